Context: an optimization exercise on an open-source flow, tuned for small area, a short achievable clock period and few clock cycles per item. The choices shown serve that exercise and are no tape-out recipe. Only simulation tests tie the RTL to the original design; equivalence was not proved. Runs are listed by start time; runs that overlapped did not see each other's results, and the first one shown may already differ from the original design. Some runs may be left out. An edit can pass the tests and still lose a function that they never use. No activity file was given, so power comes from the tool's default toggle rates.

[flow/config.mk]
export PLATFORM = sky130hd
export DESIGN_NAME = comb_alu
export DESIGN_NICKNAME = comb_alu
export VERILOG_FILES = /design/flow/design.v
export SDC_FILE = /design/flow/constraint.sdc
export NUM_CORES = 4
export LEC_CHECK = 0
export CAP_MARGIN = 20
export CORE_MARGIN = 2
export CORE_UTILIZATION = 40
export PLACE_DENSITY = 0.55
export SLEW_MARGIN = 20
[flow/constraint.sdc]
create_clock -name core_clock -period 24.0 [get_ports {clk}]
set_input_delay 4.8000 -clock core_clock [delete_from_list [all_inputs] [get_ports {clk}]]
set_output_delay 4.8000 -clock core_clock [all_outputs]
set_load 0.01 [all_outputs]
[flow/design.v]
module comb_alu (
    input  wire        clk,
    input  wire        rst,         
    input  wire        in_valid,
    output wire        in_ready,
    input  wire [3:0]  in_op,       
    input  wire [2:0]  in_fmt,      
    input  wire        in_wrap,     
    input  wire        in_last,
    input  wire [31:0] in_data,     
    input  wire [23:0] in_rank,     
    input  wire [31:0] in_index,    
    output reg         out_valid,
    input  wire        out_ready,
    output reg  [31:0] out_data,
    output reg  [23:0] out_rank,
    output reg  [31:0] out_index,
    output reg  [3:0]  out_flags    
);
    localparam OP_SUM = 4'd0, OP_MAX = 4'd1, OP_MIN = 4'd2, OP_AND = 4'd3,
               OP_OR = 4'd4, OP_XOR = 4'd5, OP_COUNT = 4'd6,
               OP_ARGMAX = 4'd7, OP_ARGMIN = 4'd8;
    localparam AW  = 304;           
    localparam NCH = 38;            
    localparam NW  = 10;            
    function [31:0] fmt_mask;
        input [2:0] f;
        case (f)
            3'd0, 3'd3, 3'd4: fmt_mask = 32'h0000_00FF;
            3'd1, 3'd5, 3'd6: fmt_mask = 32'h0000_FFFF;
            default:          fmt_mask = 32'hFFFF_FFFF;
        endcase
    endfunction
    function [31:0] fmt_sign;
        input [2:0] f;
        case (f)
            3'd0, 3'd3, 3'd4: fmt_sign = 32'h0000_0080;
            3'd1, 3'd5, 3'd6: fmt_sign = 32'h0000_8000;
            default:          fmt_sign = 32'h8000_0000;
        endcase
    endfunction
    function [4:0] fmt_mbits;
        input [2:0] f;
        case (f)
            3'd3:    fmt_mbits = 5'd3;
            3'd4:    fmt_mbits = 5'd2;
            3'd5:    fmt_mbits = 5'd10;
            3'd6:    fmt_mbits = 5'd7;
            default: fmt_mbits = 5'd23;
        endcase
    endfunction
    function [31:0] fmt_nan;
        input [2:0] f;
        case (f)
            3'd3:    fmt_nan = 32'h0000_007F;
            3'd4:    fmt_nan = 32'h0000_007E;
            3'd5:    fmt_nan = 32'h0000_7E00;
            3'd6:    fmt_nan = 32'h0000_7FC0;
            default: fmt_nan = 32'h7FC0_0000;
        endcase
    endfunction
    function [31:0] fmt_inf;
        input [2:0] f;
        case (f)
            3'd4:    fmt_inf = 32'h0000_007C;
            3'd5:    fmt_inf = 32'h0000_7C00;
            3'd6:    fmt_inf = 32'h0000_7F80;
            default: fmt_inf = 32'h7F80_0000;
        endcase
    endfunction
    function [31:0] fmt_max;
        input [2:0] f;
        case (f)
            3'd3:    fmt_max = 32'h0000_007E;
            3'd4:    fmt_max = 32'h0000_007B;
            3'd5:    fmt_max = 32'h0000_7BFF;
            3'd6:    fmt_max = 32'h0000_7F7F;
            default: fmt_max = 32'h7F7F_FFFF;
        endcase
    endfunction
    function [1:0] elem_kind;
        input [2:0]  f;
        input [31:0] r;
        begin
            elem_kind = 2'd0;
            case (f)
                3'd3: if (r[6:0] == 7'h7F) elem_kind = 2'd2;
                3'd4: if (r[6:2] == 5'h1F)  elem_kind = (r[1:0]  != 0) ? 2'd2 : 2'd1;
                3'd5: if (r[14:10] == 5'h1F) elem_kind = (r[9:0] != 0) ? 2'd2 : 2'd1;
                3'd6: if (r[14:7] == 8'hFF) elem_kind = (r[6:0]  != 0) ? 2'd2 : 2'd1;
                3'd7: if (r[30:23] == 8'hFF) elem_kind = (r[22:0] != 0) ? 2'd2 : 2'd1;
                default: elem_kind = 2'd0;
            endcase
        end
    endfunction
    function [31:0] order_key;
        input [2:0]  f;
        input [31:0] r;
        begin
            if (f < 3'd3)
                order_key = r ^ fmt_sign(f);
            else if ((r & fmt_sign(f)) != 32'd0)
                order_key = ~r & fmt_mask(f);
            else
                order_key = r | fmt_sign(f);
        end
    endfunction
    reg        in_ready_r;
    reg        nxt_first;           
    reg [1:0]  n_out;               
    reg [1:0]  n_unc;               
    reg        guar;                
    reg        rdy_a, rdy_b;        
    reg        f1_v, f2_v;
    assign in_ready = in_ready_r;
    wire take      = in_valid & in_ready_r;
    wire take_last = take & in_last;
    wire xfer      = out_valid & out_ready;
    wire can_cap   = ~f1_v & ~f2_v & (~out_valid | out_ready);
    wire cap_a     = rdy_a & can_cap;
    wire cap_b     = rdy_b & can_cap & ~rdy_a;
    wire cap       = cap_a | cap_b;
    wire [1:0] n_out_nx = n_out + {1'b0, take_last} - {1'b0, xfer};
    wire [1:0] n_unc_nx = n_unc + {1'b0, take_last} - {1'b0, cap};
    wire       guar_nx  = take_last ? (n_out_nx == 2'd1) : guar;
    reg        i_v, i_last, i_first, i_wrap;
    reg [3:0]  i_op;
    reg [2:0]  i_fmt;
    reg [31:0] i_data;
    reg [23:0] i_rank;
    reg [31:0] i_index;
    always @(posedge clk) begin
        i_data  <= in_data;
        i_rank  <= in_rank;
        i_index <= in_index;
        i_op    <= in_op;
        i_fmt   <= in_fmt;
        i_wrap  <= in_wrap;
        i_last  <= in_last;
        i_first <= nxt_first;
        if (rst) begin
            i_v        <= 1'b0;
            nxt_first  <= 1'b1;
            in_ready_r <= 1'b1;
            n_out      <= 2'd0;
            n_unc      <= 2'd0;
            guar       <= 1'b0;
        end else begin
            i_v <= take;
            if (take) nxt_first <= in_last;
            n_out <= n_out_nx;
            n_unc <= n_unc_nx;
            guar  <= guar_nx;
            in_ready_r <= ~(take_last && in_op == OP_SUM) &&
                          (n_unc_nx == 2'd0 || (n_unc_nx == 2'd1 && guar_nx));
        end
    end
    wire [31:0] i_raw  = i_data & fmt_mask(i_fmt);
    wire        i_sum  = (i_op == OP_SUM);
    wire        i_isfp = (i_fmt >= 3'd3);
    wire [1:0]  i_kind = elem_kind(i_fmt, i_raw);
    wire        i_neg  = (i_raw & fmt_sign(i_fmt)) != 32'd0;
    reg [7:0]  d_e;
    reg [23:0] d_sig;
    reg [63:0] d_win;
    reg        d_fill, d_cin;
    reg [7:0]  d_p;
    reg [31:0] d_int;
    always @(*) begin
        d_e   = 8'd0;
        d_sig = 24'd0;
        case (i_fmt)
            3'd3: begin d_e = {4'd0, i_raw[6:3]};   d_sig = {21'd0, i_raw[2:0]}; end
            3'd4: begin d_e = {3'd0, i_raw[6:2]};   d_sig = {22'd0, i_raw[1:0]}; end
            3'd5: begin d_e = {3'd0, i_raw[14:10]}; d_sig = {14'd0, i_raw[9:0]}; end
            3'd6: begin d_e = i_raw[14:7];          d_sig = {17'd0, i_raw[6:0]}; end
            default: begin d_e = i_raw[30:23];      d_sig = {1'b0, i_raw[22:0]}; end
        endcase
        if (d_e != 8'd0)
            d_sig = d_sig | (24'd1 << fmt_mbits(i_fmt));
        d_p = (d_e == 8'd0) ? 8'd0 : d_e - 8'd1;
        case (i_fmt)
            3'd0:    d_int = {{24{i_raw[7]}},  i_raw[7:0]};
            3'd1:    d_int = {{16{i_raw[15]}}, i_raw[15:0]};
            default: d_int = i_raw;
        endcase
        if (i_isfp) begin
            if (i_kind != 2'd0) begin
                d_win  = 64'd0;
                d_fill = 1'b0;
                d_cin  = 1'b0;
            end else begin
                d_win  = ({40'd0, d_sig} << d_p[4:0]) ^ {64{i_neg}};
                d_fill = i_neg;
                d_cin  = i_neg;
            end
        end else begin
            d_win  = {{32{d_int[31]}}, d_int};
            d_fill = d_int[31];
            d_cin  = 1'b0;
            d_p    = 8'd0;
        end
    end
    wire [2:0] d_q = d_p[7:5];
    reg        w_add, w_clr, w_last, w_res, w_fill, w_cin, w_wrap;
    reg [2:0]  w_fmt;
    reg [31:0] w_e, w_o;            
    reg [NW-1:0] w_win;
    reg        w_nan, w_pinf, w_ninf, w_plus;
    integer    k;
    always @(posedge clk) begin
        w_e    <= d_q[0] ? d_win[63:32] : d_win[31:0];
        w_o    <= d_q[0] ? d_win[31:0]  : d_win[63:32];
        w_fmt  <= i_fmt;
        w_wrap <= i_wrap;
        w_nan  <= (i_kind == 2'd2);
        w_pinf <= (i_kind == 2'd1) && !i_neg;
        w_ninf <= (i_kind == 2'd1) && i_neg;
        w_plus <= (i_raw != fmt_sign(i_fmt));
        w_clr  <= i_first;
        w_last <= i_last;
        w_fill <= i_v && i_sum && d_fill;
        w_cin  <= i_v && i_sum && d_cin;
        for (k = 0; k < NW; k = k + 1)
            w_win[k] <= i_v && i_sum && (k == d_q || k == d_q + 1);
        if (rst) begin
            w_add <= 1'b0;
            w_res <= 1'b0;
        end else begin
            w_add <= i_v && i_sum;
            w_res <= w_add && w_last;
        end
    end
    reg [AW-1:0]  acc;
    reg [NCH-1:0] cy;               
    reg           f_nan, f_pinf, f_ninf, f_plus;
    reg [2:0]     a_fmt;
    reg           a_wrap;
    wire clr = w_add & w_clr;
    reg [AW-1:0] x;
    always @(*) begin
        for (k = 0; k < AW; k = k + 1)
            x[k] = w_win[k/32] ? (((k/32) % 2 == 0) ? w_e[k%32] : w_o[k%32])
                               : w_fill;
    end
    reg [NCH-1:0] ch_g, ch_p, la_g, la_p, la_g2, la_p2;
    reg [NCH:0]   ch_c;
    integer lv, j, src;
    always @(*) begin
        for (j = 0; j < NCH; j = j + 1) begin
            ch_g[j] = (&acc[8*j +: 8]) & ((j == 0) ? 1'b0 : cy[(j == 0) ? 0 : j-1]);
            ch_p[j] = (&acc[8*j+1 +: 7]) & (acc[8*j] | ((j == 0) ? 1'b0 : cy[(j == 0) ? 0 : j-1]));
        end
        la_g = ch_g;
        la_p = ch_p;
        for (lv = 0; lv < 6; lv = lv + 1) begin
            la_g2 = la_g;
            la_p2 = la_p;
            for (j = 0; j < NCH; j = j + 1) begin
                if ((j >> lv) & 1) begin
                    src = ((j >> lv) << lv) - 1;
                    la_g2[j] = la_g[j] | (la_p[j] & la_g[src]);
                    la_p2[j] = la_p[j] & la_p[src];
                end
            end
            la_g = la_g2;
            la_p = la_p2;
        end
        ch_c[0] = 1'b0;
        for (j = 0; j < NCH; j = j + 1)
            ch_c[j+1] = la_g[j];
    end
    reg [AW-1:0]  acc_nx;
    reg [NCH-1:0] cy_nx;
    reg [8:0]     csum;
    reg [7:0]     ca, cb;
    reg           cc;
    always @(*) begin
        for (j = 0; j < NCH; j = j + 1) begin
            ca = acc[8*j +: 8] & {8{~clr}};
            cb = x[8*j +: 8];
            if (j == 0)
                cc = w_cin;
            else if (w_res) begin
                cb[0] = cy[(j == 0) ? 0 : j-1];
                cc    = ch_c[j];
            end else
                cc = cy[(j == 0) ? 0 : j-1] & ~clr;
            csum = {1'b0, ca} + {1'b0, cb} + {8'd0, cc};
            acc_nx[8*j +: 8] = csum[7:0];
            cy_nx[j] = csum[8] & ~w_res;
        end
    end
    always @(posedge clk) begin
        acc <= acc_nx;
        cy  <= cy_nx;
        if (w_add) begin
            f_nan  <= (clr ? 1'b0 : f_nan)  | w_nan;
            f_pinf <= (clr ? 1'b0 : f_pinf) | w_pinf;
            f_ninf <= (clr ? 1'b0 : f_ninf) | w_ninf;
            f_plus <= (clr ? 1'b0 : f_plus) | w_plus;
            a_fmt  <= w_fmt;
            a_wrap <= w_wrap;
        end
    end
    reg [31:0] best_raw;
    reg        best_nan, sel_nan;
    reg [23:0] best_rank;
    reg [31:0] best_index;
    reg [3:0]  b_op;
    reg [2:0]  b_fmt;
    wire        i_isnan   = (i_kind == 2'd2);
    wire [31:0] in_key    = order_key(i_fmt, i_raw);
    wire [31:0] best_key  = order_key(i_fmt, best_raw);
    wire        key_gt    = in_key > best_key;
    wire        key_lt    = in_key < best_key;
    wire        key_eq    = in_key == best_key;
    wire        rank_lt   = i_rank < best_rank;
    wire        arg_better = (i_op == OP_ARGMIN) ? key_lt : key_gt;
    wire        arg_wins  =
        (i_isnan && !best_nan) ||
        (i_isnan && best_nan && rank_lt) ||
        (!i_isnan && !best_nan && (arg_better || (key_eq && rank_lt)));
    always @(posedge clk) begin
        if (i_v && !i_sum) begin
            b_op  <= i_op;
            b_fmt <= i_fmt;
            case (i_op)
            OP_MAX, OP_MIN: begin
                sel_nan <= (i_first ? 1'b0 : sel_nan) | i_isnan;
                if (i_first || ((i_op == OP_MAX) ? key_gt : key_lt))
                    best_raw <= i_raw;
            end
            OP_AND: best_raw <= i_first ? i_raw : (best_raw & i_raw);
            OP_OR:  best_raw <= i_first ? i_raw : (best_raw | i_raw);
            OP_XOR: best_raw <= i_first ? i_raw : (best_raw ^ i_raw);
            OP_COUNT:
                best_raw <= (i_first ? 32'd0 : best_raw) + {31'd0, (i_raw != 32'd0)};
            OP_ARGMAX, OP_ARGMIN: begin
                if (i_first || arg_wins) begin
                    best_raw   <= i_raw;
                    best_nan   <= i_isnan;
                    best_rank  <= i_rank;
                    best_index <= i_index;
                end
            end
            default: ;
            endcase
        end
    end
    always @(posedge clk) begin
        if (rst) begin
            rdy_a <= 1'b0;
            rdy_b <= 1'b0;
            f1_v  <= 1'b0;
            f2_v  <= 1'b0;
            out_valid <= 1'b0;
        end else begin
            rdy_a <= (rdy_a & ~cap_a) | w_res;
            rdy_b <= (rdy_b & ~cap_b) | (i_v & i_last & ~i_sum);
            f1_v  <= cap;
            f2_v  <= f1_v;
            out_valid <= f2_v | (out_valid & ~out_ready);
        end
    end
    wire          a_s = acc[AW-1];
    reg [32*NW-1:0] wd;
    reg [NW-1:0]  w_any, w_nz, hsel, above;
    reg [31:0]    v_hi, v_lo;
    reg           lnz, a_zero;
    always @(*) begin
        for (k = 0; k < NW; k = k + 1) begin
            if (k == NW - 1)
                wd[32*k +: 32] = {{16{a_s}}, acc[AW-1:288]};
            else
                wd[32*k +: 32] = acc[32*k +: 32];
            w_any[k] = |wd[32*k +: 32];
            w_nz[k]  = a_s ? ~(&wd[32*k +: 32]) : w_any[k];
        end
        for (k = NW - 1; k >= 0; k = k - 1) begin
            if (k == NW - 1) above[k] = 1'b0;
            else             above[k] = above[k+1] | w_nz[k+1];
            hsel[k] = (k == 0) ? ~above[0] : (w_nz[k] & ~above[k]);
        end
        v_hi = 32'd0;
        v_lo = 32'd0;
        lnz  = 1'b0;
        for (k = 0; k < NW; k = k + 1) begin
            v_hi = v_hi | (wd[32*k +: 32] & {32{hsel[k]}});
            if (k < NW - 1)
                v_lo = v_lo | (wd[32*k +: 32] & {32{hsel[k+1]}});
            if (k < NW - 2)
                lnz = lnz | (w_any[k] & above[k+1]);
        end
        a_zero = ~a_s & ~(|w_nz);
    end
    reg [3:0] h_enc;
    always @(*) begin
        h_enc = 4'd0;
        for (k = 0; k < NW; k = k + 1)
            if (hsel[k]) h_enc = k[3:0];
    end
    wire [64:0] u_val = a_s ? ({1'b0, ~{v_hi, v_lo}} + {64'd0, ~lnz})
                            : {1'b0, v_hi, v_lo};
    reg        int_in;
    reg [31:0] int_res;
    reg [3:0]  int_fl;
    always @(*) begin
        case (a_fmt)
            3'd0:    int_in = (wd[31:7]  == {25{a_s}});
            3'd1:    int_in = (wd[31:15] == {17{a_s}});
            default: int_in = (wd[31]    == a_s);
        endcase
        int_in = int_in & ~(|w_nz[NW-1:1]);
        if (int_in || a_wrap) begin
            int_res = acc[31:0] & fmt_mask(a_fmt);
            int_fl  = 4'd0;
        end else begin
            int_res = a_s ? fmt_sign(a_fmt) : (fmt_sign(a_fmt) - 32'd1);
            int_fl  = 4'b0100;
        end
    end
    reg        p_norm;
    reg [31:0] p_data;
    reg [3:0]  p_fl;
    reg [1:0]  bk;
    always @(*) begin
        p_norm = 1'b0;
        p_data = 32'd0;
        p_fl   = 4'd0;
        bk     = elem_kind(b_fmt, best_raw);
        if (rdy_a) begin
            if (a_fmt < 3'd3) begin
                p_data = int_res;
                p_fl   = int_fl;
            end else if (f_nan || (f_pinf && f_ninf)) begin
                p_data = fmt_nan(a_fmt);
                p_fl   = 4'b0001;
            end else if (f_pinf) begin
                p_data = fmt_inf(a_fmt);
                p_fl   = 4'b0010;
            end else if (f_ninf) begin
                p_data = fmt_inf(a_fmt) | fmt_sign(a_fmt);
                p_fl   = 4'b0010;
            end else if (a_zero) begin
                p_data = f_plus ? 32'd0 : fmt_sign(a_fmt);
            end else
                p_norm = 1'b1;
        end else begin
            case (b_op)
            OP_MAX, OP_MIN, OP_ARGMAX, OP_ARGMIN: begin
                if ((b_op == OP_MAX || b_op == OP_MIN) ? sel_nan : best_nan) begin
                    p_data = fmt_nan(b_fmt);
                    p_fl   = 4'b0001;
                end else begin
                    p_data = best_raw;
                    p_fl   = {2'b00, bk == 2'd1, 1'b0};
                end
            end
            default: p_data = best_raw;
            endcase
        end
    end
    reg [64:0] f1_u;
    reg [3:0]  f1_h;
    reg        f1_lnz, f1_s, f1_norm;
    reg [2:0]  f1_fmt;
    reg [3:0]  f1_fl;
    always @(posedge clk) begin
        f1_u    <= p_norm ? u_val : {33'd0, p_data};
        f1_h    <= h_enc;
        f1_lnz  <= lnz;
        f1_s    <= a_s;
        f1_norm <= p_norm;
        f1_fmt  <= rdy_a ? a_fmt : b_fmt;
        f1_fl   <= p_fl;
        if (cap_b) begin
            out_rank  <= best_rank;
            out_index <= best_index;
        end
    end
    reg [5:0]  lz;
    always @(*) begin
        lz = 6'd32;
        for (k = 32; k <= 64; k = k + 1)
            if (f1_u[k]) lz = 64 - k;
    end
    wire [4:0]  f1_mb   = fmt_mbits(f1_fmt);
    wire        f1_h0   = (f1_h == 4'd0);
    wire [5:0]  sub_sh  = 6'd32 - {1'b0, f1_mb};
    wire [5:0]  sh      = (f1_h0 && lz > sub_sh) ? sub_sh : lz;
    wire [64:0] nrm     = f1_u << sh;
    wire [9:0]  pexp    = {1'b0, f1_h, 5'd0} + 10'd32 - {4'd0, lz} - {5'd0, f1_mb};
    wire [8:0]  eprime  = pexp[9] ? 9'd0 : pexp[8:0];
    reg [24:0] f2_n;
    reg        f2_st, f2_s, f2_norm;
    reg [8:0]  f2_e;
    reg [2:0]  f2_fmt;
    reg [3:0]  f2_fl;
    always @(posedge clk) begin
        if (f1_norm) begin
            f2_n <= nrm[64:40];
            f2_e <= eprime;
        end else begin
            f2_n <= f1_u[24:0];
            f2_e <= {2'b00, f1_u[31:25]};
        end
        f2_st   <= (|nrm[39:0]) | f1_lnz;
        f2_s    <= f1_s;
        f2_norm <= f1_norm;
        f2_fmt  <= f1_fmt;
        f2_fl   <= f1_fl;
    end
    reg [23:0] r_mant;
    reg        r_g, r_st;
    reg [33:0] r_raw;
    reg        r_ovf;
    reg [31:0] r_data;
    reg [3:0]  r_fl;
    always @(*) begin
        case (f2_fmt)
            3'd3: begin r_mant = {20'd0, f2_n[24:21]}; r_g = f2_n[20]; r_st = |f2_n[19:0]; end
            3'd4: begin r_mant = {21'd0, f2_n[24:22]}; r_g = f2_n[21]; r_st = |f2_n[20:0]; end
            3'd5: begin r_mant = {13'd0, f2_n[24:14]}; r_g = f2_n[13]; r_st = |f2_n[12:0]; end
            3'd6: begin r_mant = {16'd0, f2_n[24:17]}; r_g = f2_n[16]; r_st = |f2_n[15:0]; end
            default: begin r_mant = f2_n[24:1];        r_g = f2_n[0];  r_st = 1'b0; end
        endcase
        r_st  = r_st | f2_st;
        r_raw = ({25'd0, f2_e} << fmt_mbits(f2_fmt)) + {10'd0, r_mant}
              + {33'd0, r_g & (r_st | r_mant[0])};
        r_ovf = r_raw > {2'b00, fmt_max(f2_fmt)};
        if (!f2_norm) begin
            r_data = {f2_e[6:0], f2_n};
            r_fl   = f2_fl;
        end else begin
            if (r_ovf) begin
                if (f2_fmt == 3'd3) begin
                    r_data = fmt_max(f2_fmt);
                    r_fl   = 4'b1000;
                end else begin
                    r_data = fmt_inf(f2_fmt);
                    r_fl   = 4'b1010;
                end
            end else begin
                r_data = r_raw[31:0];
                r_fl   = 4'b0000;
            end
            if (f2_s)
                r_data = r_data | fmt_sign(f2_fmt);
        end
    end
    always @(posedge clk) begin
        if (f2_v) begin
            out_data  <= r_data;
            out_flags <= r_fl;
        end
    end
endmodule
[flow/run.sh]
#!/bin/bash
# synth_recipe.tcl (not shown) runs the flow's synth.tcl, then flattens the netlist and writes it again
# the make line also repeats each setting of config.mk as NAME=value (left out here)
make -C /OpenROAD-flow-scripts/flow DESIGN_CONFIG=/design/flow/config.mk WORK_HOME=/design/flow/orfs CLKGATE_MAP_FILE= SYNTH_SCRIPT=/design/flow/synth_recipe.tcl finish
==> results of run 1 <==
## power groups by stage
stage	Clock, mW	Sequential (mW)	Combinational [mW]
2_1_floorplan	0	2.05	1.45
5_1_grt	1.85	2.55	2.21
4_1_cts	1.80	2.51	1.99
3_3_place_gp	0	2.55	1.94
3_5_place_dp	0	2.54	1.98
6_report	1.77	2.57	2.03
## worst max-delay path by stage
stage	from	to	slack [ps]	cells past startpoint
floorplan	out_ready	out_index[0]$_DFFE_PP_	14180	4
global placement	f2_fmt[0]$_DFF_P_	out_data[30]$_DFFE_PP_	16240	28
detailed placement	f2_fmt[0]$_DFF_P_	out_data[30]$_DFFE_PP_	16220	28
CTS	f2_fmt[0]$_DFF_P_	out_data[30]$_DFFE_PP_	16180	25
global route	f2_fmt[0]$_DFF_P_	out_data[30]$_DFFE_PP_	15510	28
finish	f2_fmt[0]$_DFF_P_	out_data[30]$_DFFE_PP_	15920	25
## synth_stat cells (all sizes together), types with 71 or more instances
| library cell | count |
|---|---|
| a221oi | 79 |
| o21ai | 324 |
| nor4 | 148 |
| a22oi | 71 |
| nand2 | 1082 |
| nor2 | 727 |
| a21o | 106 |
| mux2i | 177 |
| o21bai | 115 |
| buf | 145 |
| nand3 | 215 |
| fa | 78 |
| a31oi | 72 |
| nand4 | 125 |
| dfxtp | 661 |
| ha | 474 |
| inv | 458 |
| nor3 | 149 |
| and2 | 290 |
| xnor2 | 336 |
| clkbuf | 355 |
| edfxtp | 197 |
| a21oi | 696 |
| nand2b | 83 |
| xor2 | 87 |
## final cells by class
cell class              count  area [um2]  share of cell area
inverters                 464        1740              0.0237
multi-input cells        6408       42900               0.585
clock inverters            62         833              0.0114
diodes                     17        42.5            0.000580
flip-flops and latches    858       19200               0.261
clock buffers             140        3010              0.0411
repair buffers            330        2960              0.0404
well taps                2175        2720              0.0371
## registers in the layout, summed over array words and instances, names as in the netlist, 25 cells and up
register / count
w_e: 32
i_index: 32
w_o: 32
out_index: 32
best_index: 32
f1_u: 65
cy: 37
out_data: 32
best_raw: 32
acc: 304
f2_n: 25
i_data: 32
## through the flow
stage	instance area [um2]	cells	setup WS, ps
floorplan	65600	8230	14180
global placement	69500	10200	16240
detailed placement	69500	10200	16220
CTS	73300	10400	16180
global route	73300	10400	15510
finish	73400	10500	15920
## cell usage in the layout (no fill, tap or decap), types with 87 or more instances in the layout
cell	instances
nand3_1	213
o21ai_0	315
and2_1	286
o21bai_1	115
nor3_1	136
a21o_1	106
edfxtp_1	197
clkdlybuf4s50_1	194
xnor2_1	336
nor4_1	131
mux2i_1	175
xor2_1	87
clkbuf_16	108
dfxtp_1	655
buf_4	136
nor2_1	717
ha_1	474
nand2_1	1079
a21oi_1	693
nand4_1	123
inv_1	456
## logic make-up after synthesis
logic type / count (synthesis)
adder cells (fa/ha/maj): 566
AND/OR/NAND/NOR: 3049
other: 1
buffers and inverters: 964
AO/OA/AOI/OAI: 2129
XOR/XNOR: 423
multiplexers: 236
flip-flops: 858
## metal layers
metal | global-route usage | part of all wire
met1 | 0.493 | 0.43
met2 | 0.525 | 0.42
met3 | 0.0724 | 0.096
met4 | 0.155 | 0.050
met5 | 0 | 0.00019
## worst reg2reg max path, cell delays in order, from the launching register on
cell      delay (ps)
dfxtp_1          820
and3b_1          650
a22oi_1          190
a31o_2           330
nor2_1           170
ha_1             210
a21o_1           130
a21oi_1          110
o21ai_0          330
nand2b_1         120
a21o_1           220
a211oi_1         600
a21o_1           210
a21oi_1           70
xnor2_1          160
ha_1             310
and3_1           160
nand3_1          120
nor4_1           370
nand4_1          200
or4_1            520
a21oi_1          430
nor2_1           220
nor2_2           750
mux2i_1          280
a21oi_1           90
==> notes.md, run 1 <==
cell family with most CP delay simple AND/OR/NAND/NOR gates; via count 65,700; Slew headroom 0.138; post-synthesis compound-gate area fraction 0.217; crit path time final 8080 ps; Logic pwr share 0.319; Gate Count Post-Synth 8,226; port bufs 194; Clock Latency Late Sink 800 ps; Max Fclk 124 MHz; fin. max-slew vios 0; worst hold start f1_s$_DFF_P_; first-pass GRT wire length 439,000 um; fillers 16,200; chip width 409 um; total CTS buffers 106; DRC viols 0; initial antenna violation count 20; hold depth 0; Clock transition at path regs 70 ps; Seq cells post-synth 858; vias per cell 6.28; Switching Fraction 0.435; R2R Setup Slk 15,920 ps; ys flop type dfxtp_1; Hold Fails Final Rpt 0; Routed WL per cell 29.3 um; Post-CTS Setup Inserts 0; Root Driver clkbuf_16; final WL 307,000 um; Initial Util 0.403; Async SR Flop Fraction 0; Total Negative Setup Slacks 0 ps; count of cell types in the netlist 109; CTS Hold Buffers Added 0; H-tree level count 3; Psw 2.77 mW; Initial DRC Count 8,796; Critical Path RT 24,500 ps; Pleak 31.3 nW; RSZ-0062 raised after global routing no; Internal 3.60 mW; Simple-Gate Fraction of Synth Area 0.221; num rows 148; CTS resizes 0; Area growth syn-to-layout 11.8%; EDFF count, synth 197; main combinational cell family by area after synthesis simple AND/OR/NAND/NOR gates; total grt overflow 0; vias in the first global route 60,800; XOR/XNOR Fraction of Synth Area 0.0565; crit-path max FO 20; largest cells by area after synthesis dfxtp_1 20%, ha_1 9.0%, edfxtp_1 9.0%; die area 167,000 um2; endpoints failing setup 0; post-route antenna net violation count 0; power per cell area 86.8 nW/um2; CTS tree built; Die Y 409 um; Mapped Area 65,600 um2; slowest CP cell dfxtp_1; R2R cell count 25; register area share after synthesis 0.292; worst-case clock buffer depth 3; kind of critical path reg2reg; post-synthesis adder-cell area fraction 0.116; CP arrival 8580 ps; Max IR drop VDD 78.7 uV; worst clock skew 44.6 ps; multiplexer area fraction after synthesis 0.0389; Seq pwr share 0.403; Max Cap Viol 0; I/O pin count 195; CP startpoint kind flip-flop; worst hold path class reg2reg; Final nets 8,821; Yosys warning count 1; actual slew at the worst max-slew pin 1290 ps; Core Region 163,000 um2; CP Capture Type flip-flop; Finished Core Util 0.451; most used cell, CP a21oi_1; WHS 327 ps; Overall Power 6.37 mW; reg-to-reg endpoint out_data[30]$_DFFE_PP_; hold endpoint f2_s$_DFF_P_; Buffers & Inverters on Critical Path 0; Crit Reg-Reg Startpoint f2_fmt[0]$_DFF_P_; status finished clean; # clock sinks 858; Final HPWL DP 236,000 um; first-pass iteration count of the detailed router 8; GRT Util Overall 0.354; Yosys top cell area share 0.202; gp weighted congestion 1.02; Clock power frac 0.277; crit share post-route 0.337; ratio of cells with drive above 1 in the final layout 0.0620; area leader, netlist dfxtp_1; pin count of the biggest net entering global routing 87; Avg Cell Area, Syn 7.97 um2; Largest stage delay, worst path 820 ps
Testbench counts, summed over its fixed seeds: cycles 42,965, items 42,001.
==> run 2, diff against run 1 <==
--- a/flow/design.v
+++ b/flow/design.v
@@ -106,4 +106,18 @@
         end
     endfunction
+    function [8:0] rip8;
+        input [7:0] a, b;
+        input       c;
+        integer n;
+        reg cr;
+        begin
+            cr = c;
+            for (n = 0; n < 8; n = n + 1) begin
+                rip8[n] = a[n] ^ b[n] ^ cr;
+                cr = (a[n] & b[n]) | (cr & (a[n] ^ b[n]));
+            end
+            rip8[8] = cr;
+        end
+    endfunction
     reg        in_ready_r;
     reg        nxt_first;           
@@ -130,5 +144,18 @@
     reg [23:0] i_rank;
     reg [31:0] i_index;
+    reg [7:0]  i_f;                 
+    reg        i_sum, i_mm, i_max, i_and, i_or, i_xor, i_cnt, i_arg, i_amin;
     always @(posedge clk) begin
+        for (k = 0; k < 8; k = k + 1)
+            i_f[k] <= (in_fmt == k);
+        i_sum   <= (in_op == OP_SUM) || (in_op == OP_COUNT);
+        i_mm    <= (in_op == OP_MAX) || (in_op == OP_MIN);
+        i_max   <= (in_op == OP_MAX);
+        i_and   <= (in_op == OP_AND);
+        i_or    <= (in_op == OP_OR);
+        i_xor   <= (in_op == OP_XOR);
+        i_cnt   <= (in_op == OP_COUNT);
+        i_arg   <= (in_op == OP_ARGMAX) || (in_op == OP_ARGMIN);
+        i_amin  <= (in_op == OP_ARGMIN);
         i_data  <= in_data;
         i_rank  <= in_rank;
@@ -152,13 +179,22 @@
             n_unc <= n_unc_nx;
             guar  <= guar_nx;
-            in_ready_r <= ~(take_last && in_op == OP_SUM) &&
+            in_ready_r <= ~(take_last && (in_op == OP_SUM || in_op == OP_COUNT)) &&
                           (n_unc_nx == 2'd0 || (n_unc_nx == 2'd1 && guar_nx));
         end
     end
-    wire [31:0] i_raw  = i_data & fmt_mask(i_fmt);
-    wire        i_sum  = (i_op == OP_SUM);
-    wire        i_isfp = (i_fmt >= 3'd3);
-    wire [1:0]  i_kind = elem_kind(i_fmt, i_raw);
-    wire        i_neg  = (i_raw & fmt_sign(i_fmt)) != 32'd0;
+    wire        i_w8   = i_f[0] | i_f[3] | i_f[4];
+    wire        i_w16  = i_f[1] | i_f[5] | i_f[6];
+    wire        i_w32  = i_f[2] | i_f[7];
+    wire        i_isfp = ~(i_f[0] | i_f[1] | i_f[2]);
+    wire [31:0] i_raw  = {i_data[31:16] & {16{i_w32}}, i_data[15:8] & {8{~i_w8}}, i_data[7:0]};
+    wire        i_neg  = (i_w8 & i_data[7]) | (i_w16 & i_data[15]) | (i_w32 & i_data[31]);
+    wire [31:0] i_sgn  = {i_w32, 15'd0, i_w16, 7'd0, i_w8, 7'd0};
+    wire        i_einf = (i_f[4] & (&i_data[6:2])) | (i_f[5] & (&i_data[14:10])) |
+                         (i_f[6] & (&i_data[14:7])) | (i_f[7] & (&i_data[30:23]));
+    wire        i_mnz  = (i_f[4] & (|i_data[1:0])) | (i_f[5] & (|i_data[9:0])) |
+                         (i_f[6] & (|i_data[6:0])) | (i_f[7] & (|i_data[22:0]));
+    wire        i_isnan = (i_f[3] & (&i_data[6:0])) | (i_einf & i_mnz);
+    wire        i_isinf = i_einf & ~i_mnz;
+    wire [1:0]  i_kind = {i_isnan, i_isinf};
     reg [7:0]  d_e;
     reg [23:0] d_sig;
@@ -170,19 +206,15 @@
         d_e   = 8'd0;
         d_sig = 24'd0;
-        case (i_fmt)
-            3'd3: begin d_e = {4'd0, i_raw[6:3]};   d_sig = {21'd0, i_raw[2:0]}; end
-            3'd4: begin d_e = {3'd0, i_raw[6:2]};   d_sig = {22'd0, i_raw[1:0]}; end
-            3'd5: begin d_e = {3'd0, i_raw[14:10]}; d_sig = {14'd0, i_raw[9:0]}; end
-            3'd6: begin d_e = i_raw[14:7];          d_sig = {17'd0, i_raw[6:0]}; end
-            default: begin d_e = i_raw[30:23];      d_sig = {1'b0, i_raw[22:0]}; end
-        endcase
-        if (d_e != 8'd0)
-            d_sig = d_sig | (24'd1 << fmt_mbits(i_fmt));
+        d_e   = ({8{i_f[3]}} & {4'd0, i_data[6:3]})  | ({8{i_f[4]}} & {3'd0, i_data[6:2]}) |
+                ({8{i_f[5]}} & {3'd0, i_data[14:10]}) | ({8{i_f[6]}} & i_data[14:7]) |
+                ({8{i_f[7]}} & i_data[30:23]);
+        d_sig = ({24{i_f[3]}} & {20'd0, d_e != 8'd0, i_data[2:0]}) |
+                ({24{i_f[4]}} & {21'd0, d_e != 8'd0, i_data[1:0]}) |
+                ({24{i_f[5]}} & {13'd0, d_e != 8'd0, i_data[9:0]}) |
+                ({24{i_f[6]}} & {16'd0, d_e != 8'd0, i_data[6:0]}) |
+                ({24{i_f[7]}} & {d_e != 8'd0, i_data[22:0]});
         d_p = (d_e == 8'd0) ? 8'd0 : d_e - 8'd1;
-        case (i_fmt)
-            3'd0:    d_int = {{24{i_raw[7]}},  i_raw[7:0]};
-            3'd1:    d_int = {{16{i_raw[15]}}, i_raw[15:0]};
-            default: d_int = i_raw;
-        endcase
+        d_int = {{16{i_neg & ~i_w32}} | i_data[31:16] & {16{i_w32}},
+                 {8{i_neg}} & {8{i_w8}} | i_data[15:8] & {8{~i_w8}}, i_data[7:0]};
         if (i_isfp) begin
             if (i_kind != 2'd0) begin
@@ -195,4 +227,9 @@
                 d_cin  = i_neg;
             end
+        end else if (i_cnt) begin
+            d_win  = {63'd0, i_raw != 32'd0};
+            d_fill = 1'b0;
+            d_cin  = 1'b0;
+            d_p    = 8'd0;
         end else begin
             d_win  = {{32{d_int[31]}}, d_int};
@@ -214,8 +251,8 @@
         w_fmt  <= i_fmt;
         w_wrap <= i_wrap;
-        w_nan  <= (i_kind == 2'd2);
-        w_pinf <= (i_kind == 2'd1) && !i_neg;
-        w_ninf <= (i_kind == 2'd1) && i_neg;
-        w_plus <= (i_raw != fmt_sign(i_fmt));
+        w_nan  <= i_isnan;
+        w_pinf <= i_isinf && !i_neg;
+        w_ninf <= i_isinf && i_neg;
+        w_plus <= (i_raw != i_sgn);
         w_clr  <= i_first;
         w_last <= i_last;
@@ -287,5 +324,5 @@
             end else
                 cc = cy[(j == 0) ? 0 : j-1] & ~clr;
-            csum = {1'b0, ca} + {1'b0, cb} + {8'd0, cc};
+            csum = rip8(ca, cb, cc);
             acc_nx[8*j +: 8] = csum[7:0];
             cy_nx[j] = csum[8] & ~w_res;
@@ -304,19 +341,38 @@
         end
     end
-    reg [31:0] best_raw;
+    reg [31:0] best;
     reg        best_nan, sel_nan;
     reg [23:0] best_rank;
     reg [31:0] best_index;
-    reg [3:0]  b_op;
+    reg        b_mm, b_arg;
     reg [2:0]  b_fmt;
-    wire        i_isnan   = (i_kind == 2'd2);
-    wire [31:0] in_key    = order_key(i_fmt, i_raw);
-    wire [31:0] best_key  = order_key(i_fmt, best_raw);
-    wire        key_gt    = in_key > best_key;
-    wire        key_lt    = in_key < best_key;
-    wire        key_eq    = in_key == best_key;
-    wire        rank_lt   = i_rank < best_rank;
-    wire        arg_better = (i_op == OP_ARGMIN) ? key_lt : key_gt;
-    wire        arg_wins  =
+    function [1:0] ucmp;
+        input [31:0] a, b;
+        reg [31:0] g, e;
+        integer n, l;
+        begin
+            for (n = 0; n < 32; n = n + 1) begin
+                g[n] = a[n] & ~b[n];
+                e[n] = ~(a[n] ^ b[n]);
+            end
+            for (l = 1; l < 32; l = l * 2)
+                for (n = 0; n < 32; n = n + 2 * l) begin
+                    g[n] = g[n + l] | (e[n + l] & g[n]);
+                    e[n] = e[n + l] & e[n];
+                end
+            ucmp = {g[0], e[0]};
+        end
+    endfunction
+    wire [31:0] in_key = i_isfp ? (i_neg ? (~i_raw & {{16{i_w32}}, {8{~i_w8}}, 8'hFF})
+                                         : (i_raw | i_sgn))
+                                : (i_raw ^ i_sgn);
+    wire [1:0]  kc       = ucmp(in_key, best);
+    wire        key_gt   = kc[1];
+    wire        key_eq   = kc[0];
+    wire        key_lt   = ~kc[1] & ~kc[0];
+    wire [1:0]  rc       = ucmp({8'd0, best_rank}, {8'd0, i_rank});
+    wire        rank_lt  = rc[1];
+    wire        arg_better = i_amin ? key_lt : key_gt;
+    wire        arg_wins =
         (i_isnan && !best_nan) ||
         (i_isnan && best_nan && rank_lt) ||
@@ -324,29 +380,36 @@
     always @(posedge clk) begin
         if (i_v && !i_sum) begin
-            b_op  <= i_op;
+            b_mm  <= i_mm;
+            b_arg <= i_arg;
             b_fmt <= i_fmt;
-            case (i_op)
-            OP_MAX, OP_MIN: begin
+            if (i_mm) begin
                 sel_nan <= (i_first ? 1'b0 : sel_nan) | i_isnan;
-                if (i_first || ((i_op == OP_MAX) ? key_gt : key_lt))
-                    best_raw <= i_raw;
+                if (i_first || (i_max ? key_gt : key_lt))
+                    best <= in_key;
             end
-            OP_AND: best_raw <= i_first ? i_raw : (best_raw & i_raw);
-            OP_OR:  best_raw <= i_first ? i_raw : (best_raw | i_raw);
-            OP_XOR: best_raw <= i_first ? i_raw : (best_raw ^ i_raw);
-            OP_COUNT:
-                best_raw <= (i_first ? 32'd0 : best_raw) + {31'd0, (i_raw != 32'd0)};
-            OP_ARGMAX, OP_ARGMIN: begin
-                if (i_first || arg_wins) begin
-                    best_raw   <= i_raw;
-                    best_nan   <= i_isnan;
-                    best_rank  <= i_rank;
-                    best_index <= i_index;
-                end
+            if (i_and) best <= i_first ? i_raw : (best & i_raw);
+            if (i_or)  best <= i_first ? i_raw : (best | i_raw);
+            if (i_xor) best <= i_first ? i_raw : (best ^ i_raw);
+            if (i_arg && (i_first || arg_wins)) begin
+                best       <= in_key;
+                best_nan   <= i_isnan;
+                best_rank  <= i_rank;
+                best_index <= i_index;
             end
-            default: ;
-            endcase
         end
     end
+    function [31:0] unkey;
+        input [2:0]  f;
+        input [31:0] kk;
+        begin
+            if (f < 3'd3)
+                unkey = kk ^ fmt_sign(f);
+            else if ((kk & fmt_sign(f)) != 32'd0)
+                unkey = kk ^ fmt_sign(f);
+            else
+                unkey = ~kk & fmt_mask(f);
+        end
+    endfunction
+    wire [31:0] best_raw = (b_mm | b_arg) ? unkey(b_fmt, best) : best;
     always @(posedge clk) begin
         if (rst) begin
@@ -359,7 +422,7 @@
             rdy_a <= (rdy_a & ~cap_a) | w_res;
             rdy_b <= (rdy_b & ~cap_b) | (i_v & i_last & ~i_sum);
-            f1_v  <= cap;
+            f1_v  <= cap & p_norm;
             f2_v  <= f1_v;
-            out_valid <= f2_v | (out_valid & ~out_ready);
+            out_valid <= f2_v | (cap & ~p_norm) | (out_valid & ~out_ready);
         end
     end
@@ -401,6 +464,5 @@
             if (hsel[k]) h_enc = k[3:0];
     end
-    wire [64:0] u_val = a_s ? ({1'b0, ~{v_hi, v_lo}} + {64'd0, ~lnz})
-                            : {1'b0, v_hi, v_lo};
+    wire [63:0] u_val = {v_hi, v_lo} ^ {64{a_s}};
     reg        int_in;
     reg [31:0] int_res;
@@ -448,31 +510,23 @@
                 p_norm = 1'b1;
         end else begin
-            case (b_op)
-            OP_MAX, OP_MIN, OP_ARGMAX, OP_ARGMIN: begin
-                if ((b_op == OP_MAX || b_op == OP_MIN) ? sel_nan : best_nan) begin
-                    p_data = fmt_nan(b_fmt);
-                    p_fl   = 4'b0001;
-                end else begin
-                    p_data = best_raw;
-                    p_fl   = {2'b00, bk == 2'd1, 1'b0};
-                end
+            if (b_mm ? sel_nan : (b_arg & best_nan)) begin
+                p_data = fmt_nan(b_fmt);
+                p_fl   = 4'b0001;
+            end else begin
+                p_data = best_raw;
+                p_fl   = {2'b00, (b_mm | b_arg) && bk == 2'd1, 1'b0};
             end
-            default: p_data = best_raw;
-            endcase
         end
     end
-    reg [64:0] f1_u;
+    reg [63:0] f1_u;
     reg [3:0]  f1_h;
-    reg        f1_lnz, f1_s, f1_norm;
+    reg        f1_lnz, f1_s;
     reg [2:0]  f1_fmt;
-    reg [3:0]  f1_fl;
     always @(posedge clk) begin
-        f1_u    <= p_norm ? u_val : {33'd0, p_data};
+        f1_u    <= u_val;
         f1_h    <= h_enc;
         f1_lnz  <= lnz;
         f1_s    <= a_s;
-        f1_norm <= p_norm;
-        f1_fmt  <= rdy_a ? a_fmt : b_fmt;
-        f1_fl   <= p_fl;
+        f1_fmt  <= a_fmt;
         if (cap_b) begin
             out_rank  <= best_rank;
@@ -480,58 +534,75 @@
         end
     end
-    reg [5:0]  lz;
+    reg [5:0]  lq;                  
     always @(*) begin
-        lz = 6'd32;
-        for (k = 32; k <= 64; k = k + 1)
-            if (f1_u[k]) lz = 64 - k;
-    end
-    wire [4:0]  f1_mb   = fmt_mbits(f1_fmt);
-    wire        f1_h0   = (f1_h == 4'd0);
-    wire [5:0]  sub_sh  = 6'd32 - {1'b0, f1_mb};
-    wire [5:0]  sh      = (f1_h0 && lz > sub_sh) ? sub_sh : lz;
-    wire [64:0] nrm     = f1_u << sh;
-    wire [9:0]  pexp    = {1'b0, f1_h, 5'd0} + 10'd32 - {4'd0, lz} - {5'd0, f1_mb};
-    wire [8:0]  eprime  = pexp[9] ? 9'd0 : pexp[8:0];
-    reg [24:0] f2_n;
-    reg        f2_st, f2_s, f2_norm;
+        lq = 6'd31;
+        for (k = 32; k < 64; k = k + 1)
+            if (f1_u[k]) lq = k;
+    end
+    wire [4:0]  f1_mb  = fmt_mbits(f1_fmt);
+    wire [6:0]  t0     = {1'b0, lq} - {2'd0, f1_mb} - 7'd1;
+    wire [5:0]  rsh    = ((f1_h == 4'd0) && t0 < 7'd31) ? 6'd31 : t0[5:0];
+    wire [5:0]  tsh    = rsh - 6'd8;
+    reg  [55:0] sv;
+    reg  [24:0] ysh;
+    reg         st_or, all1;
+    integer     sl, sj;
+    always @(*) begin
+        sv    = f1_u[63:8];
+        st_or = |f1_u[7:0];
+        all1  = &f1_u[7:0];
+        for (sl = 5; sl >= 0; sl = sl - 1) begin
+            if (tsh[sl]) begin
+                for (sj = 0; sj < (1 << sl); sj = sj + 1) begin
+                    st_or = st_or | sv[sj];
+                    all1  = all1 & sv[sj];
+                end
+                for (sj = 0; sj < 56; sj = sj + 1)
+                    sv[sj] = (sj + (1 << sl) < 56) ? sv[sj + (1 << sl)] : 1'b0;
+            end
+            for (sj = 25 + (1 << sl) - 1; sj < 56; sj = sj + 1)
+                sv[sj] = 1'b0;
+        end
+        ysh = sv[24:0];
+    end
+    wire [10:0] pexp   = {2'd0, f1_h, 5'd0} + {5'd0, lq} - 11'd32 - {6'd0, f1_mb};
+    wire [8:0]  eprime = pexp[10] ? 9'd0 : pexp[8:0];
+    wire        f1_inc = f1_s & ~f1_lnz & all1;
+    reg [24:0] f2_y;
+    reg        f2_inc, f2_st, f2_s;
     reg [8:0]  f2_e;
     reg [2:0]  f2_fmt;
-    reg [3:0]  f2_fl;
     always @(posedge clk) begin
-        if (f1_norm) begin
-            f2_n <= nrm[64:40];
-            f2_e <= eprime;
-        end else begin
-            f2_n <= f1_u[24:0];
-            f2_e <= {2'b00, f1_u[31:25]};
-        end
-        f2_st   <= (|nrm[39:0]) | f1_lnz;
+        f2_y    <= ysh;
+        f2_e    <= eprime;
+        f2_inc  <= f1_inc;
+        f2_st   <= f1_s ? ~f1_inc : (st_or | f1_lnz);
         f2_s    <= f1_s;
-        f2_norm <= f1_norm;
         f2_fmt  <= f1_fmt;
-        f2_fl   <= f1_fl;
     end
-    reg [23:0] r_mant;
-    reg        r_g, r_st;
-    reg [33:0] r_raw;
-    reg        r_ovf;
-    reg [31:0] r_data;
-    reg [3:0]  r_fl;
+    wire [25:0] r_z   = {1'b0, f2_y} + {24'd0, f2_inc, ~f2_inc};
+    wire        r_tie = (f2_y[0] ^ f2_inc) & ~f2_st;
+    wire [24:0] r_m   = {r_z[25:2], r_z[1] & ~r_tie};
+    reg  [1:0]  r_hb;
+    reg  [9:0]  r_ef;
+    reg         r_ovf;
+    reg  [31:0] r_data;
+    reg  [3:0]  r_fl;
     always @(*) begin
         case (f2_fmt)
-            3'd3: begin r_mant = {20'd0, f2_n[24:21]}; r_g = f2_n[20]; r_st = |f2_n[19:0]; end
-            3'd4: begin r_mant = {21'd0, f2_n[24:22]}; r_g = f2_n[21]; r_st = |f2_n[20:0]; end
-            3'd5: begin r_mant = {13'd0, f2_n[24:14]}; r_g = f2_n[13]; r_st = |f2_n[12:0]; end
-            3'd6: begin r_mant = {16'd0, f2_n[24:17]}; r_g = f2_n[16]; r_st = |f2_n[15:0]; end
-            default: begin r_mant = f2_n[24:1];        r_g = f2_n[0];  r_st = 1'b0; end
+            3'd3:    r_hb = r_m[4:3];
+            3'd4:    r_hb = r_m[3:2];
+            3'd5:    r_hb = r_m[11:10];
+            3'd6:    r_hb = r_m[8:7];
+            default: r_hb = r_m[24:23];
         endcase
-        r_st  = r_st | f2_st;
-        r_raw = ({25'd0, f2_e} << fmt_mbits(f2_fmt)) + {10'd0, r_mant}
-              + {33'd0, r_g & (r_st | r_mant[0])};
-        r_ovf = r_raw > {2'b00, fmt_max(f2_fmt)};
-        if (!f2_norm) begin
-            r_data = {f2_e[6:0], f2_n};
-            r_fl   = f2_fl;
-        end else begin
+        r_ef = {1'b0, f2_e} + {8'd0, r_hb};
+        case (f2_fmt)
+            3'd3:    r_ovf = (r_ef > 10'd15) || (r_ef == 10'd15 && r_m[2:0] == 3'd7);
+            3'd4,
+            3'd5:    r_ovf = (r_ef >= 10'd31);
+            default: r_ovf = (r_ef >= 10'd255);
+        endcase
+        begin
             if (r_ovf) begin
                 if (f2_fmt == 3'd3) begin
@@ -543,6 +614,12 @@
                 end
             end else begin
-                r_data = r_raw[31:0];
-                r_fl   = 4'b0000;
+                case (f2_fmt)
+                    3'd3:    r_data = {24'd0, 1'b0, r_ef[3:0], r_m[2:0]};
+                    3'd4:    r_data = {24'd0, 1'b0, r_ef[4:0], r_m[1:0]};
+                    3'd5:    r_data = {16'd0, 1'b0, r_ef[4:0], r_m[9:0]};
+                    3'd6:    r_data = {16'd0, 1'b0, r_ef[7:0], r_m[6:0]};
+                    default: r_data = {1'b0, r_ef[7:0], r_m[22:0]};
+                endcase
+                r_fl = 4'b0000;
             end
             if (f2_s)
@@ -554,4 +631,7 @@
             out_data  <= r_data;
             out_flags <= r_fl;
+        end else if (cap & ~p_norm) begin
+            out_data  <= p_data;
+            out_flags <= p_fl;
         end
     end
==> notes.md, run 2 <==
RSZ-0062 raised after global routing no; power per cell area 107 nW/um2; Mapped Area 53,700 um2; hold depth 0; vias in the first global route 45,000; Seq cells post-synth 861; crit path time final 7800 ps; Final nets 6,604; Initial Util 0.403; Largest register FFs 304; Buffers & Inverters on Critical Path 3; CTS tree built; crit-path max FO 32; post-route antenna net violation count 0; initial antenna violation count 5; I/O pin count 195; status finished clean; Yosys top cell area share 0.248; Critical Path RT 24,620 ps; worst clock skew 52.5 ps; hold endpoint f2_s$_DFF_P_; total grt overflow 0; GRT Util Overall 0.300; CP Capture Type flip-flop; worst-case clock buffer depth 3; R2R Setup Slk 16,200 ps; CP startpoint kind flip-flop; Initial DRC Count 5,472; area leader, netlist dfxtp_1; Max Cap Viol 0; Area after DPL 57,200 um2; Avg Cell Area, Syn 8.85 um2; vias per cell 6.08; most frequent cells in the layout 698 x nand2_1, 660 x dfxtp_1, 579 x a21oi_1; chip width 370 um; Die Y 370 um; kind of critical path reg2reg; number of placed instances, taps included 7,703; commonest cells in the netlist 699 x nand2_1, 666 x dfxtp_1, 581 x a21oi_1; Clock Latency Late Sink 760 ps; biggest regs acc: 304 flops, f1_u: 64 flops, cy: 37 flops; ys flop type dfxtp_1; Core Region 133,000 um2; first-pass GRT wire length 306,000 um; Cell Count, Final, Fillers Out 7,888; Largest stage delay, worst path 980 ps; largest cells by area after synthesis dfxtp_1 25%, fa_1 11%, edfxtp_1 11%; Hold Fails Final Rpt 0; final WL 209,000 um; die area 137,000 um2; Max IR drop VDD 78.6 uV; CTS resizes 0; Gate Count Post-Synth 6,068; reg-to-reg endpoint f2_st$_DFF_P_; total CTS buffers 98; DRC viols 0; port bufs 194; most flop-heavy register acc; crit share post-route 0.325; Max Fclk 128 MHz; Routed WL per cell 26.5 um; Crit Reg-Reg Startpoint f1_u[33]$_DFF_P_; worst hold path class reg2reg; Area growth syn-to-layout 12.8%; register area share after synthesis 0.357; slowest CP cell ha_1; gp weighted congestion 0.961; critical path depth in cells 29; endpoints failing setup 0; first-pass iteration count of the detailed router 8; EDFF count, synth 195; actual slew at the worst max-slew pin 1110 ps; ratio of cells with drive above 1 in the final layout 0.0645; # diodes 0; H-tree level count 3; Root Driver clkbuf_16; Yosys warning count 1; most used cell, CP o21bai_1; worst hold start f1_s$_DFF_P_; commonest non-fill, non-tap cell in the layout nand2_1; design area 60,500 um2; Async SR Flop Fraction 0; count of cell types in the netlist 92; # clock sinks 861; num rows 134; Slew headroom 0.253; Clock transition at path regs 60 ps; fin. max-slew vios 0; cell family with most CP delay compound AO/OA/AOI/OAI gates; CTS Hold Buffers Added 0; CP arrival 8420 ps; R2R cell count 29; Total Negative Setup Slacks 0 ps; pin count of the biggest net entering global routing 173; Final HPWL DP 159,000 um; most numerous cell in the Yosys netlist nand2_1; Pleak 23.5 nW; Post-CTS Setup Inserts 0; via count 48,000
==> run 2: cell count changes after synthesis, sizes merged, moves of 48 or more <==
cell	previous run	this run
nand2b	83	22
buf	145	43
nand2	1082	699
a21o	106	45
o21ai	324	276
a22oi	71	125
xnor2	336	121
fa	78	307
ha	474	160
and2	290	55
nor2	727	408
a21oi	696	582
o21bai	115	17
==> run 2: per-layer routing <==
metal	GRT usage	wire length (um)	vias up
met5	0	40	-
met4	0.141	11200	6
met3	0.0617	19500	425
met2	0.451	91300	2419
met1	0.411	87200	23600
li1	-	-	21600
==> run 2: cell families (layout without fill, tap and decap cells) <==
| kind of cell | count (synthesis) | count (layout) | share of synthesized area |
|---|---|---|---|
| AO/OA/AOI/OAI | 1617 | 1617 | 0.196 |
| flip-flops | 861 | 861 | 0.357 |
| buffers and inverters | 887 | 939 | 0.0621 |
| XOR/XNOR | 171 | 171 | 0.0282 |
| adder cells (fa/ha/maj) | 484 | 484 | 0.155 |
| multiplexers | 202 | 202 | 0.0415 |
| AND/OR/NAND/NOR | 1845 | 1845 | 0.160 |
| other | 1 | 1 | 0.0000698 |
==> run 2: cell type report <==
cell class	instances	area [um2]
Inverter	468	1760
Clock buffer	127	2650
Multi-Input combinational cell	4320	31400
Timing Repair Buffer	287	2680
Clock inverter	57	693
Fill cell	13000	72700
Sequential cell	861	19200
Tap cell	1768	2210
==> run 2: stage by stage <==
step | hold WS [ps] | worst slack, ps | utilization | power, mW
finish | 363 | 16200 | 0.454 | 6.47
global route | 365 | 15620 | 0.454 | 6.79
CTS | 358 | 16330 | 0.454 | 6.42
detailed placement | 363 | 16400 | 0.429 | 4.85
global placement | 361 | 16310 | 0.429 | 4.81
floorplan | 310 | 14120 | - | 3.82
==> run 2: worst max-delay path by stage <==
stage                              to              from
2_1_floorplan  out_index[0]$_DFFE_PP_         out_ready
3_3_place_gp            f2_st$_DFF_P_  f1_u[32]$_DFF_P_
3_5_place_dp          f2_y[2]$_DFF_P_  f1_u[33]$_DFF_P_
4_1_cts               f2_y[2]$_DFF_P_  f1_u[33]$_DFF_P_
5_1_grt                 f2_st$_DFF_P_  f1_u[33]$_DFF_P_
6_report                f2_st$_DFF_P_  f1_u[33]$_DFF_P_
==> run 2: power by group <==
part	internal (mW)	switching [mW]
logic	0.832	1.23
clock network	0.880	0.682
registers	1.92	0.923
Testbench counts for the RTL of run 2, summed over its fixed seeds: cycles 42,904, items 42,001.
==> run 3, diff against run 2 <==
--- a/flow/design.v
+++ b/flow/design.v
@@ -121,4 +121,5 @@
     endfunction
     reg        in_ready_r;
+    reg        bub1;                
     reg        nxt_first;           
     reg [1:0]  n_out;               
@@ -170,4 +171,5 @@
             nxt_first  <= 1'b1;
             in_ready_r <= 1'b1;
+            bub1       <= 1'b0;
             n_out      <= 2'd0;
             n_unc      <= 2'd0;
@@ -179,5 +181,6 @@
             n_unc <= n_unc_nx;
             guar  <= guar_nx;
-            in_ready_r <= ~(take_last && (in_op == OP_SUM || in_op == OP_COUNT)) &&
+            bub1       <= take_last && (in_op == OP_SUM || in_op == OP_COUNT);
+            in_ready_r <= ~(take_last && (in_op == OP_SUM || in_op == OP_COUNT)) && ~bub1 &&
                           (n_unc_nx == 2'd0 || (n_unc_nx == 2'd1 && guar_nx));
         end
@@ -240,5 +243,5 @@
     end
     wire [2:0] d_q = d_p[7:5];
-    reg        w_add, w_clr, w_last, w_res, w_fill, w_cin, w_wrap;
+    reg        w_add, w_clr, w_last, w_res, w_res2, w_fill, w_cin, w_wrap;
     reg [2:0]  w_fmt;
     reg [31:0] w_e, w_o;            
@@ -264,7 +267,9 @@
             w_add <= 1'b0;
             w_res <= 1'b0;
+            w_res2 <= 1'b0;
         end else begin
             w_add <= i_v && i_sum;
             w_res <= w_add && w_last;
+            w_res2 <= w_res;
         end
     end
@@ -319,12 +324,9 @@
             if (j == 0)
                 cc = w_cin;
-            else if (w_res) begin
-                cb[0] = cy[(j == 0) ? 0 : j-1];
-                cc    = ch_c[j];
-            end else
+            else
                 cc = cy[(j == 0) ? 0 : j-1] & ~clr;
             csum = rip8(ca, cb, cc);
             acc_nx[8*j +: 8] = csum[7:0];
-            cy_nx[j] = csum[8] & ~w_res;
+            cy_nx[j] = w_res ? ch_c[j+1] : (csum[8] & ~w_res2);
         end
     end
@@ -420,5 +422,5 @@
             out_valid <= 1'b0;
         end else begin
-            rdy_a <= (rdy_a & ~cap_a) | w_res;
+            rdy_a <= (rdy_a & ~cap_a) | w_res2;
             rdy_b <= (rdy_b & ~cap_b) | (i_v & i_last & ~i_sum);
             f1_v  <= cap & p_norm;
@@ -534,14 +536,28 @@
         end
     end
-    reg [5:0]  lq;                  
+    reg [4:0]  lzo;
     always @(*) begin
-        lq = 6'd31;
+        lzo = 5'd0;
         for (k = 32; k < 64; k = k + 1)
-            if (f1_u[k]) lq = k;
+            if (f1_u[k]) lzo = k - 32;
+    end
+    wire [4:0]  f1_mb = fmt_mbits(f1_fmt);
+    reg  [55:0] sa;
+    reg         sa_or, sa_and;
+    wire        o7  = |f1_u[7:0],   a7  = &f1_u[7:0];
+    wire        o20 = o7  | (|f1_u[20:8]),  a20 = a7  & (&f1_u[20:8]);
+    wire        o23 = o20 | (|f1_u[23:21]), a23 = a20 & (&f1_u[23:21]);
+    wire        o27 = o23 | (|f1_u[27:24]), a27 = a23 & (&f1_u[27:24]);
+    wire        o28 = o27 | f1_u[28],       a28 = a27 & f1_u[28];
+    always @(*) begin
+        case (f1_fmt)
+            3'd3: begin sa = {20'd0, f1_u[63:28]}; sa_or = o27; sa_and = a27; end
+            3'd4: begin sa = {21'd0, f1_u[63:29]}; sa_or = o28; sa_and = a28; end
+            3'd5: begin sa = {13'd0, f1_u[63:21]}; sa_or = o20; sa_and = a20; end
+            3'd6: begin sa = {16'd0, f1_u[63:24]}; sa_or = o23; sa_and = a23; end
+            default: begin sa = f1_u[63:8];        sa_or = o7;  sa_and = a7;  end
+        endcase
     end
-    wire [4:0]  f1_mb  = fmt_mbits(f1_fmt);
-    wire [6:0]  t0     = {1'b0, lq} - {2'd0, f1_mb} - 7'd1;
-    wire [5:0]  rsh    = ((f1_h == 4'd0) && t0 < 7'd31) ? 6'd31 : t0[5:0];
-    wire [5:0]  tsh    = rsh - 6'd8;
+    wire [4:0]  tsh = ((f1_h == 4'd0) && lzo < f1_mb) ? f1_mb : lzo;
     reg  [55:0] sv;
     reg  [24:0] ysh;
@@ -549,8 +565,8 @@
     integer     sl, sj;
     always @(*) begin
-        sv    = f1_u[63:8];
-        st_or = |f1_u[7:0];
-        all1  = &f1_u[7:0];
-        for (sl = 5; sl >= 0; sl = sl - 1) begin
+        sv    = sa;
+        st_or = sa_or;
+        all1  = sa_and;
+        for (sl = 4; sl >= 0; sl = sl - 1) begin
             if (tsh[sl]) begin
                 for (sj = 0; sj < (1 << sl); sj = sj + 1) begin
@@ -566,5 +582,5 @@
         ysh = sv[24:0];
     end
-    wire [10:0] pexp   = {2'd0, f1_h, 5'd0} + {5'd0, lq} - 11'd32 - {6'd0, f1_mb};
+    wire [10:0] pexp   = {2'd0, f1_h, 5'd0} + {6'd0, lzo} - {6'd0, f1_mb};
     wire [8:0]  eprime = pexp[10] ? 9'd0 : pexp[8:0];
     wire        f1_inc = f1_s & ~f1_lnz & all1;
==> notes.md, run 3 <==
Mapped Area 54,500 um2; ys flop type dfxtp_1; first-pass iteration count of the detailed router 9; Slew headroom 0.141; crit-path max FO 29; chip width 373 um; Seq cells post-synth 863; ratio of cells with drive above 1 in the final layout 0.0660; WL met3 21,200 um; reg-to-reg endpoint best[23]$_DFFE_PP_; gp weighted congestion 0.963; Avg Cell Area, Syn 8.76 um2; CTS resizes 0; commonest cells in the netlist 679 x nand2_1, 668 x dfxtp_1, 620 x a21oi_1; Clock power frac 0.259; endpoints failing setup 0; via count 49,600; Largest register FFs 304; WL met1 92,700 um; total grt overflow 0; CTS Hold Buffers Added 0; area leader, netlist dfxtp_1; register area share after synthesis 0.353; Overall Power 6.53 mW; initial antenna violation count 4; CTS tree built; largest cells by area after synthesis dfxtp_1 25%, fa_1 11%, edfxtp_1 11%; routed wl met2 96,600 um; Initial Util 0.403; # diodes 0; commonest non-fill, non-tap cell in the layout nand2_1; kind of critical path reg2reg; CP startpoint kind flip-flop; Post-CTS Setup Inserts 0; hold depth 0; # clock sinks 863; Total Negative Setup Slacks 0 ps; Core Region 135,000 um2; Pleak 24.1 nW; Gate Count Post-Synth 6,222; design area 61,600 um2; vias per cell 6.17; die area 139,000 um2; worst clock skew 32.0 ps; Routed WL per cell 27.4 um; R2R Setup Slk 16,570 ps; CP Capture Type flip-flop; R2R cell count 24; most numerous cell in the Yosys netlist nand2_1; worst hold start i_wrap$_DFF_P_; Max Cap Viol 0; total CTS buffers 99; Crit Reg-Reg Startpoint i_f[3]$_DFF_P_; WHS 335 ps; Critical Path RT 24,470 ps; Root Driver clkbuf_16; actual slew at the worst max-slew pin 1290 ps; biggest regs acc: 304 flops, f1_u: 64 flops, cy: 37 flops; crit share post-route 0.310; Final HPWL DP 165,000 um; worst hold path class reg2reg; Psw 2.80 mW; Seq pwr share 0.439; most flop-heavy register acc; Logic pwr share 0.301; vias in the first global route 46,300; H-tree level count 3; port bufs 194; post-route antenna net violation count 0; Clock Latency Late Sink 740 ps; Yosys top cell area share 0.245; Yosys warning count 1; Switching Fraction 0.429; Internal 3.73 mW; GRT Util Overall 0.306; most frequent cells in the layout 677 x nand2_1, 664 x dfxtp_1, 620 x a21oi_1; CP arrival 7910 ps; worst-case clock buffer depth 3; Area growth syn-to-layout 12.9%; I/O pin count 195; top layer reached by signal wires met5; Hold Fails Final Rpt 0; power per cell area 106 nW/um2; hold endpoint w_wrap$_DFF_P_; final WL 220,000 um; Async SR Flop Fraction 0; Die Y 373 um; Clock transition at path regs 60 ps; num rows 135; Max Fclk 135 MHz; fin. max-slew vios 0; RSZ-0062 raised after global routing no; Initial DRC Count 6,720; first-pass GRT wire length 321,000 um; Max IR drop VDD 61.3 uV; DRC viols 0; Area after DPL 57,900 um2; pin count of the biggest net entering global routing 138; Final nets 6,724; count of cell types in the netlist 98; crit path time final 7430 ps; EDFF count, synth 195; status finished clean
==> run 3: worst max path at each step <==
stage | slack, ps | endpoint | depth (start not counted) | start
6_report | 16570 | best[23]$_DFFE_PP_ | 24 | i_f[3]$_DFF_P_
3_5_place_dp | 16660 | best[17]$_DFFE_PP_ | 24 | i_f[3]$_DFF_P_
5_1_grt | 16060 | best[2]$_DFFE_PP_ | 24 | i_f[3]$_DFF_P_
3_3_place_gp | 16710 | best[20]$_DFFE_PP_ | 24 | i_f[3]$_DFF_P_
4_1_cts | 16640 | best[23]$_DFFE_PP_ | 24 | i_f[3]$_DFF_P_
2_1_floorplan | 14090 | out_index[0]$_DFFE_PP_ | 3 | out_ready
==> run 3: power by group through the flow <==
stage                     clock network (mW)  logic (mW)  registers [mW]
after floorplan                            0        1.45            2.30
after global placement                     0        1.89            2.85
after detailed placement                   0        1.93            2.85
after CTS                               1.72        1.94            2.82
after global routing                    1.77        2.18            2.88
final                                   1.69        1.97            2.87
==> run 3: cells by family after synthesis <==
group                    share of synthesized area
XOR/XNOR                                    0.0275
buffers and inverters                       0.0637
AND/OR/NAND/NOR                              0.162
flip-flops                                   0.353
multiplexers                                0.0431
AO/OA/AOI/OAI                                0.203
other                                    0.0000688
adder cells (fa/ha/maj)                      0.148
==> run 3: cell type report <==
| cell class | count | area, um2 |
|---|---|---|
| Clock buffer | 130 | 2830 |
| Clock inverter | 55 | 808 |
| Fill cell | 13200 | 73900 |
| Inverter | 471 | 1770 |
| Multi-Input combinational cell | 4446 | 32000 |
| Sequential cell | 863 | 19200 |
| Tap cell | 1781 | 2230 |
| Timing Repair Buffer | 290 | 2670 |
==> run 3: critical path: stages, from the launching register on <==
cell      delay [ps]
dfxtp_1          430
nor3_1           240
buf_4            230
inv_1            270
ha_1             280
a21oi_1          190
nand2_1          580
nand2_1          230
buf_4            490
xor2_1           180
nor2_1            70
ha_1             320
a21o_1           160
a21oi_1          160
nor2b_1           60
o21ai_0          150
a21oi_1           90
or4_1            520
a31o_2           310
or3b_1           350
nand4_1          100
and2_1           690
nand2b_1         330
buf_4            340
mux2_2           370
==> run 3: layer usage <==
metal,up-vias,global-route usage
met2,2649,0.468
met4,6,0.122
met5,-,0
met1,24300,0.426
met3,446,0.0592
li1,22100,-
==> run 3: metrics by stage <==
stage / setup slack (ps) / utilization / cells
after floorplan: 14090 / - / 6222
after global placement: 16710 / 0.427 / 7845
after detailed placement: 16660 / 0.427 / 7846
after CTS: 16640 / 0.454 / 8031
after global routing: 16060 / 0.454 / 8036
final: 16570 / 0.454 / 8036
Testbench counts for the RTL of run 3, summed over its fixed seeds: cycles 43,593, items 42,001.
==> run 4, diff against run 3 <==
--- a/flow/design.v
+++ b/flow/design.v
@@ -139,4 +139,20 @@
     wire [1:0] n_unc_nx = n_unc + {1'b0, take_last} - {1'b0, cap};
     wire       guar_nx  = take_last ? (n_out_nx == 2'd1) : guar;
+    function rdy_f;
+        input       tl, orr;
+        reg   [1:0] no, nu;
+        reg         cp, gu;
+        begin
+            cp = rdy_a | rdy_b ? (~f1_v & ~f2_v & (~out_valid | orr)) : 1'b0;
+            no = n_out + {1'b0, tl} - {1'b0, out_valid & orr};
+            nu = n_unc + {1'b0, tl} - {1'b0, cp};
+            gu = tl ? (no == 2'd1) : guar;
+            rdy_f = ~bub1 & (nu == 2'd0 || (nu == 2'd1 && gu));
+        end
+    endfunction
+    wire rdy00 = rdy_f(1'b0, 1'b0), rdy01 = rdy_f(1'b0, 1'b1);
+    wire rdy10 = rdy_f(1'b1, 1'b0), rdy11 = rdy_f(1'b1, 1'b1);
+    wire rdy_nx = take_last ? (~(in_op == OP_SUM || in_op == OP_COUNT) & (out_ready ? rdy11 : rdy10))
+                            : (out_ready ? rdy01 : rdy00);
     reg        i_v, i_last, i_first, i_wrap;
     reg [3:0]  i_op;
@@ -146,4 +162,6 @@
     reg [31:0] i_index;
     reg [7:0]  i_f;                 
+    reg        i_fl0, i_fl7, i_fl8, i_fl15, i_fl16, i_fl31;
+    wire       in_fneg = (in_fmt >= 3'd3) && ((in_data & fmt_sign(in_fmt)) != 32'd0);
     reg        i_sum, i_mm, i_max, i_and, i_or, i_xor, i_cnt, i_arg, i_amin;
     always @(posedge clk) begin
@@ -159,5 +177,12 @@
         i_arg   <= (in_op == OP_ARGMAX) || (in_op == OP_ARGMIN);
         i_amin  <= (in_op == OP_ARGMIN);
-        i_data  <= in_data;
+        i_data  <= in_data & fmt_mask(in_fmt);
+        i_fl0   <= in_fneg;
+        i_fl7   <= in_fneg | (in_fmt == 3'd0 || in_fmt == 3'd3 || in_fmt == 3'd4);
+        i_fl8   <= in_fneg & ~(in_fmt == 3'd0 || in_fmt == 3'd3 || in_fmt == 3'd4);
+        i_fl15  <= (in_fneg & (in_fmt == 3'd2 || in_fmt == 3'd7)) |
+                   (in_fmt == 3'd1 || in_fmt == 3'd5 || in_fmt == 3'd6);
+        i_fl16  <= in_fneg & (in_fmt == 3'd2 || in_fmt == 3'd7);
+        i_fl31  <= (in_fmt == 3'd2 || in_fmt == 3'd7);
         i_rank  <= in_rank;
         i_index <= in_index;
@@ -182,6 +207,5 @@
             guar  <= guar_nx;
             bub1       <= take_last && (in_op == OP_SUM || in_op == OP_COUNT);
-            in_ready_r <= ~(take_last && (in_op == OP_SUM || in_op == OP_COUNT)) && ~bub1 &&
-                          (n_unc_nx == 2'd0 || (n_unc_nx == 2'd1 && guar_nx));
+            in_ready_r <= rdy_nx;
         end
     end
@@ -190,5 +214,5 @@
     wire        i_w32  = i_f[2] | i_f[7];
     wire        i_isfp = ~(i_f[0] | i_f[1] | i_f[2]);
-    wire [31:0] i_raw  = {i_data[31:16] & {16{i_w32}}, i_data[15:8] & {8{~i_w8}}, i_data[7:0]};
+    wire [31:0] i_raw  = i_data;
     wire        i_neg  = (i_w8 & i_data[7]) | (i_w16 & i_data[15]) | (i_w32 & i_data[31]);
     wire [31:0] i_sgn  = {i_w32, 15'd0, i_w16, 7'd0, i_w8, 7'd0};
@@ -366,7 +390,5 @@
         end
     endfunction
-    wire [31:0] in_key = i_isfp ? (i_neg ? (~i_raw & {{16{i_w32}}, {8{~i_w8}}, 8'hFF})
-                                         : (i_raw | i_sgn))
-                                : (i_raw ^ i_sgn);
+    wire [31:0] in_key = i_data ^ {i_fl31, {15{i_fl16}}, i_fl15, {7{i_fl8}}, i_fl7, {7{i_fl0}}};
     wire [1:0]  kc       = ucmp(in_key, best);
     wire        key_gt   = kc[1];
==> notes.md, run 4 <==
status finished clean; Total Negative Setup Slacks 0 ps; port bufs 194; via count 49,100; Async SR Flop Fraction 0; Clock transition at path regs 60 ps; power per cell area 103 nW/um2; Overall Power 6.34 mW; Avg Cell Area, Syn 8.93 um2; Seq cells post-synth 869; EDFF count, synth 195; num rows 136; Die Y 375 um; Crit Reg-Reg Startpoint f2_inc$_DFF_P_; post-route antenna net violation count 0; RSZ-0062 raised after global routing no; crit-path max FO 5; endpoints failing setup 0; Clock Latency Late Sink 750 ps; Area growth syn-to-layout 12.3%; CP startpoint kind flip-flop; actual slew at the worst max-slew pin 1210 ps; crit path from out_valid$_SDFF_PP0_; Finished Core Util 0.451; commonest non-fill, non-tap cell in the layout dfxtp_1; vias per cell 6.15; final WL 213,000 um; Slew headroom 0.192; CTS resizes 0; worst hold start i_wrap$_DFF_P_; Max IR drop VDD 61.0 uV; ratio of cells with drive above 1 in the final layout 0.0639; # clock sinks 869; Post-CTS Setup Inserts 0; ys flop type dfxtp_1; Hold Fails Final Rpt 0; DRC viols 0; I/O pin count 195; Max Fclk 153 MHz; kind of critical path reg2out; Initial Util 0.402; first-pass iteration count of the detailed router 9; Yosys top cell area share 0.245; post-route setup slack 17,480 ps; Routed WL per cell 26.6 um; largest cells by area after synthesis dfxtp_1 25%, fa_1 11%, edfxtp_1 11%; total grt overflow 0; cell family with most CP delay buffers and inverters; Largest register FFs 304; CTS Hold Buffers Added 0; worst-case clock buffer depth 3; H-tree level count 3; Critical Path RT 19,200 ps; biggest regs acc: 304 flops, f1_u: 64 flops, cy: 37 flops; Final nets 6,655; Pleak 24.4 nW; most frequent cells in the layout 667 x dfxtp_1, 630 x nand2_1, 610 x a21oi_1; chip width 375 um; GRT Util Overall 0.294; Final HPWL DP 160,000 um; area leader, netlist dfxtp_1; Max Cap Viol 0; Root Driver clkbuf_16; worst clock skew 41.0 ps; Place WS 16,980 ps; crit share post-route 0.272; CP arrival 1720 ps; initial antenna violation count 4; Yosys warning count 1; Largest stage delay, worst path 570 ps; vias in the first global route 45,700; Buffers & Inverters on Critical Path 1; CTS tree built; gp weighted congestion 0.988; Initial DRC Count 6,641; CP Capture Type output pin; Gate Count Post-Synth 6,161; first-pass GRT wire length 311,000 um; most numerous cell in the Yosys netlist dfxtp_1; CP Cell Sequence clkdlybuf4s50_1; most flop-heavy register acc; commonest cells in the netlist 674 x dfxtp_1, 632 x nand2_1, 610 x a21oi_1; pin count of the biggest net entering global routing 213; Mapped Area 55,000 um2; die area 141,000 um2; count of cell types in the netlist 109; total CTS buffers 102; slowest CP cell clkdlybuf4s50_1; crit path time final 6520 ps; Core Region 137,000 um2; register area share after synthesis 0.352; fin. max-slew vios 0; worst hold path class reg2reg
## run 4: changes by cell type after synthesis, sizes merged, moves of 29 or more
| cell | delta |
|---|---|
| a211oi | -62 |
| a221o | -63 |
| a222oi | +37 |
| a22oi | +44 |
| a31oi | -37 |
| buf | +33 |
| mux2 | -32 |
| mux2i | +34 |
| nand2 | -46 |
| nand3 | +39 |
| nor2 | -106 |
| o21ai | +57 |
| o221ai | +29 |
## run 4: final timing paths
| kind | endpoint | slack [ps] | cells after the start |
|---|---|---|---|
| worst min register to register | w_wrap$_DFF_P_ | 320 | 0 |
| worst min-delay path | w_wrap$_DFF_P_ | 320 | 0 |
| worst max register to register | out_data[5]$_DFFE_PP_ | 17850 | 24 |
| worst max-delay path | out_valid | 17480 | 1 |
## run 4: through the flow
stage          area, um2  cells  hold WS (ps)
2_1_floorplan      55000   6161           310
3_3_place_gp       58200   7786           311
3_5_place_dp       58200   7786           313
4_1_cts            61800   7977           327
5_1_grt            61800   7977           341
6_report           61800   7978           324
## run 4: layout make-up
type                    instances  area [um2]
clock buffers                 155        3070
diodes                          1        2.50
clock inverters                36         507
repair buffers                281        2610
inverters                     452        1700
well taps                    1794        2240
multi-input cells            4390       32300
fillers                     13300       75200
flip-flops and latches        869       19400
## run 4: power by group
part	total (mW)	switching (mW)	internal [mW]
Combinational	1.86	1.13	0.730
Clock	1.65	0.694	0.955
Sequential	2.83	0.907	1.93
## run 4: per-layer routing
metal	wire [um]	global-route usage	vias to the layer above
met2	92900	0.446	2610
met5	0	0	-
met3	20400	0.0561	463
met4	10200	0.126	0
li1	-	-	22000
met1	89000	0.409	24000
## run 4: cells by family after synthesis
| group | after synthesis | share of synthesized area |
|---|---|---|
| buf+inv | 902 | 0.0643 |
| compound gates | 1713 | 0.200 |
| xor+xnor | 179 | 0.0285 |
| mux | 233 | 0.0516 |
| fa+ha+maj | 468 | 0.148 |
| flops | 869 | 0.352 |
| other cells | 1 | 0.0000682 |
| simple gates | 1796 | 0.156 |
Testbench counts for the RTL of run 4, summed over its fixed seeds: cycles 43,593, items 42,001.
==> run 5, diff against run 4 <==
--- a/flow/design.v
+++ b/flow/design.v
@@ -282,5 +282,5 @@
         w_ninf <= i_isinf && i_neg;
         w_plus <= (i_raw != i_sgn);
-        w_clr  <= i_first;
+        w_clr  <= i_v && i_sum && i_first;
         w_last <= i_last;
         w_fill <= i_v && i_sum && d_fill;
@@ -303,5 +303,5 @@
     reg [2:0]     a_fmt;
     reg           a_wrap;
-    wire clr = w_add & w_clr;
+    wire clr = w_clr;
     reg [AW-1:0] x;
     always @(*) begin
@@ -623,4 +623,7 @@
     wire [24:0] r_m   = {r_z[25:2], r_z[1] & ~r_tie};
     reg  [1:0]  r_hb;
+    wire [9:0]  r_e0 = {1'b0, f2_e};
+    wire [9:0]  r_e1 = {1'b0, f2_e} + 10'd1;
+    wire [9:0]  r_e2 = {1'b0, f2_e} + 10'd2;
     reg  [9:0]  r_ef;
     reg         r_ovf;
@@ -629,11 +632,11 @@
     always @(*) begin
         case (f2_fmt)
-            3'd3:    r_hb = r_m[4:3];
-            3'd4:    r_hb = r_m[3:2];
-            3'd5:    r_hb = r_m[11:10];
-            3'd6:    r_hb = r_m[8:7];
-            default: r_hb = r_m[24:23];
+            3'd3:    r_hb = {1'b0, f2_y[4]}  + {1'b0, f2_inc ? &f2_y[3:1]  : &f2_y[3:0]};
+            3'd4:    r_hb = {1'b0, f2_y[3]}  + {1'b0, f2_inc ? &f2_y[2:1]  : &f2_y[2:0]};
+            3'd5:    r_hb = {1'b0, f2_y[11]} + {1'b0, f2_inc ? &f2_y[10:1] : &f2_y[10:0]};
+            3'd6:    r_hb = {1'b0, f2_y[8]}  + {1'b0, f2_inc ? &f2_y[7:1]  : &f2_y[7:0]};
+            default: r_hb = {1'b0, f2_y[24]} + {1'b0, f2_inc ? &f2_y[23:1] : &f2_y[23:0]};
         endcase
-        r_ef = {1'b0, f2_e} + {8'd0, r_hb};
+        r_ef = (r_hb == 2'd0) ? r_e0 : (r_hb == 2'd1) ? r_e1 : r_e2;
         case (f2_fmt)
             3'd3:    r_ovf = (r_ef > 10'd15) || (r_ef == 10'd15 && r_m[2:0] == 3'd7);
==> flow/flow/run.sh (new file) <==
#!/bin/bash
# Layout flow: the standard flow (standard.sh, unchanged synthesis and
# steps), with the port buffers that global placement inserts on every input
# and output made sky130_fd_sc_hd__buf_2 instead of the default delay buffer.
set -euo pipefail
export BUFFER_PORTS_ARGS="-buffer_cell sky130_fd_sc_hd__buf_2"
bash standard.sh > standard_flow.log 2>&1
==> flow/standard.sh (new file) <==
#!/bin/bash
# synth_recipe.tcl (not shown) runs the flow's synth.tcl, then flattens the netlist and writes it again
# the make line also repeats each setting of config.mk as NAME=value (left out here)
make -C /OpenROAD-flow-scripts/flow DESIGN_CONFIG=/design/flow/config.mk WORK_HOME=/design/flow/orfs CLKGATE_MAP_FILE= SYNTH_SCRIPT=/design/flow/synth_recipe.tcl "${@:-finish}"
removed: flow/run.sh
==> notes.md, run 5 <==
port bufs 194; cell family with most CP delay flip-flops; kind of critical path reg2out; EDFF count, synth 195; area leader, netlist dfxtp_1; Logic pwr share 0.304; I/O pin count 195; Initial Util 0.403; Post-CTS Setup Inserts 0; biggest regs acc: 304 flops, f1_u: 64 flops, cy: 37 flops; CTS resizes 0; Clock transition at path regs 60 ps; Routed WL per cell 26.7 um; ratio of cells with drive above 1 in the final layout 0.0930; worst clock skew 56.8 ps; most flop-heavy register acc; Max Fclk 161 MHz; via count 50,100; vias per cell 6.11; register area share after synthesis 0.344; hold endpoint w_fmt[1]$_DFF_P_; number of placed instances, taps included 8,010; worst hold start i_fmt[1]$_DFF_P_; first-pass iteration count of the detailed router 9; crit share post-route 0.259; slowest CP cell edfxtp_1; reg-to-reg endpoint f2_st$_DFF_P_; Yosys warning count 1; pin count of the biggest net entering global routing 133; Clock power frac 0.252; Area growth syn-to-layout 10.3%; R2R Setup Slk 17,880 ps; Switching Fraction 0.428; actual slew at the worst max-slew pin 1240 ps; Max IR drop VDD 55.9 uV; most numerous cell in the Yosys netlist nand2_1; num rows 137; Largest register FFs 304; Root Driver clkbuf_16; worst hold path class reg2reg; commonest non-fill, non-tap cell in the layout nand2_1; Avg Cell Area, Syn 8.93 um2; Slew headroom 0.164; DRC viols 0; Final nets 6,800; Die Y 379 um; post-route antenna net violation count 0; Async SR Flop Fraction 0; RSZ-0062 raised after global routing no; Psw 2.62 mW; ys flop type dfxtp_1; total grt overflow 0; Seq pwr share 0.444; CP Capture Type output pin; count of cell types in the netlist 97; Final HPWL DP 166,000 um; Core Region 140,000 um2; GRT Util Overall 0.300; Overall Power 6.13 mW; CP startpoint kind flip-flop; Place WS 17,540 ps; Max Cap Viol 0; Cell Count, Final, Fillers Out 8,199; Initial DRC Count 6,758; crit-path max FO 1; fin. max-slew vios 0; Critical Path RT 19,200 ps; Mapped Area 56,200 um2; die area 144,000 um2; commonest cells in the netlist 984 x nand2_1, 674 x dfxtp_1, 380 x clkbuf_1; CP arrival 1410 ps; gp weighted congestion 0.967; Yosys top cell area share 0.240; first-pass GRT wire length 322,000 um; CTS tree built; hold depth 0; Clock Latency Late Sink 760 ps; total CTS buffers 99; worst-case clock buffer depth 3; most frequent cells in the layout 983 x nand2_1, 666 x dfxtp_1, 354 x nor2_1; status finished clean; Finished Core Util 0.444; post-route setup slack 17,790 ps; Gate Count Post-Synth 6,295; H-tree level count 3; largest cells by area after synthesis dfxtp_1 24%, fa_1 11%, edfxtp_1 10%; CTS Hold Buffers Added 0; vias in the first global route 46,800; Pleak 26.4 nW; CP Cell Sequence buf_2; Hold Fails Final Rpt 0; R2R cell count 15; crit path time final 6210 ps; chip width 379 um; Total Negative Setup Slacks 0 ps; Largest stage delay, worst path 510 ps; Internal 3.51 mW; endpoints failing setup 0; initial antenna violation count 4; Buffers & Inverters on Critical Path 1; Seq cells post-synth 869; power per cell area 98.9 nW/um2; final WL 219,000 um; # clock sinks 869; Crit Reg-Reg Startpoint f1_fmt[2]$_DFF_P_
==> run 5: cell count changes after synthesis, sizes merged, moves of 59 or more <==
| cell | change |
|---|---|
| a21oi | -334 |
| o21ai | -77 |
| nor2b | +269 |
| and2 | -62 |
| a221oi | +59 |
| nand2 | +351 |
| nand3 | -61 |
| inv | -160 |
==> run 5: per-layer routing <==
metal	wire length (um)	vias up	global-route usage
met5	13	-	0
met4	9760	2	0.126
met2	97100	2461	0.459
met3	19100	486	0.0512
li1	-	22500	-
met1	92800	24600	0.419
==> run 5: how the worst max path moves through the flow <==
stage / from / endpoint / slack, ps / depth (start not counted)
floorplan: out_ready / out_index[0]$_DFFE_PP_ / 14340 / 3
global placement: in_valid / guar$_SDFFE_PP0P_ / 17510 / 10
detailed placement: out_ready / out_index[10]$_DFFE_PP_ / 17540 / 5
CTS: out_data[29]$_DFFE_PP_ / out_data[29] / 17770 / 1
global route: f1_fmt[2]$_DFF_P_ / f2_st$_DFF_P_ / 17600 / 15
finish: out_data[29]$_DFFE_PP_ / out_data[29] / 17790 / 1
==> run 5: cells by family (layout without fill, tap and decap cells) <==
group                      Yosys count  after routing  synth area share
and+or+nand+nor                   2343           2343             0.197
AOI/OAI and AO/OA                 1421           1421             0.176
DFF                                869            869             0.344
buffers and inverters              741            767            0.0502
adders and majority gates          476            476             0.146
muxes                              268            268            0.0586
xor gates and xnor gates           176            176            0.0276
other                                1              3         0.0000667
==> run 5: final cells by class <==
type	instances	area [um2]
tap	1876	2350
clock inverter	52	515
clock buffer	133	2770
fill	13700	77500
antenna	2	5.00
multi-input combinational	4685	34200
sequential	869	19400
inverter	293	1100
timing repair buffer	289	1690
==> run 5: per-stage QoR <==
step / hold WS, ps / area (um2)
final: 349 / 62000
after global routing: 356 / 62000
after CTS: 348 / 62000
after detailed placement: 334 / 58700
after global placement: 334 / 58700
after floorplan: 310 / 56200
==> run 5: power by group through the flow <==
stage	sequential (mW)	clock, mW	combinational, mW
detailed placement	2.70	0	1.83
global placement	2.71	0	1.79
finish	2.72	1.55	1.86
CTS	2.68	1.57	1.83
floorplan	2.22	0	1.37
global route	2.74	1.63	2.04
Testbench counts for the RTL of run 5, summed over its fixed seeds: cycles 43,593, items 42,001.
==> run 6, diff against run 5 <==
--- a/flow/design.v
+++ b/flow/design.v
@@ -547,6 +547,12 @@
     reg        f1_lnz, f1_s;
     reg [2:0]  f1_fmt;
+    reg [4:0]  f1_fh;               
+    reg [4:0]  f1_mb;
+    reg        f1_h0;
     always @(posedge clk) begin
         f1_u    <= u_val;
+        f1_fh   <= {a_fmt == 3'd7, a_fmt == 3'd6, a_fmt == 3'd5, a_fmt == 3'd4, a_fmt == 3'd3};
+        f1_mb   <= fmt_mbits(a_fmt);
+        f1_h0   <= (h_enc == 4'd0);
         f1_h    <= h_enc;
         f1_lnz  <= lnz;
@@ -558,11 +564,22 @@
         end
     end
+    reg [31:0] lz_v [0:5];
+    reg [4:0]  lz_p [0:5][0:31];
     reg [4:0]  lzo;
+    integer    lzl, lzi;
     always @(*) begin
-        lzo = 5'd0;
-        for (k = 32; k < 64; k = k + 1)
-            if (f1_u[k]) lzo = k - 32;
+        for (lzi = 0; lzi < 32; lzi = lzi + 1) begin
+            lz_v[0][lzi] = f1_u[32 + lzi];
+            lz_p[0][lzi] = 5'd0;
+        end
+        for (lzl = 1; lzl <= 5; lzl = lzl + 1)
+            for (lzi = 0; lzi < (32 >> lzl); lzi = lzi + 1) begin
+                lz_v[lzl][lzi] = lz_v[lzl-1][2*lzi+1] | lz_v[lzl-1][2*lzi];
+                lz_p[lzl][lzi] = lz_v[lzl-1][2*lzi+1]
+                               ? (lz_p[lzl-1][2*lzi+1] | (5'd1 << (lzl - 1)))
+                               : lz_p[lzl-1][2*lzi];
+            end
+        lzo = lz_p[5][0];
     end
-    wire [4:0]  f1_mb = fmt_mbits(f1_fmt);
     reg  [55:0] sa;
     reg         sa_or, sa_and;
@@ -573,27 +590,24 @@
     wire        o28 = o27 | f1_u[28],       a28 = a27 & f1_u[28];
     always @(*) begin
-        case (f1_fmt)
-            3'd3: begin sa = {20'd0, f1_u[63:28]}; sa_or = o27; sa_and = a27; end
-            3'd4: begin sa = {21'd0, f1_u[63:29]}; sa_or = o28; sa_and = a28; end
-            3'd5: begin sa = {13'd0, f1_u[63:21]}; sa_or = o20; sa_and = a20; end
-            3'd6: begin sa = {16'd0, f1_u[63:24]}; sa_or = o23; sa_and = a23; end
-            default: begin sa = f1_u[63:8];        sa_or = o7;  sa_and = a7;  end
-        endcase
+        sa     = ({56{f1_fh[0]}} & {20'd0, f1_u[63:28]}) | ({56{f1_fh[1]}} & {21'd0, f1_u[63:29]}) |
+                 ({56{f1_fh[2]}} & {13'd0, f1_u[63:21]}) | ({56{f1_fh[3]}} & {16'd0, f1_u[63:24]}) |
+                 ({56{f1_fh[4]}} & f1_u[63:8]);
+        sa_or  = (f1_fh[0] & o27) | (f1_fh[1] & o28) | (f1_fh[2] & o20) | (f1_fh[3] & o23) |
+                 (f1_fh[4] & o7);
+        sa_and = (f1_fh[0] & a27) | (f1_fh[1] & a28) | (f1_fh[2] & a20) | (f1_fh[3] & a23) |
+                 (f1_fh[4] & a7);
     end
-    wire [4:0]  tsh = ((f1_h == 4'd0) && lzo < f1_mb) ? f1_mb : lzo;
+    wire        clamp = f1_h0 && lzo < f1_mb;
+    wire [4:0]  tsh   = lzo;
+    wire [30:0] dmask = ~(31'h7FFF_FFFF << tsh);
+    wire        st_or = clamp ? (|f1_u[30:0]) : (sa_or  | (|(sa[30:0] & dmask)));
+    wire        all1  = clamp ? (&f1_u[30:0]) : (sa_and & (&(sa[30:0] | ~dmask)));
     reg  [55:0] sv;
     reg  [24:0] ysh;
-    reg         st_or, all1;
     integer     sl, sj;
     always @(*) begin
         sv    = sa;
-        st_or = sa_or;
-        all1  = sa_and;
         for (sl = 4; sl >= 0; sl = sl - 1) begin
             if (tsh[sl]) begin
-                for (sj = 0; sj < (1 << sl); sj = sj + 1) begin
-                    st_or = st_or | sv[sj];
-                    all1  = all1 & sv[sj];
-                end
                 for (sj = 0; sj < 56; sj = sj + 1)
                     sv[sj] = (sj + (1 << sl) < 56) ? sv[sj + (1 << sl)] : 1'b0;
@@ -602,5 +616,5 @@
                 sv[sj] = 1'b0;
         end
-        ysh = sv[24:0];
+        ysh = clamp ? f1_u[55:31] : sv[24:0];
     end
     wire [10:0] pexp   = {2'd0, f1_h, 5'd0} + {6'd0, lzo} - {6'd0, f1_mb};
--- a/flow/config.mk
+++ b/flow/config.mk
@@ -7,4 +7,6 @@
 export LEC_CHECK = 0
 export CAP_MARGIN = 20
+export CELL_PAD_IN_SITES_DETAIL_PLACEMENT = 1
+export CELL_PAD_IN_SITES_GLOBAL_PLACEMENT = 1
 export CORE_MARGIN = 2
 export CORE_UTILIZATION = 40
==> notes.md, run 6 <==
# clock sinks 879; Mapped Area 54,800 um2; reg-to-reg endpoint best_index[7]$_DFFE_PP_; Die Y 374 um; commonest cells in the netlist 1,112 x nand2_1, 684 x dfxtp_1, 404 x clkbuf_1; Critical Path RT 19,200 ps; total grt overflow 0; Initial DRC Count 5,852; CTS resizes 0; most flop-heavy register acc; worst clock skew 62.7 ps; Routed WL per cell 30.7 um; total CTS buffers 102; Root Driver clkbuf_16; Final HPWL DP 187,000 um; slowest CP cell dfxtp_1; kind of critical path reg2out; Max IR drop VDD 67.4 uV; EDFF count, synth 195; I/O pin count 195; Slew headroom 0.201; Crit Reg-Reg Startpoint i_data[9]$_DFF_P_; CTS Hold Buffers Added 0; Clock transition at path regs 60 ps; worst hold start f1_fmt[1]$_DFF_P_; hold endpoint f2_fmt[1]$_DFF_P_; count of cell types in the netlist 90; Final nets 6,788; Place WS 17,510 ps; largest cells by area after synthesis dfxtp_1 25%, fa_1 11%, edfxtp_1 11%; CTS tree built; Clock Latency Late Sink 750 ps; crit path time final 6120 ps; most numerous cell in the Yosys netlist nand2_1; GRT Util Overall 0.349; Area after DPL 57,200 um2; DRC viols 0; CP Capture Type output pin; worst-case clock buffer depth 3; Hold Fails Final Rpt 0; WHS 324 ps; R2R cell count 15; endpoints failing setup 0; Seq cells post-synth 879; Post-CTS Setup Inserts 0; ys flop type dfxtp_1; Core Region 136,000 um2; port bufs 194; pin count of the biggest net entering global routing 128; ratio of cells with drive above 1 in the final layout 0.0904; initial antenna violation count 11; Yosys top cell area share 0.250; first-pass GRT wire length 361,000 um; commonest non-fill, non-tap cell in the layout nand2_1; Total Negative Setup Slacks 0 ps; fillers 15,700; register area share after synthesis 0.357; Initial Util 0.404; R2R Setup Slk 18,060 ps; vias in the first global route 50,000; worst hold path class reg2reg; Area growth syn-to-layout 11.0%; CP startpoint kind flip-flop; biggest regs acc: 304 flops, f1_u: 64 flops, cy: 37 flops; gp weighted congestion 0.951; die area 140,000 um2; post-route antenna net violation count 0; actual slew at the worst max-slew pin 1170 ps; num rows 135; H-tree level count 3; Pleak 25.9 nW; CP arrival 1320 ps; vias per cell 6.20; Async SR Flop Fraction 0; RSZ-0062 raised after global routing no; Avg Cell Area, Syn 8.72 um2; Gate Count Post-Synth 6,283; power per cell area 104 nW/um2; crit share post-route 0.255; first-pass iteration count of the detailed router 17; chip width 374 um; fin. max-slew vios 0; post-route setup slack 17,880 ps; crit-path max FO 6; hold depth 0; Largest stage delay, worst path 420 ps; CP Cell Sequence buf_2; Yosys warning count 3; most frequent cells in the layout 1,112 x nand2_1, 678 x dfxtp_1, 338 x nor2_1; via count 50,200; area leader, netlist dfxtp_1; Max Fclk 163 MHz; status finished clean; cell family with most CP delay flip-flops; Buffers & Inverters on Critical Path 1; Max Cap Viol 0; design area 60,800 um2; final WL 248,000 um; Largest register FFs 304
run 6: per-layer routing:
layer	vias to the layer above	global-route usage	share of wire
li1	22300	-	-
met1	25400	0.465	0.42
met2	2040	0.549	0.45
met3	476	0.0610	0.075
met4	4	0.161	0.053
met5	-	0	0.00010
run 6: how the worst max path moves through the flow:
stage | slack [ps] | end | startpoint | cells past startpoint
detailed placement | 17510 | out_index[19]$_DFFE_PP_ | out_ready | 5
floorplan | 14350 | out_index[0]$_DFFE_PP_ | out_ready | 3
global route | 17800 | out_valid | out_valid$_SDFF_PP0_ | 1
global placement | 17490 | guar$_SDFFE_PP0P_ | in_valid | 10
finish | 17880 | out_valid | out_valid$_SDFF_PP0_ | 1
CTS | 17820 | out_valid | out_valid$_SDFF_PP0_ | 1
run 6: stage by stage:
step           utilization  power [mW]  std cells
6_report             0.448        6.34       8096
5_1_grt              0.448        6.58       8094
4_1_cts              0.448        6.29       8094
3_5_place_dp         0.422        4.60       7902
3_3_place_gp         0.422        4.56       7901
2_1_floorplan            -        3.47       6283
run 6: cell type report:
type / instances / area [um2] / area share
multi-input combinational: 4696 / 32700 / 0.538
sequential: 879 / 19600 / 0.322
clock buffer: 139 / 2880 / 0.0474
tap: 1781 / 2230 / 0.0366
timing repair buffer: 298 / 1760 / 0.0290
inverter: 248 / 933 / 0.0153
clock inverter: 53 / 713 / 0.0117
antenna: 2 / 5.00 / 0.0000823
run 6: logic make-up (layout without fill, tap and decap cells):
| group | Yosys count | after routing | synth area share |
|---|---|---|---|
| multiplexers | 119 | 119 | 0.0236 |
| AND/OR/NAND/NOR | 2440 | 2440 | 0.208 |
| XOR/XNOR | 186 | 186 | 0.0297 |
| AO/OA/AOI/OAI | 1473 | 1473 | 0.183 |
| adder cells (fa/ha/maj) | 477 | 477 | 0.150 |
| buffers and inverters | 708 | 738 | 0.0488 |
| other | 1 | 3 | 0.0000684 |
| flip-flops | 879 | 879 | 0.357 |
run 6: worst reg2reg max path, stage by stage (launching register included):
cell and delay [ps]:
dfxtp_1 700, xor2_1 240, ha_1 270, a21o_1 180
a21o_1 170, a21o_1 170, a21o_1 180, a21o_1 170
a21o_1 170, a221o_1 360, a2111oi_1 880, mux2_2 450
a21oi_4 110, buf_4 520, and2_2 260, buf_4 620
run 6: report_power, final:
group          internal, mW  leakage, nW  switching [mW]
clock network         0.980         1.76           0.700
registers              1.89         7.46           0.959
logic                 0.673         16.6            1.13
total                  3.55         25.9            2.79
Testbench counts for the RTL of run 6, summed over its fixed seeds: cycles 43,593, items 42,001.
==> run 7, diff against run 6 <==
--- a/flow/config.mk
+++ b/flow/config.mk
@@ -10,5 +10,5 @@
 export CELL_PAD_IN_SITES_GLOBAL_PLACEMENT = 1
 export CORE_MARGIN = 2
-export CORE_UTILIZATION = 40
-export PLACE_DENSITY = 0.55
+export CORE_UTILIZATION = 50
+export PLACE_DENSITY = 0.62
 export SLEW_MARGIN = 20
==> notes.md, run 7 <==
status finished clean; worst hold path class reg2reg; Clock transition at path regs 60 ps; port bufs 194; ratio of cells with drive above 1 in the final layout 0.0889; Critical Path RT 24,610 ps; crit path time final 6250 ps; kind of critical path reg2reg; Clock power frac 0.271; Area after DPL 56,700 um2; most flop-heavy register acc; endpoints failing setup 0; worst clock skew 49.7 ps; Routed WL per cell 29.9 um; most frequent cells in the layout 1,112 x nand2_1, 680 x dfxtp_1, 337 x nor2_1; Initial Util 0.503; total CTS buffers 98; CP startpoint kind flip-flop; slowest CP cell buf_4; Clock Latency Late Sink 720 ps; via count 50,900; Max Fclk 160 MHz; Internal 3.55 mW; CP Cell Sequence buf_4 -> buf_4 -> nor2b_1 -> fa_1 -> fa_1 -> fa_1 -> fa_1 -> fa_1 -> fa_1 -> fa_1 -> a221o_1; GRT Util Overall 0.404; register area share after synthesis 0.357; final WL 231,000 um; commonest non-fill, non-tap cell in the layout nand2_1; I/O pin count 195; Area growth syn-to-layout 10.1%; initial antenna violation count 8; chip width 335 um; count of cell types in the netlist 90; post-route antenna net violation count 0; R2R cell count 11; Slew headroom 0.150; Switching Fraction 0.429; Seq pwr share 0.442; crit share post-route 0.261; CTS tree built; pin count of the biggest net entering global routing 80; CTS Hold Buffers Added 0; hold depth 0; Post-CTS Setup Inserts 0; largest cells by area after synthesis dfxtp_1 25%, fa_1 11%, edfxtp_1 11%; Root Driver clkbuf_16; Logic pwr share 0.288; worst hold start f1_fmt[1]$_DFF_P_; hold endpoint f2_fmt[1]$_DFF_P_; Core Region 109,000 um2; vias in the first global route 51,000; num rows 121; ys flop type dfxtp_1; first-pass iteration count of the detailed router 13; DRC viols 0; fillers 12,600; Initial DRC Count 6,451; Final HPWL DP 173,000 um; Avg Cell Area, Syn 8.72 um2; power per cell area 103 nW/um2; RSZ-0062 raised after global routing no; crit-path max FO 79; design area 60,400 um2; most numerous cell in the Yosys netlist nand2_1; Buffers & Inverters on Critical Path 2; Largest register FFs 304; Yosys warning count 3; H-tree level count 3; area leader, netlist dfxtp_1; commonest cells in the netlist 1,112 x nand2_1, 684 x dfxtp_1, 404 x clkbuf_1; R2R Setup Slk 17,750 ps; Final nets 6,774; gp weighted congestion 0.992; first-pass GRT wire length 339,000 um; Crit Reg-Reg Startpoint w_clr$_DFF_P_; reg-to-reg endpoint cy[22]$_DFF_P_; Seq cells post-synth 879; die area 112,000 um2; CTS resizes 0; biggest regs acc: 304 flops, f1_u: 64 flops, cy: 37 flops; Async SR Flop Fraction 0; Hold Fails Final Rpt 0; # clock sinks 879; Largest stage delay, worst path 810 ps; Max IR drop VDD 96.5 uV; vias per cell 6.59; Yosys top cell area share 0.250; CP arrival 6860 ps; Max Cap Viol 0; worst-case clock buffer depth 3; EDFF count, synth 195; Pleak 25.8 nW; CP Capture Type flip-flop; Die Y 335 um; cell family with most CP delay adder cells; total grt overflow 0; most used cell, CP fa_1; actual slew at the worst max-slew pin 1240 ps; Overall Power 6.22 mW; Mapped Area 54,800 um2; fin. max-slew vios 0; Total Negative Setup Slacks 0 ps; Gate Count Post-Synth 6,283; Psw 2.67 mW
-- run 7: cell families after synthesis --
kind of cell    Yosys count  synth area share
fa+ha+maj               477             0.150
simple gates           2440             0.208
flops                   879             0.357
xor+xnor                186            0.0297
buf+inv                 708            0.0488
mux                     119            0.0236
compound gates         1473             0.183
other cells               1         0.0000684
-- run 7: layout make-up --
| type | instances | area [um2] | area share |
|---|---|---|---|
| diodes | 13 | 32.5 | 0.000539 |
| clock buffers | 132 | 2860 | 0.0473 |
| clock inverters | 54 | 787 | 0.0130 |
| inverters | 248 | 932 | 0.0154 |
| multi-input cells | 4696 | 32700 | 0.543 |
| flip-flops and latches | 879 | 19600 | 0.324 |
| well taps | 1414 | 1770 | 0.0293 |
| repair buffers | 288 | 1680 | 0.0278 |
-- run 7: how the worst max path moves through the flow --
stage                                     from                 endpoint  slack [ps]  cells after the start
final                            w_clr$_DFF_P_           cy[22]$_DFF_P_       17750                     11
after CTS                 out_valid$_SDFF_PP0_                out_valid       17800                      1
after detailed placement             out_ready  out_index[12]$_DFFE_PP_       17540                      5
after global routing             w_clr$_DFF_P_           cy[22]$_DFF_P_       17490                     11
after global placement                in_valid        guar$_SDFFE_PP0P_       17520                     10
after floorplan                      out_ready   out_index[0]$_DFFE_PP_       14350                      3
-- run 7: routing by layer --
layer,up-vias,GRT usage,part of all wire,routed length [um]
met5,-,0,0.0010,240
met4,6,0.235,0.068,15700
met3,726,0.0914,0.093,21500
met2,2672,0.629,0.45,104000
met1,25300,0.515,0.39,89600
li1,22200,-,-,-
-- run 7: worst register-to-register path, delay by kind of cell (launching register included) --
family,cells,cell delay (ps)
adders and majority gates,7,3210
buffers and inverters,2,1680
DFF,1,780
AOI/OAI and AO/OA,1,320
and+or+nand+nor,1,160
-- run 7: per-stage QoR --
| step | hold slack [ps] | setup WS [ps] | util | std cells |
|---|---|---|---|---|
| after global placement | 311 | 17520 | 0.521 | 7525 |
| after floorplan | 310 | 14350 | - | 6283 |
| after CTS | 328 | 17800 | 0.554 | 7711 |
| final | 327 | 17750 | 0.554 | 7724 |
| after detailed placement | 314 | 17540 | 0.521 | 7525 |
| after global routing | 336 | 17490 | 0.554 | 7715 |
-- run 7: power by group through the flow --
stage | registers [mW] | logic [mW] | clock network (mW)
2_1_floorplan | 2.20 | 1.27 | 0
3_3_place_gp | 2.71 | 1.66 | 0
3_5_place_dp | 2.71 | 1.73 | 0
4_1_cts | 2.69 | 1.76 | 1.70
5_1_grt | 2.75 | 1.94 | 1.76
6_report | 2.75 | 1.79 | 1.68
==> run 8, diff against run 7 <==
--- a/flow/config.mk
+++ b/flow/config.mk
@@ -10,5 +10,7 @@
 export CELL_PAD_IN_SITES_GLOBAL_PLACEMENT = 1
 export CORE_MARGIN = 2
-export CORE_UTILIZATION = 50
-export PLACE_DENSITY = 0.62
+export CORE_UTILIZATION = 40
+export CTS_CLUSTER_DIAMETER = 120
+export CTS_CLUSTER_SIZE = 22
+export PLACE_DENSITY = 0.55
 export SLEW_MARGIN = 20
==> notes.md, run 8 <==
status finished clean; endpoints failing setup 0; die area 140,000 um2; Post-CTS Setup Inserts 0; CTS tree built; cell family with most CP delay flip-flops; Root Driver clkbuf_16; worst-case clock buffer depth 3; Final HPWL DP 187,000 um; post-route antenna net violation count 0; RSZ-0062 raised after global routing no; DRC viols 0; gp weighted congestion 0.951; Largest register FFs 304; Seq cells post-synth 879; initial antenna violation count 11; crit share post-route 0.256; commonest non-fill, non-tap cell in the layout nand2_1; Simple-Gate Fraction of Synth Area 0.208; crit path from out_valid$_SDFF_PP0_; first-pass iteration count of the detailed router 11; Max Fclk 163 MHz; Initial Util 0.404; most numerous cell in the Yosys netlist nand2_1; biggest regs acc: 304 flops, f1_u: 64 flops, cy: 37 flops; Switching Fraction 0.473; Area growth syn-to-layout 7.28%; hold depth 0; Internal 2.98 mW; Clock transition at path regs 90 ps; final WL 247,000 um; kind of critical path reg2out; worst hold start f1_fmt[0]$_DFF_P_; Place WS 17,510 ps; crit path time final 6150 ps; Avg Cell Area, Syn 8.72 um2; Logic pwr share 0.320; vias in the first global route 49,300; actual slew at the worst max-slew pin 1160 ps; worst clock skew 86.3 ps; Cell Count, Final, Fillers Out 7,983; worst hold path class reg2reg; largest cells by area after synthesis dfxtp_1 25%, fa_1 11%, edfxtp_1 11%; count of cell types in the netlist 90; crit-path max FO 6; first-pass GRT wire length 358,000 um; total CTS buffers 50; R2R Setup Slk 18,060 ps; post-route setup slack 17,850 ps; Async SR Flop Fraction 0; Hold Fails Final Rpt 0; Overall Power 5.64 mW; Clock Latency Late Sink 740 ps; R2R cell count 15; most frequent cells in the layout 1,112 x nand2_1, 678 x dfxtp_1, 338 x nor2_1; Yosys top cell area share 0.250; Initial DRC Count 5,719; Final nets 6,736; Slew headroom 0.204; ratio of cells with drive above 1 in the final layout 0.0748; area leader, netlist dfxtp_1; number of placed instances, taps included 7,902; total grt overflow 0; Largest stage delay, worst path 430 ps; Psw 2.67 mW; XOR/XNOR Fraction of Synth Area 0.0297; Crit Reg-Reg Startpoint i_data[9]$_DFF_P_; Buffers & Inverters on Critical Path 1; WL met1 104,000 um; pin count of the biggest net entering global routing 128; fin. max-slew vios 0; WHS 332 ps; port bufs 194; Seq pwr share 0.505; Total Negative Setup Slacks 0 ps; CP Capture Type output pin; slowest CP cell dfxtp_1; routed wl met2 112,000 um; GRT Util Overall 0.346; Gate Count Post-Synth 6,283; Core Region 136,000 um2; reg-to-reg endpoint best_index[20]$_DFFE_PP_; hold endpoint f2_fmt[0]$_DFF_P_; Critical Path RT 19,200 ps; critical path depth in cells 1; Die Y 374 um; ys flop type dfxtp_1; CTS resizes 0; most flop-heavy register acc; # clock sinks 879; via count 49,600; main combinational cell family by area after synthesis simple AND/OR/NAND/NOR gates; post-synthesis compound-gate area fraction 0.183; CTS Hold Buffers Added 0; top layer reached by signal wires met5; Pleak 24.8 nW; Max Cap Viol 0; CP Cell Sequence buf_2; I/O pin count 195; power per cell area 96.0 nW/um2; Mapped Area 54,800 um2; commonest cells in the netlist 1,112 x nand2_1, 684 x dfxtp_1, 404 x clkbuf_1; register area share after synthesis 0.357; multiplexer area fraction after synthesis 0.0236; num rows 135; Yosys warning count 3; vias per cell 6.22; post-synthesis adder-cell area fraction 0.150; chip width 374 um; Clock power frac 0.175; H-tree level count 2; Routed WL per cell 31.0 um; CP arrival 1350 ps; CP startpoint kind flip-flop; WL met3 18,300 um; Max IR drop VDD 61.9 uV; EDFF count, synth 195
[run 8: cell types whose count changed in the layout (fill, tap and decap cells not counted), sizes merged]
cell / previous run / this run
buf: 288 / 298
clkinvlp: 7 / 0
bufinv: 12 / 0
clkbuf: 132 / 67
clkinv: 24 / 3
inv: 259 / 257
diode: 13 / 2
[run 8: worst register-to-register path: cells and delay by family (launching register included)]
family          cells  cell delay (ps)
compound gates      9             2430
buf+inv             2             1150
flops               1              720
simple gates        1              260
mux                 1              450
xor+xnor            1              250
fa+ha+maj           1              280
[run 8: layout make-up]
cell class | count | area [um2]
Inverter | 248 | 933
Timing Repair Buffer | 298 | 1760
Antenna cell | 2 | 5.00
Clock inverter | 12 | 195
Clock buffer | 67 | 1360
Tap cell | 1781 | 2230
Fill cell | 15800 | 76900
Sequential cell | 879 | 19600
Multi-Input combinational cell | 4696 | 32700
[run 8: per-stage QoR]
step                      instance area, um2   util
after floorplan                        54800      -
after global placement                 57200  0.422
after detailed placement               57200  0.422
after CTS                              58800  0.433
after global routing                   58800  0.433
final                                  58800  0.433
[run 8: power by group through the flow]
stage	registers [mW]	clock network (mW)	logic (mW)
6_report	2.85	0.990	1.80
4_1_cts	2.79	1.01	1.79
5_1_grt	2.85	1.06	1.96
2_1_floorplan	2.20	0	1.27
3_5_place_dp	2.82	0	1.78
3_3_place_gp	2.83	0	1.73
[run 8: worst max-delay path by stage]
stage / endpoint / slack (ps)
final: out_valid / 17850
after global routing: out_valid / 17770
after CTS: out_valid / 17780
after detailed placement: out_index[19]$_DFFE_PP_ / 17510
after global placement: guar$_SDFFE_PP0P_ / 17490
after floorplan: out_index[0]$_DFFE_PP_ / 14350
[run 8: cells by family (layout without fill, tap and decap cells)]
family / Yosys count / after routing
other cells: 1 / 3
flops: 879 / 879
mux: 119 / 119
simple gates: 2440 / 2440
xor+xnor: 186 / 186
buf+inv: 708 / 625
compound gates: 1473 / 1473
fa+ha+maj: 477 / 477
[run 8: per-layer routing]
layer | global-route usage | vias to the layer above
met5 | 0 | -
met4 | 0.155 | 2
met3 | 0.0596 | 428
met2 | 0.546 | 1953
met1 | 0.462 | 25200
li1 | - | 22100

[separate check: timing with driven ports]
The flow's constraints put no driver on any port. The routed layouts listed below were extracted and timed again, unchanged, in two steps. Step 1 (the two cells are an assumption about what drives the block):
set clk [get_ports {clk}]
set_driving_cell -lib_cell sky130_fd_sc_hd__clkbuf_16 $clk
set_driving_cell -lib_cell sky130_fd_sc_hd__buf_2 [delete_from_list [all_inputs] $clk]
Step 2 also shifts input and output timing later by t, the mid clock arrival at the registers, as if the neighbouring blocks saw the same clock. a / b / c = ideal / step 1 / step 2; a / b = the first two.
run	t (ns)	slack for setup (ns)	worst hold slack (ns)	worst slew at a driven data input, ns
run 1	0.863	15.920 / 15.920 / 15.920	0.327 / 0.327 / 0.327	0.08
run 2	0.807	16.201 / 16.201 / 16.201	0.363 / 0.363 / 0.363	0.08
run 3	0.804	16.568 / 16.568 / 16.568	0.335 / 0.335 / 0.335	0.07
run 4	0.806	17.480 / 17.406 / 16.968	0.324 / 0.324 / 0.324	0.09
run 5	0.808	17.788 / 17.710 / 17.509	0.349 / 0.349 / 0.349	0.08
run 6	0.797	17.877 / 17.798 / 17.498	0.324 / 0.324 / 0.324	0.08
run 7	0.782	17.747 / 17.747 / 17.447	0.327 / 0.327 / 0.327	0.10
run 8	0.774	17.847 / 17.764 / 17.530	0.332 / 0.332 / 0.332	0.08
After both steps every run listed still meets setup and hold. The setup slack of run 4, which loses most, moves by -0.074 ns with the drivers and by -0.512 ns with both steps.
